This design comes from an exercise in tuning for small area and a short achievable clock period on the open sky130 flow, not from production work. In this exercise RTL edits were held to simulation tests only and were not proved equivalent to the original. Runs are listed by start time; runs that overlapped did not see each other's results, and the first one shown may already differ from the original design. The series may have gaps, and a smaller design here may also do less where the tests do not look. Power figures rest on the tool's default switching activity, not on a simulated workload.

## flow/run.sh

```bash
#!/bin/bash
# synth_recipe.tcl (not shown) runs the flow's synth.tcl, then flattens the netlist and writes it again
# the make line also repeats each setting of config.mk as NAME=value (left out here)
make -C /OpenROAD-flow-scripts/flow DESIGN_CONFIG=/design/flow/config.mk WORK_HOME=/design/flow/orfs CLKGATE_MAP_FILE= SYNTH_SCRIPT=/design/flow/synth_recipe.tcl finish
```

## flow/config.mk

```make
export PLATFORM = sky130hd
export DESIGN_NAME = crane_dot4
export DESIGN_NICKNAME = crane_dot4
export VERILOG_FILES = /design/flow/design.v
export SDC_FILE = /design/flow/constraint.sdc
export NUM_CORES = 4
export LEC_CHECK = 0
export CAP_MARGIN = 20
export CORE_MARGIN = 2
export CORE_UTILIZATION = 40
export SLEW_MARGIN = 20
```

## flow/constraint.sdc

```tcl
create_clock -name core_clock -period 24.0 [get_ports {clk}]
set_input_delay 4.8000 -clock core_clock [delete_from_list [all_inputs] [get_ports {clk}]]
set_output_delay 4.8000 -clock core_clock [all_outputs]
set_load 0.01 [all_outputs]
```

## flow/design.v

```verilog
module crane_add #(parameter W = 16) (
    input  wire [W-1:0] a,
    input  wire [W-1:0] b,
    input  wire         ci,
    output wire [W-1:0] s
);
    reg [W-1:0] g, p, pp;
    integer i, d;
    always @* begin
        g  = a & b;
        p  = a ^ b;
        pp = p;
        g[0] = g[0] | (p[0] & ci);
        for (d = 1; d < W; d = d * 2)
            for (i = 2 * d - 1; i < W; i = i + 2 * d) begin
                g[i]  = g[i] | (pp[i] & g[i-d]);
                pp[i] = pp[i] & pp[i-d];
            end
        for (d = 128; d >= 1; d = d / 2)
            for (i = 3 * d - 1; i < W; i = i + 2 * d) begin
                g[i]  = g[i] | (pp[i] & g[i-d]);
                pp[i] = pp[i] & pp[i-d];
            end
    end
    assign s = p ^ {g[W-2:0], ci};
endmodule
module crane_csa #(parameter W = 16) (
    input  wire [W-1:0] a,
    input  wire [W-1:0] b,
    input  wire [W-1:0] c,
    output wire [W-1:0] s,
    output wire [W-1:0] cy
);
    assign s  = a ^ b ^ c;
    assign cy = {(a[W-2:0] & b[W-2:0]) | (a[W-2:0] & c[W-2:0]) | (b[W-2:0] & c[W-2:0]), 1'b0};
endmodule
module crane_mul8 (
    input  wire [7:0]  a,
    input  wire [7:0]  b,
    output wire [15:0] p
);
    wire [15:0] r [0:8];
    genvar i;
    generate
        for (i = 0; i < 7; i = i + 1) begin : g_row
            assign r[i] = {8'd0, ~(a[7] & b[i]), a[6:0] & {7{b[i]}}} << i;
        end
    endgenerate
    assign r[7] = {1'b0, a[7] & b[7], ~(a[6:0] & {7{b[7]}}), 7'd0};
    assign r[8] = 16'h8100;
    wire [15:0] s0, c0, s1, c1, s2, c2, s3, c3, s4, c4, s5, c5, s6, c6;
    crane_csa #(16) u0 (r[0], r[1], r[2], s0, c0);
    crane_csa #(16) u1 (r[3], r[4], r[5], s1, c1);
    crane_csa #(16) u2 (r[6], r[7], r[8], s2, c2);
    crane_csa #(16) u3 (s0, c0, s1, s3, c3);
    crane_csa #(16) u4 (c1, s2, c2, s4, c4);
    crane_csa #(16) u5 (s3, c3, s4, s5, c5);
    crane_csa #(16) u6 (s5, c5, c4, s6, c6);
    crane_add #(16) ua (s6, c6, 1'b0, p);
endmodule
module crane_elem_decode (
    input  wire [2:0] fmt,
    input  wire [7:0] code,
    output reg        nf,
    output reg  [7:0] sv,
    output reg  [4:0] le
);
    reg       s;
    reg [3:0] m;
    always @* begin
        nf = 1'b0;
        s  = 1'b0;
        m  = 4'd0;
        le = 5'd0;
        case (fmt)
            3'd0: begin  
                s  = code[7];
                nf = (code[6:0] == 7'h7f);
                m  = {code[6:3] != 4'd0, code[2:0]};
                le = (code[6:3] == 4'd0) ? 5'd0 : {1'b0, code[6:3]} - 5'd1;
            end
            3'd1: begin  
                s  = code[7];
                nf = (code[6:2] == 5'h1f);
                m  = {1'b0, code[6:2] != 5'd0, code[1:0]};
                le = (code[6:2] == 5'd0) ? 5'd0 : code[6:2] - 5'd1;
            end
            3'd2: begin  
                s  = code[5];
                m  = {1'b0, code[4:2] != 3'd0, code[1:0]};
                le = (code[4:2] == 3'd0) ? 5'd0 : {2'd0, code[4:2]} - 5'd1;
            end
            3'd3: begin  
                s  = code[5];
                m  = {code[4:3] != 2'd0, code[2:0]};
                le = (code[4:3] == 2'd0) ? 5'd0 : {3'd0, code[4:3]} - 5'd1;
            end
            3'd4: begin  
                s  = code[3];
                m  = {2'd0, code[2:1] != 2'd0, code[0]};
                le = (code[2:1] == 2'd0) ? 5'd0 : {3'd0, code[2:1]} - 5'd1;
            end
            default: ;
        endcase
        if (fmt == 3'd5)
            sv = code;                                    
        else
            sv = ({4'd0, m} ^ {8{s}}) + {7'd0, s};
    end
endmodule
module crane_fmt_emin (
    input  wire [2:0] fmt,
    output reg  [4:0] neg_emin
);
    always @* begin
        case (fmt)
            3'd0:    neg_emin = 5'd9;
            3'd1:    neg_emin = 5'd16;
            3'd2:    neg_emin = 5'd4;
            3'd3:    neg_emin = 5'd3;
            3'd4:    neg_emin = 5'd1;
            default: neg_emin = 5'd0;
        endcase
    end
endmodule
module crane_lane_s1 #(parameter G = 3) (
    input  wire [2:0]  wfmt,
    input  wire [2:0]  xfmt,
    input  wire        wnan,      
    input  wire        xnan,
    input  wire [7:0]  w,
    input  wire [7:0]  x,
    input  wire signed [11:0] c,  
    input  wire        en,
    output wire [15:0] pq,        
    output wire [6:0]  sh,        
    output wire        ev_nf,
    output wire        ev_inx,    
    output wire        ev_ovf
);
    wire       w_nf, x_nf;
    wire [7:0] w_sv, x_sv;
    wire [4:0] w_le, x_le;
    crane_elem_decode u_wdec (.fmt(wfmt), .code(w), .nf(w_nf), .sv(w_sv), .le(w_le));
    crane_elem_decode u_xdec (.fmt(xfmt), .code(x), .nf(x_nf), .sv(x_sv), .le(x_le));
    wire [15:0] p;
    crane_mul8 u_mul (.a(w_sv), .b(x_sv), .p(p));                   
    wire        p_nf = w_nf | x_nf | wnan | xnan;
    wire        nz   = (w_sv != 8'd0) && (x_sv != 8'd0);
    wire        live = !p_nf && nz;
    wire [5:0]         l    = {1'b0, w_le} + {1'b0, x_le};
    wire signed [11:0] k    = $signed({6'd0, l}) + c;     
    wire               cneg = c[11];
    wire        too_low = cneg & (k < -12'sd14);
    wire [3:0]  d     = 4'd14 - (k[3:0] - 4'd2);       
    wire [14:0] mhi   = 15'h7fff << d;                 
    wire [14:0] np    = ~p[14:0];
    wire        big   = p[15] ? ((|(np & mhi)) | (&(np | mhi))) : (|(p[14:0] & mhi));
    wire        overflow = (k > 12'sd112) || ((k >= 12'sd98) && big);
    wire        keep  = en & live & !overflow & !too_low;
    assign pq     = p & {16{keep}};
    assign sh     = cneg ? k[6:0] + 7'd14 : ({1'b0, l} + {{(7-G){1'b0}}, c[G-1:0]} + 7'd14);
    assign ev_nf  = en & p_nf;
    assign ev_inx = en & live & too_low;
    assign ev_ovf = en & live & overflow;
endmodule
module crane_lane_s2 #(parameter LW = 72) (
    input  wire [15:0]   pq,
    input  wire [6:0]    sh,
    output wire [LW-1:0] t,       
    output wire          rup,     
    output wire          inx
);
    wire [LW+13:0] f = $signed(pq) <<< sh;
    wire guard  = f[13];
    wire sticky = |f[12:0];
    assign t   = f[LW+13:14];
    assign rup = guard & (sticky | t[0]);
    assign inx = guard | sticky;
endmodule
module crane_dot4 (
    input  wire         clk,
    input  wire         rst,
    input  wire         in_valid,
    input  wire         in_acc,
    input  wire [9:0]   in_anchor,
    input  wire [2:0]   in_wfmt,
    input  wire [2:0]   in_xfmt,
    input  wire         in_wmx,
    input  wire         in_xmx,
    input  wire [7:0]   in_wscale,
    input  wire [7:0]   in_xscale,
    input  wire [31:0]  in_w,
    input  wire [31:0]  in_x,
    output reg          out_valid,
    output wire [127:0] out_acc,
    output wire         out_ovf,
    output wire         out_inx,
    output wire         out_nf
);
    localparam G  = 3;                  
    localparam LW = 72;                 
    localparam SW = 74;                 
    reg        v0, acc0, wmx0, xmx0;
    reg [9:0]  a0;
    reg [2:0]  wf0, xf0;
    reg [7:0]  ws0, xs0;
    reg [31:0] w0, x0;
    always @(posedge clk) begin
        v0   <= in_valid & ~rst;
        acc0 <= in_acc;
        a0   <= in_anchor;
        wf0  <= in_wfmt;   xf0 <= in_xfmt;
        wmx0 <= in_wmx;    xmx0 <= in_xmx;
        ws0  <= in_wscale; xs0 <= in_xscale;
        w0   <= in_w;      x0 <= in_x;
    end
    wire [4:0] w_nemin, x_nemin;
    crane_fmt_emin u_wem (.fmt(wf0), .neg_emin(w_nemin));
    crane_fmt_emin u_xem (.fmt(xf0), .neg_emin(x_nemin));
    wire signed [11:0] c = 12'sd96 - $signed({7'd0, w_nemin}) - $signed({7'd0, x_nemin})
                         + (wmx0 ? $signed({4'd0, ws0}) - 12'sd127 : 12'sd0)
                         + (xmx0 ? $signed({4'd0, xs0}) - 12'sd127 : 12'sd0)
                         - $signed({{2{a0[9]}}, a0});
    wire wnan = wmx0 & (ws0 == 8'hff);
    wire xnan = xmx0 & (xs0 == 8'hff);
    wire [15:0] pq1 [0:3];
    wire [6:0]  sh1 [0:3];
    wire [3:0]  ev_nf, ev_inx, ev_ovf;
    genvar i;
    generate
        for (i = 0; i < 4; i = i + 1) begin : g_lane1
            crane_lane_s1 #(.G(G)) u_lane (
                .wfmt(wf0), .xfmt(xf0), .wnan(wnan), .xnan(xnan),
                .w(w0[8*i +: 8]), .x(x0[8*i +: 8]), .c(c), .en(v0),
                .pq(pq1[i]), .sh(sh1[i]),
                .ev_nf(ev_nf[i]), .ev_inx(ev_inx[i]), .ev_ovf(ev_ovf[i])
            );
        end
    endgenerate
    wire [6-G:0] cc1 = c[11] ? {(7-G){1'b0}} : c[6:G];
    reg         v1, acc1;
    reg [15:0]  pq1r [0:3];
    reg [6:0]   sh1r [0:3];
    reg [6-G:0] cc1r;
    reg [2:0]   ev1;
    integer j;
    always @(posedge clk) begin
        v1   <= v0 & ~rst;
        acc1 <= acc0;
        for (j = 0; j < 4; j = j + 1) begin
            pq1r[j] <= pq1[j];
            sh1r[j] <= sh1[j];
        end
        cc1r <= cc1;
        ev1  <= {|ev_ovf, |ev_inx, |ev_nf};
    end
    wire [LW-1:0] t [0:3];
    wire [3:0]    rup, inx2;
    generate
        for (i = 0; i < 4; i = i + 1) begin : g_lane2
            crane_lane_s2 #(.LW(LW)) u_lane (
                .pq(pq1r[i]), .sh(sh1r[i]), .t(t[i]), .rup(rup[i]), .inx(inx2[i])
            );
        end
    endgenerate
    wire [SW-1:0] e0 = {{(SW-LW){t[0][LW-1]}}, t[0]};
    wire [SW-1:0] e1 = {{(SW-LW){t[1][LW-1]}}, t[1]};
    wire [SW-1:0] e2 = {{(SW-LW){t[2][LW-1]}}, t[2]};
    wire [SW-1:0] e3 = {{(SW-LW){t[3][LW-1]}}, t[3]};
    wire [SW-1:0] sa, ca, sb, cb, sc, cc;
    crane_csa #(SW) u_c0 (e0, e1, e2, sa, ca);
    crane_csa #(SW) u_c1 (e3, sa, ca | {{(SW-1){1'b0}}, rup[0]}, sb, cb);
    crane_csa #(SW) u_c2 (sb, cb | {{(SW-1){1'b0}}, rup[1]}, {{(SW-1){1'b0}}, rup[2]}, sc, cc);
    wire [SW-1:0] lsum;
    crane_add #(SW) u_lsum (sc, cc | {{(SW-1){1'b0}}, rup[3]}, 1'b0, lsum);
    reg          v2, acc2;
    reg [SW-1:0] lsum2;
    reg [6-G:0]  cc2;
    reg [2:0]    ev2;
    always @(posedge clk) begin
        v2    <= v1 & ~rst;
        acc2  <= acc1;
        lsum2 <= lsum;
        cc2   <= cc1r;
        ev2   <= ev1 | {1'b0, |inx2, 1'b0};
    end
    reg         stale;    
    reg [127:0] acc_r;
    reg [2:0]   flg;
    wire        keep  = acc2 & ~stale;
    wire [127:0] tsum = $signed({{(128-SW){lsum2[SW-1]}}, lsum2}) <<< {cc2, {G{1'b0}}};
    wire [127:0] nacc;
    crane_add #(128) u_acc (acc_r & {128{keep | ~v2}}, tsum, 1'b0, nacc);
    always @(posedge clk) begin
        out_valid <= v2 & ~rst;
        acc_r     <= nacc;
        if (v2) flg <= (flg & {3{keep}}) | ev2;
        if (rst)     stale <= 1'b1;
        else if (v2) stale <= 1'b0;
    end
    assign out_acc = acc_r;
    assign {out_ovf, out_inx, out_nf} = flg;
endmodule
```

==> impl_metrics.ini, run 1 <==
[outcome]
status = complete, no violations

[sta]
fin_crit_sh_pct = 43.8
rsz0062_at_grt = no
maxSlewHeadroom_pct = 25.9
final-max-slew-violation-count = 0
setup_tns_ps = 0
hold_slack_ps = 327
clock_skew_ps = 30.8
fin_crit_ps = 10520
final_hold_viol_count = 0
setup_slack_ps = 13480
max_freq_mhz = 95.0
setup_violations = 0
worst_pin_slew_ps = 1110

[placement]
gp_congestion = 0.999
dpl_worst_slack_ps = 13540
portBuffers = 233
dp.final_hpwl_um = 159000

[cells_and_area]
final_common_cell = inv_1
finalNetCount = 7880
mostFrequentLayoutCells = inv_1 (755), a21oi_1 (599), ha_1 (576), nor2_1 (548), nand2_1 (534)
area.growth.synth_to_final_pct = 10.3
drive_gt1_share_pct = 5.37
fillers = 13500

[floorplanning]
die_h_um = 373
die_w_um = 373
dieArea_sq_um = 139000
num_rows = 135
coreArea_sq_um = 135000
ios = 234
start_util_pct = 40.2

[setup_path]
crit_top_cell = fa_1
cp_slowest_stage_delay_ps = 890
worst_path_max_delay_cell = dfxtp_1
crit_fanout = 18
crit_type = reg2reg
endpoint_kind = register
worstPathArrival_ps = 11110
cp-start-kind = register
cp.required_ps = 24590

[global_routing]
grt_max_degree = 84
grt_pass1_vias = 47400
globalRouteTotalUtil_pct = 27.0
grt_pass1_wl_um = 293000
grt_overflow = 0
antenna_found_initial = 5

[route]
drt_wl_total_um = 193000
drc = 0
vias = 48700
ant_nets = 0
firstDrtPassIters = 8
drt_iter0_markers = 4138
vias_per_cell = 5.68
routedWlPerCell_um = 22.5

[yosys]
synthArstFlopShare_pct = 0
syn_area_sq_um = 54400
ys_warn_count = 11
synth_edf_count = 3
ys_seq_elements = 417
syn-num-nets = 7847
synth-main-ff-cell = dfxtp_1
yosysUniqueCellTypes = 116
avgSynthCellArea_sq_um = 8.10
synth-seq-area-share_pct = 15.4
synthCells = 6717

[clock_network]
cts_tree = done
path_clk_slew_ps = 60
cts_resized = 0
cts-root-buf = clkbuf_16
clock_sinks = 417
cts_setup_buffers = 0
hold_buffers = 0
htree_levels = 2
clk_latency_ps = 660
cts_buffers = 50
clockBufferDepth = 3

[flow_run]
cap_violations = 0

[worst_hold_path]
hp-class = reg2reg
## cells in the mapped netlist (all sizes together), types with 72 or more instances
master / n / share of area [%]
fa: 452 / 17
nand2b: 116 / 1.3
ha: 576 / 13
nand3: 74 / 0.68
nor3: 81 / 0.79
buf: 75 / 0.72
xnor2: 143 / 2.3
o22ai: 123 / 1.4
dfxtp: 414 / 15
inv: 763 / 5.3
nand2: 536 / 3.7
a21oi: 605 / 5.6
clkbuf: 244 / 1.7
a21o: 177 / 2.4
o21ai: 313 / 2.9
xor2: 110 / 1.8
mux2i: 203 / 3.7
nand4: 72 / 0.83
a211oi: 78 / 1.1
and2: 217 / 2.5
nor2: 560 / 3.9
nor2b: 115 / 1.3
## worst paths after layout
check,depth (start not counted),slack (ps),end,start
worst max register to register,38,13480,pq1r[0][13],xf0[1]
worst min-delay path,0,330,acc2,acc1
worst min register to register,0,330,acc2,acc1
worst max-delay path,38,13480,pq1r[0][13],xf0[1]
## per-layer routing
layer | track usage (%) | vias up | part of all wire [%]
met4 | 11.8 | 2 | 4.9
met3 | 3.20 | 375 | 5.7
met1 | 34.9 | 23500 | 43
met5 | 0 | - | 0.0062
met2 | 45.3 | 1763 | 47
li1 | - | 23000 | -
## critical path, delay by kind of cell, from the launching register on
kind	cells	cell delay [ps]
buffers and inverters	5	480
multiplexers	2	1040
AND/OR/NAND/NOR	10	2280
flip-flops	1	890
adder cells (fa/ha/maj)	7	3220
AO/OA/AOI/OAI	14	2570
## registers in the layout (all words and copies together) (netlist names), 4 cells and up
signal,flops
lsum2,74
ws0,8
sh1r,28
cc2,4
xs0,8
pq1r,64
a0,10
acc_r,128
x0,32
w0,32
cc1r,4
## kinds of logic (layout without fill, tap and decap cells)
| family | after synthesis | count (layout) | synth area share, % |
|---|---|---|---|
| xor+xnor | 260 | 260 | 4.42 |
| simple gates | 1959 | 1959 | 17.6 |
| compound gates | 1696 | 1696 | 19.6 |
| mux | 268 | 268 | 5.42 |
| other cells | 0 | 1 | 0 |
| flops | 417 | 417 | 15.4 |
| fa+ha+maj | 1028 | 1028 | 29.9 |
| buf+inv | 1089 | 1163 | 7.72 |
## per-stage QoR
stage,instance area [sq um],utilization [%],std cells
finish,60000,44.3,8573
CTS,60000,44.3,8572
detailed placement,58200,43.0,8479
global route,60000,44.3,8572
floorplan,54400,-,6717
global placement,58200,43.0,8479
## final cells by class
| class | instances | area [sq um] | area share (%) |
|---|---|---|---|
| Sequential cell | 417 | 8390 | 14.0 |
| Clock inverter | 32 | 387 | 0.645 |
| Tap cell | 1781 | 2230 | 3.72 |
| Clock buffer | 61 | 1350 | 2.26 |
| Antenna cell | 1 | 2.50 | 0.00417 |
| Multi-Input combinational cell | 5211 | 41900 | 69.8 |
| Inverter | 770 | 2890 | 4.82 |
| Timing Repair Buffer | 300 | 2840 | 4.73 |
Power of run 1 is not shown: the default activity estimate is doubtful for this run.
==> run 2: changes to the inputs <==
==> flow/design.v (replaced) <==
module crane_add #(parameter W = 16) (
    input  wire [W-1:0] a,
    input  wire [W-1:0] b,
    input  wire         ci,
    output wire [W-1:0] s
);
    reg [W-1:0] g, p, pp;
    integer i, d;
    always @* begin
        g  = a & b;
        p  = a ^ b;
        pp = p;
        g[0] = g[0] | (p[0] & ci);
        for (d = 1; d < W; d = d * 2)
            for (i = 2 * d - 1; i < W; i = i + 2 * d) begin
                g[i]  = g[i] | (pp[i] & g[i-d]);
                pp[i] = pp[i] & pp[i-d];
            end
        for (d = 128; d >= 1; d = d / 2)
            for (i = 3 * d - 1; i < W; i = i + 2 * d) begin
                g[i]  = g[i] | (pp[i] & g[i-d]);
                pp[i] = pp[i] & pp[i-d];
            end
    end
    assign s = p ^ {g[W-2:0], ci};
endmodule
module crane_csa #(parameter W = 16) (
    input  wire [W-1:0] a,
    input  wire [W-1:0] b,
    input  wire [W-1:0] c,
    output wire [W-1:0] s,
    output wire [W-1:0] cy
);
    assign s  = a ^ b ^ c;
    assign cy = {(a[W-2:0] & b[W-2:0]) | (a[W-2:0] & c[W-2:0]) | (b[W-2:0] & c[W-2:0]), 1'b0};
endmodule
module crane_mul8 (
    input  wire [7:0]  a,
    input  wire [7:0]  b,
    output wire [15:0] p
);
    wire [15:0] r [0:8];
    genvar i;
    generate
        for (i = 0; i < 7; i = i + 1) begin : g_row
            assign r[i] = {8'd0, ~(a[7] & b[i]), a[6:0] & {7{b[i]}}} << i;
        end
    endgenerate
    assign r[7] = {1'b0, a[7] & b[7], ~(a[6:0] & {7{b[7]}}), 7'd0};
    assign r[8] = 16'h8100;
    wire [15:0] s0, c0, s1, c1, s2, c2, s3, c3, s4, c4, s5, c5, s6, c6;
    crane_csa #(16) u0 (r[0], r[1], r[2], s0, c0);
    crane_csa #(16) u1 (r[3], r[4], r[5], s1, c1);
    crane_csa #(16) u2 (r[6], r[7], r[8], s2, c2);
    crane_csa #(16) u3 (s0, c0, s1, s3, c3);
    crane_csa #(16) u4 (c1, s2, c2, s4, c4);
    crane_csa #(16) u5 (s3, c3, s4, s5, c5);
    crane_csa #(16) u6 (s5, c5, c4, s6, c6);
    crane_add #(16) ua (s6, c6, 1'b0, p);
endmodule
module crane_fmt_ctl (
    input  wire [2:0] fmt,
    output wire [8:0] ctl,        
    output reg  [4:0] neg_emin    
);
    assign ctl = {fmt == 3'd5,                        
                  fmt == 3'd4,                        
                  (fmt == 3'd2) | (fmt == 3'd3),      
                  fmt[2:1] == 2'd0,                   
                  fmt == 3'd1,                        
                  fmt == 3'd0,                        
                  (fmt == 3'd0) | (fmt == 3'd3),      
                  (fmt == 3'd1) | (fmt == 3'd2),      
                  fmt == 3'd3};                       
    always @* begin
        case (fmt)
            3'd0:    neg_emin = 5'd9;
            3'd1:    neg_emin = 5'd16;
            3'd2:    neg_emin = 5'd4;
            3'd3:    neg_emin = 5'd3;
            3'd4:    neg_emin = 5'd1;
            default: neg_emin = 5'd0;
        endcase
    end
endmodule
module crane_elem_decode (
    input  wire [8:0] ctl,
    input  wire [7:0] code,
    output wire       nf,
    output wire       nz,         
    output wire [7:0] sv,
    output wire [4:0] le
);
    wire i8 = ctl[8], e21 = ctl[7], six = ctl[6], fp8 = ctl[5];
    wire e52 = ctl[4], e43 = ctl[3], m3 = ctl[2], m2 = ctl[1], e23 = ctl[0];
    wire c0 = code[0], c1 = code[1], c2 = code[2], c3 = code[3];
    wire c4 = code[4], c5 = code[5], c6 = code[6], c7 = code[7];
    wire [4:0] e = {e52 & c6,
                    (e43 & c6) | (e52 & c5),
                    (e43 & c5) | (m2 & c4),
                    (m3 & c4) | (m2 & c3) | (e21 & c2),
                    (m3 & c3) | (m2 & c2) | (e21 & c1)};
    wire ez = (e == 5'd0);
    wire s  = (fp8 & c7) | (six & c5) | (e21 & c3);
    wire [3:0] m = {m3 & ~ez,
                    (m3 & c2) | (m2 & ~ez),
                    (m3 | m2) ? c1 : (e21 & ~ez),
                    (m3 | m2 | e21) & c0};
    wire mnz = |m;
    wire [3:0] mn = {m[3] ^ (s & (|m[2:0])), m[2] ^ (s & (|m[1:0])), m[1] ^ (s & m[0]), m[0]};
    assign sv = i8 ? code : {{4{s & mnz}}, mn};
    assign nz = i8 ? (|code) : mnz;
    assign le = {e[4:1], e[0] | ez};
    assign nf = (c6 & c5 & c4 & c3 & c2) & (e52 | (e43 & c1 & c0));
endmodule
module crane_lane_s1 (
    input  wire [8:0]  wctl,
    input  wire [8:0]  xctl,
    input  wire        nan,       
    input  wire [7:0]  w,
    input  wire [7:0]  x,
    input  wire [6:0]  cs,        
    input  wire        hi_all,    
    input  wire        hi_none,   
    input  wire [5:0]  hi_lo,     
    input  wire        bg_all,    
    input  wire        bg_none,
    input  wire [5:0]  bg_lo,     
    input  wire        lo_all,    
    input  wire        lo_none,
    input  wire [5:0]  lo_lo,     
    input  wire        en,
    output wire [15:0] p,         
    output wire        keep,      
    output wire        bg,        
    output wire [3:0]  d,         
    output wire [6:0]  sh,        
    output wire        ev_nf,
    output wire        ev_inx,    
    output wire        ev_ovf     
);
    wire       w_nf, x_nf, w_nz, x_nz;
    wire [7:0] w_sv, x_sv;
    wire [4:0] w_le, x_le;
    crane_elem_decode u_wdec (.ctl(wctl), .code(w), .nf(w_nf), .nz(w_nz), .sv(w_sv), .le(w_le));
    crane_elem_decode u_xdec (.ctl(xctl), .code(x), .nf(x_nf), .nz(x_nz), .sv(x_sv), .le(x_le));
    crane_mul8 u_mul (.a(w_sv), .b(x_sv), .p(p));                   
    wire        p_nf = w_nf | x_nf | nan;
    wire        live = en & !p_nf & w_nz & x_nz;
    wire [5:0]  l  = {1'b0, w_le} + {1'b0, x_le};
    wire        hi = hi_all | (!hi_none & (l > hi_lo));
    wire        lo = lo_all | (!lo_none & (l < lo_lo));
    assign d      = hi_lo[3:0] - l[3:0];
    assign bg     = bg_all | (!bg_none & (l > bg_lo));
    assign keep   = live & !hi & !lo;
    assign sh     = {1'b0, l} + cs;
    assign ev_nf  = en & p_nf;
    assign ev_inx = live & lo;
    assign ev_ovf = live & hi;
endmodule
module crane_lane_s2 #(parameter LW = 72) (
    input  wire [15:0]   p,
    input  wire          keep,
    input  wire          bg,
    input  wire [3:0]    d,
    input  wire [6:0]    sh,
    output wire [LW-1:0] t,       
    output wire          rup,     
    output wire          inx,
    output wire          ovf
);
    wire [14:0] mhi = 15'h7fff << d;                   
    wire [14:0] np  = ~p[14:0];
    wire        big = p[15] ? ((|(np & mhi)) | (&(np | mhi))) : (|(p[14:0] & mhi));
    wire        ov  = bg & big;
    wire        on  = keep & !ov;
    wire signed [22:0] sa = $signed(p) <<< sh[2:0];
    wire signed [30:0] sb = sh[3] ? {sa, 8'd0} : {{8{sa[22]}}, sa};
    wire signed [30:0] sm = sb & {31{on}};
    wire [LW+13:0] f = $signed(sm) <<< {sh[6:4], 4'd0};
    wire guard  = f[13];
    wire sticky = |f[12:0];
    assign t   = f[LW+13:14];
    assign rup = guard & (sticky | t[0]);
    assign inx = guard | sticky;
    assign ovf = keep & ov;
endmodule
module crane_dot4 (
    input  wire         clk,
    input  wire         rst,
    input  wire         in_valid,
    input  wire         in_acc,
    input  wire [9:0]   in_anchor,
    input  wire [2:0]   in_wfmt,
    input  wire [2:0]   in_xfmt,
    input  wire         in_wmx,
    input  wire         in_xmx,
    input  wire [7:0]   in_wscale,
    input  wire [7:0]   in_xscale,
    input  wire [31:0]  in_w,
    input  wire [31:0]  in_x,
    output reg          out_valid,
    output wire [127:0] out_acc,
    output wire         out_ovf,
    output wire         out_inx,
    output wire         out_nf
);
    localparam G  = 3;                  
    localparam LW = 72;                 
    localparam SW = 74;                 
    reg        v0, acc0, wmx0, xmx0;
    reg [9:0]  a0;
    reg [2:0]  wf0, xf0;
    reg [8:0]  wctl, xctl;      
    wire [8:0] wctl_in, xctl_in;
    wire [4:0] w_nemin_in, x_nemin_in;
    crane_fmt_ctl u_wctl (.fmt(in_wfmt), .ctl(wctl_in), .neg_emin(w_nemin_in));
    crane_fmt_ctl u_xctl (.fmt(in_xfmt), .ctl(xctl_in), .neg_emin(x_nemin_in));
    reg [7:0]  ws0, xs0;
    reg [31:0] w0, x0;
    always @(posedge clk) begin
        v0   <= in_valid & ~rst;
        acc0 <= in_acc;
        a0   <= in_anchor;
        wf0  <= in_wfmt;   xf0 <= in_xfmt;
        wctl <= wctl_in;   xctl <= xctl_in;
        wmx0 <= in_wmx;    xmx0 <= in_xmx;
        ws0  <= in_wscale; xs0 <= in_xscale;
        w0   <= in_w;      x0 <= in_x;
    end
    wire [8:0] wctl_u, xctl_u;
    wire [4:0] w_nemin, x_nemin;
    crane_fmt_ctl u_wem (.fmt(wf0), .ctl(wctl_u), .neg_emin(w_nemin));
    crane_fmt_ctl u_xem (.fmt(xf0), .ctl(xctl_u), .neg_emin(x_nemin));
    wire signed [11:0] c = 12'sd96 - $signed({7'd0, w_nemin}) - $signed({7'd0, x_nemin})
                         + (wmx0 ? $signed({4'd0, ws0}) - 12'sd127 : 12'sd0)
                         + (xmx0 ? $signed({4'd0, xs0}) - 12'sd127 : 12'sd0)
                         - $signed({{2{a0[9]}}, a0});
    wire nan = (wmx0 & (ws0 == 8'hff)) | (xmx0 & (xs0 == 8'hff));
    wire signed [11:0] th_hi = 12'sd114 - c;     
    wire signed [11:0] th_bg = 12'sd99 - c;      
    wire signed [11:0] th_lo = -12'sd12 - c;     
    wire        cneg = c[11];
    wire [6:0]  cs   = cneg ? c[6:0] + 7'd12 : {4'd0, c[2:0]} + 7'd12;
    wire [15:0] p1 [0:3];
    wire [6:0]  sh1 [0:3];
    wire [3:0]  keep1, bg1, ev_nf, ev_inx, ev_ovf;
    wire [3:0]  d1 [0:3];
    genvar i;
    generate
        for (i = 0; i < 4; i = i + 1) begin : g_lane1
            crane_lane_s1 u_lane (
                .wctl(wctl), .xctl(xctl), .nan(nan),
                .w(w0[8*i +: 8]), .x(x0[8*i +: 8]), .cs(cs),
                .hi_all(th_hi[11]), .hi_none(!th_hi[11] && th_hi[10:6] != 5'd0), .hi_lo(th_hi[5:0]),
                .bg_all(th_bg[11]), .bg_none(!th_bg[11] && th_bg[10:6] != 5'd0), .bg_lo(th_bg[5:0]),
                .lo_all(!th_lo[11] && th_lo[10:6] != 5'd0), .lo_none(th_lo[11] || th_lo == 12'sd0),
                .lo_lo(th_lo[5:0]), .en(v0),
                .p(p1[i]), .keep(keep1[i]), .bg(bg1[i]), .d(d1[i]), .sh(sh1[i]),
                .ev_nf(ev_nf[i]), .ev_inx(ev_inx[i]), .ev_ovf(ev_ovf[i])
            );
        end
    endgenerate
    wire [6-G:0] cc1 = cneg ? {(7-G){1'b0}} : c[6:G];
    reg         v1, acc1;
    reg [15:0]  p1r [0:3];
    reg [6:0]   sh1r [0:3];
    reg [3:0]   keep1r, bg1r;
    reg [3:0]   d1r [0:3];
    reg [6-G:0] cc1r;
    reg [2:0]   ev1;
    integer j;
    always @(posedge clk) begin
        v1   <= v0 & ~rst;
        acc1 <= acc0;
        for (j = 0; j < 4; j = j + 1) begin
            p1r[j]  <= p1[j];
            sh1r[j] <= sh1[j];
            d1r[j]  <= d1[j];
        end
        keep1r <= keep1;
        bg1r   <= bg1;
        cc1r   <= cc1;
        ev1    <= {|ev_ovf, |ev_inx, |ev_nf};
    end
    wire [LW-1:0] t [0:3];
    wire [3:0]    rup, inx2, ovf2;
    generate
        for (i = 0; i < 4; i = i + 1) begin : g_lane2
            crane_lane_s2 #(.LW(LW)) u_lane (
                .p(p1r[i]), .keep(keep1r[i]), .bg(bg1r[i]), .d(d1r[i]), .sh(sh1r[i]),
                .t(t[i]), .rup(rup[i]), .inx(inx2[i]), .ovf(ovf2[i])
            );
        end
    endgenerate
    wire [SW-1:0] e0 = {{(SW-LW){t[0][LW-1]}}, t[0]};
    wire [SW-1:0] e1 = {{(SW-LW){t[1][LW-1]}}, t[1]};
    wire [SW-1:0] e2 = {{(SW-LW){t[2][LW-1]}}, t[2]};
    wire [SW-1:0] e3 = {{(SW-LW){t[3][LW-1]}}, t[3]};
    wire [SW-1:0] sa, ca, sb, cb;
    crane_csa #(SW) u_c0 (e0, e1, e2, sa, ca);
    crane_csa #(SW) u_c1 (e3, sa, ca | {{(SW-1){1'b0}}, rup[0]}, sb, cb);
    wire [SW-1:0] lsum;
    crane_add #(SW) u_lsum (sb, cb | {{(SW-1){1'b0}}, rup[1]}, rup[2], lsum);
    reg          v2, acc2;
    reg [SW-1:0] lsum2;
    reg [6-G:0]  cc2;
    reg [2:0]    ev2;
    reg          rup2;
    always @(posedge clk) begin
        rup2  <= rup[3];
        v2    <= v1 & ~rst;
        acc2  <= acc1;
        lsum2 <= lsum;
        cc2   <= cc1r;
        ev2   <= ev1 | {|ovf2, |inx2, 1'b0};
    end
    reg         stale;    
    reg [127:0] acc_r;
    reg [2:0]   flg;
    wire        keep  = acc2 & ~stale;
    wire [127:0] tsum = $signed({{(128-SW){lsum2[SW-1]}}, lsum2}) <<< {cc2, {G{1'b0}}};
    wire [127:0] nacc;
    crane_add #(128) u_acc (acc_r & {128{keep | ~v2}}, tsum, rup2, nacc);
    always @(posedge clk) begin
        out_valid <= v2 & ~rst;
        acc_r     <= nacc;
        if (v2) flg <= (flg & {3{keep}}) | ev2;
        if (rst)     stale <= 1'b1;
        else if (v2) stale <= 1'b0;
    end
    assign out_acc = acc_r;
    assign {out_ovf, out_inx, out_nf} = flg;
endmodule
==> run 2 against run 1 <==
Compared with the run above: still clean on timing, DRC and antenna; wire length decreased by 5.4%; clock-buffer cell count rose by 11; utilization is 0.17 points higher; flip-flop and latch count grew 37; first-iteration DRC count rose by 10%; cell count shrank 7.3%; register-to-register slack improved by 1500 ps; worst setup slack better by 1500 ps.
==> impl_metrics.ini, run 2 <==
[clock_network]
clockBufferDepth = 3
cts_setup_buffers = 0
cts_buffers = 53
htree_levels = 2
clk_latency_ps = 700
path_clk_slew_ps = 60
cts_tree = done
hold_buffers = 0
cts_resized = 0
clock_sinks = 454
cts-root-buf = clkbuf_16

[yosys]
syn-num-nets = 7236
yosysUniqueCellTypes = 101
synth-seq-area-share_pct = 17.8
synth-compound-area-share_pct = 20.2
synth-main-ff-cell = dfxtp_1
synthCells = 6215
syn_area_sq_um = 51100
ys_seq_elements = 454
synthArstFlopShare_pct = 0
synthTopCellsByArea = fa_1 (18%), dfxtp_1 (18%), ha_1 (11%)
synth_top_area_share_pct = 17.7
synthMuxAreaShare_pct = 5.18
avgSynthCellArea_sq_um = 8.23
synth_most_common_cell = inv_1
yosysTopAreaCell = fa_1
synth_edf_count = 3
synth_comb_area_leader = adder cells
netlist_top_cells_count = inv_1 (572), nand2_1 (563), nor2_1 (521), a21oi_1 (507), ha_1 (466)
synth-adder-area-share_pct = 29.2
synth_xor_area_share_pct = 3.51
ys_warn_count = 12
synth_simple_gate_area_share_pct = 17.3

[setup_path]
reg2reg_slack_ps = 14980
worst_path_max_delay_cell = dfxtp_1
crit_path_start = d1r[2][3]
cp.required_ps = 24610
cp_slowest_stage_delay_ps = 740
crit_type = reg2reg
endpoint_kind = register
cp-endpoint = lsum2[73]
regToRegEndpoint = lsum2[73]
cp-start-kind = register
crit_top_cell = fa_1
worstPathArrival_ps = 9630
crit_fanout = 40
r2r-start = d1r[2][3]
r2r_cells = 28

[placement]
gp_congestion = 1.05
dpl_cell_area_sq_um = 54800
dp.final_hpwl_um = 150000
portBuffers = 233
dpl_worst_slack_ps = 15140

[flow_run]
cap_violations = 0

[sta]
setup_slack_ps = 14980
max_freq_mhz = 111
rsz0062_at_grt = no
worst_pin_slew_ps = 1200
final-max-slew-violation-count = 0
maxSlewHeadroom_pct = 18.9
setup_violations = 0
final_hold_viol_count = 0
fin_crit_sh_pct = 37.6
clock_skew_ps = 82.8
fin_crit_ps = 9020
setup_tns_ps = 0

[cells_and_area]
n_antenna_cell = 0
fin_area_sq_um = 56600
finalNetCount = 7267
area.growth.synth_to_final_pct = 10.7
mostFrequentLayoutCells = inv_1 (572), nand2_1 (563), nor2_1 (519), a21oi_1 (507), ha_1 (466)
utilization_pct = 44.5
largest_register_ffs = 128
largestRegisters = acc_r (128), lsum2 (74), p1r (64)
final_common_cell = inv_1
drive_gt1_share_pct = 4.93
top_register = acc_r

[floorplanning]
num_rows = 131
die_h_um = 362
coreArea_sq_um = 127000
dieArea_sq_um = 131000
ios = 234
die_w_um = 362
start_util_pct = 40.2

[worst_hold_path]
hp-class = reg2reg
hold_depth = 0

[global_routing]
grt_pass1_vias = 45000
antenna_found_initial = 2
globalRouteTotalUtil_pct = 27.5
grt_max_degree = 96
grt_pass1_wl_um = 279000
grt_overflow = 0

[route]
drt_wl_total_um = 182000
drc = 0
firstDrtPassIters = 9
vias_per_cell = 5.75
routedWlPerCell_um = 22.9
vias = 45800
ant_nets = 0
drt_iter0_markers = 4570

[outcome]
status = complete, no violations
[run 2: cell types whose count changed after synthesis, sizes merged, moves of 43 or more]
cell | before | now
xnor2 | 143 | 66
a21oi | 605 | 507
nand2b | 116 | 72
ha | 576 | 466
o21ai | 313 | 356
mux2i | 203 | 132
inv | 763 | 573
[run 2: cell families (layout without fill, tap and decap cells)]
kind of cell | after synthesis | in the layout
AO/OA/AOI/OAI | 1646 | 1646
XOR/XNOR | 205 | 205
adder cells (fa/ha/maj) | 924 | 924
buffers and inverters | 907 | 981
flip-flops | 454 | 454
multiplexers | 222 | 222
AND/OR/NAND/NOR | 1857 | 1857
[run 2: worst min path at each step]
| stage | endpoint | slack [ps] | from |
|---|---|---|---|
| global placement | acc1 | 310 | acc0 |
| floorplan | acc1 | 310 | acc0 |
| finish | acc2 | 330 | acc1 |
| CTS | acc2 | 330 | acc1 |
| global route | cc2[1] | 330 | cc1r[1] |
| detailed placement | acc2 | 320 | acc1 |
[run 2: cell type report]
cell class / instances / area, sq um
multi-input cells: 4854 / 38600
clock inverters: 26 / 290
fillers: 12700 / 70600
repair buffers: 302 / 2850
well taps: 1662 / 2080
flip-flops and latches: 454 / 9130
clock buffers: 72 / 1500
inverters: 581 / 2180
[run 2: layer usage]
layer | track usage [%] | vias to the layer above | part of all wire (%)
met5 | 0 | - | 0
met4 | 13.1 | 0 | 5.6
met3 | 3.77 | 406 | 6.5
met2 | 45.9 | 1807 | 46
met1 | 35.0 | 22000 | 41
li1 | - | 21500 | -
[run 2: stage by stage]
stage | hold WS (ps) | std cells
after floorplan | 310 | 6215
after global placement | 312 | 7853
after detailed placement | 316 | 7853
after CTS | 331 | 7951
after global routing | 333 | 7951
final | 330 | 7951
[run 2: critical path, delay by kind of cell, from the launching register on]
| kind | cells | cell delay [ps] |
|---|---|---|
| adders and majority gates | 5 | 2460 |
| DFF | 1 | 740 |
| and+or+nand+nor | 8 | 2000 |
| buffers and inverters | 3 | 610 |
| AOI/OAI and AO/OA | 10 | 2830 |
| xor gates and xnor gates | 2 | 380 |
Power of run 2 is not shown: the default activity estimate is doubtful for this run.
==> run 3: changes to the inputs <==
--- a/flow/config.mk
+++ b/flow/config.mk
@@ -7,5 +7,7 @@
 export LEC_CHECK = 0
+export ABC_AREA = 1
 export CAP_MARGIN = 20
 export CORE_MARGIN = 2
-export CORE_UTILIZATION = 40
+export CORE_UTILIZATION = 65
+export PLACE_DENSITY = 0.75
 export SLEW_MARGIN = 20
==> run 3 against run 2 <==
Compared with the run above: via count increased by 13%; utilization increased by 27 points; synthesized area increased by 0.11%; clock-buffer cell count decreased by 7; still clean; hold slack got worse by 21 ps; maximum frequency increased by 6.7%; sequential share of layout area increased by 0.18 points; design area decreased by 1.1%; flip-flop and latch count unchanged; register-to-register slack improved by 570 ps; critical path depth increased by 13.
==> impl_metrics.ini, run 3 <==
[sta]
worst_pin_slew_ps = 1350
maxSlewHeadroom_pct = 10.1
clock_skew_ps = 36.8
final-max-slew-violation-count = 0
setup_tns_ps = 0
rsz0062_at_grt = no
final_hold_viol_count = 0
setup_violations = 0
fin_crit_sh_pct = 35.2
max_freq_mhz = 118
fin_crit_ps = 8450

[global_routing]
grt_overflow = 0
globalRouteTotalUtil_pct = 46.2
grt_pass1_wl_um = 288000
grt_pass1_vias = 50300
grt_max_degree = 90
antenna_found_initial = 13

[clock_network]
hold_buffers = 0
clk_latency_ps = 640
cts_setup_buffers = 0
htree_levels = 2
path_clk_slew_ps = 80
cts_tree = done
clockBufferDepth = 3
clock_sinks = 454
cts-root-buf = clkbuf_16
cts_buffers = 50
cts_resized = 0

[yosys]
synthCells = 7309
yosysTopAreaCell = fa_1
syn_area_sq_um = 51200
avgSynthCellArea_sq_um = 7.00
synth_edf_count = 3
ys_warn_count = 12
synth-seq-area-share_pct = 17.8
synth_most_common_cell = nand2_1
synthTopCellsByArea = fa_1 (18%), dfxtp_1 (18%), ha_1 (11%)
synth-main-ff-cell = dfxtp_1
yosysUniqueCellTypes = 67
netlist_top_cells_count = nand2_1 (1,515), inv_1 (1,128), nor2_1 (823), o21ai_0 (546), ha_1 (466)
synthArstFlopShare_pct = 0
syn-num-nets = 8330
ys_seq_elements = 454
synth_top_area_share_pct = 17.7

[route]
ant_nets = 0
drt_wl_total_um = 190000
vias_per_cell = 6.13
firstDrtPassIters = 13
routedWlPerCell_um = 22.5
drt_iter0_markers = 6174
drc = 0
vias = 51900

[setup_path]
worst_path_max_delay_cell = dfxtp_1
cp.required_ps = 24540
regToRegEndpoint = lsum2[73]
cp_slowest_stage_delay_ps = 810
r2r_cells = 41
crit_type = reg2reg
worstPathArrival_ps = 8990
cp-endpoint = lsum2[73]
cp-start-kind = register
endpoint_kind = register
crit_top_cell = nand2_1
crit_fanout = 28
r2r-start = d1r[0][0]
crit_path_start = d1r[0][0]
reg2reg_slack_ps = 15550

[cells_and_area]
top_register = acc_r
fillers = 6148
mostFrequentLayoutCells = nand2_1 (1,515), inv_1 (1,126), nor2_1 (821), o21ai_0 (540), ha_1 (466)
multi_input_area_sq_um = 36600
area.growth.synth_to_final_pct = 9.28
finalNetCount = 8399
seq_area_sq_um = 9130
final_common_cell = nand2_1
largestRegisters = acc_r (128), lsum2 (74), p1r (64)
drive_gt1_share_pct = 3.57
largest_register_ffs = 128

[outcome]
status = complete, no violations

[placement]
gp_congestion = 1.12
portBuffers = 233
dp.final_hpwl_um = 150000

[floorplanning]
start_util_pct = 65.9
die_w_um = 285
die_h_um = 285
coreArea_sq_um = 77700
num_rows = 102
ios = 234
dieArea_sq_um = 81000

[flow_run]
cap_violations = 0

[worst_hold_path]
hp-class = reg2reg
## run 3: worst max-delay path, delay by kind of cell, from the launching register on
family	cells	cell delay, ps
xor+xnor	2	380
fa+ha+maj	5	2310
simple gates	26	3300
compound gates	4	1100
flops	1	810
buf+inv	4	410
## run 3: final cells by class
cell class                 instances  share of cell area [%]
antenna                            6                  0.0268
clock buffer                      65                    2.52
clock inverter                    29                   0.751
inverter                        1166                    7.84
multi-input combinational       5428                    65.4
sequential                       454                    16.3
tap                             1040                    2.33
timing repair buffer             278                    4.78
## run 3: through the flow
| stage | std cells | util [%] | area [sq um] | hold slack (ps) | worst slack [ps] |
|---|---|---|---|---|---|
| 6_report | 8466 | 72.0 | 55900 | 309 | 15550 |
| 5_1_grt | 8461 | 72.0 | 55900 | 327 | 14980 |
| 4_1_cts | 8458 | 71.9 | 55900 | 311 | 15740 |
| 3_5_place_dp | 8364 | 69.6 | 54100 | 312 | 15890 |
| 3_3_place_gp | 8363 | 69.6 | 54100 | 310 | 15980 |
| 2_1_floorplan | 7309 | - | 51200 | 310 | 17810 |
## run 3: kinds of logic (layout without fill, tap and decap cells)
kind of cell             after synthesis  in the layout  synth area share (%)
AO/OA/AOI/OAI                       1288           1288                  14.2
XOR/XNOR                             196            196                  3.40
adder cells (fa/ha/maj)              919            919                  29.1
buffers and inverters               1427           1538                  10.7
flip-flops                           454            454                  17.8
multiplexers                          32             32                 0.626
other                                  0              6                     0
AND/OR/NAND/NOR                     2993           2993                  24.2
## run 3: worst min path at each step
stage               slack [ps]  depth (start not counted)     from      to
global placement           310                          0  cc1r[3]  cc2[3]
floorplan                  310                          0     acc0    acc1
detailed placement         310                          0   ev1[0]  ev2[0]
global route               330                          0  cc1r[1]  cc2[1]
CTS                        310                          0  cc1r[1]  cc2[1]
finish                     310                          0  cc1r[1]  cc2[1]
## run 3: per-layer routing
layer | GRT usage, % | part of all wire [%] | vias to the layer above
met5 | 0 | 0.064 | -
li1 | - | - | 23600
met1 | 49.4 | 33 | 23800
met2 | 74.5 | 45 | 3327
met3 | 10.7 | 9.6 | 1160
met4 | 45.5 | 12 | 18
Power of run 3 is not shown: the default activity estimate is doubtful for this run.
==> run 4: changes to the inputs <==
--- a/flow/design.v
+++ b/flow/design.v
@@ -1,2 +1,2 @@
-module crane_add #(parameter W = 16) (
+module crane_add #(parameter W = 16, parameter SK = 0) (
     input  wire [W-1:0] a,
@@ -13,12 +13,21 @@
         g[0] = g[0] | (p[0] & ci);
-        for (d = 1; d < W; d = d * 2)
-            for (i = 2 * d - 1; i < W; i = i + 2 * d) begin
-                g[i]  = g[i] | (pp[i] & g[i-d]);
-                pp[i] = pp[i] & pp[i-d];
-            end
-        for (d = 128; d >= 1; d = d / 2)
-            for (i = 3 * d - 1; i < W; i = i + 2 * d) begin
-                g[i]  = g[i] | (pp[i] & g[i-d]);
-                pp[i] = pp[i] & pp[i-d];
-            end
+        if (SK) begin
+            for (d = 1; d < W; d = d * 2)
+                for (i = 0; i < W; i = i + 1)
+                    if ((i & d) != 0) begin
+                        g[i]  = g[i] | (pp[i] & g[(i & ~(2 * d - 1)) + d - 1]);
+                        pp[i] = pp[i] & pp[(i & ~(2 * d - 1)) + d - 1];
+                    end
+        end else begin
+            for (d = 1; d < W; d = d * 2)
+                for (i = 2 * d - 1; i < W; i = i + 2 * d) begin
+                    g[i]  = g[i] | (pp[i] & g[i-d]);
+                    pp[i] = pp[i] & pp[i-d];
+                end
+            for (d = 128; d >= 1; d = d / 2)
+                for (i = 3 * d - 1; i < W; i = i + 2 * d) begin
+                    g[i]  = g[i] | (pp[i] & g[i-d]);
+                    pp[i] = pp[i] & pp[i-d];
+                end
+        end
     end
@@ -39,4 +48,6 @@
     input  wire [7:0]  b,
+    input  wire        ng,
     output wire [15:0] p
 );
+    wire [7:0]  an = a ^ {8{ng}};
     wire [15:0] r [0:8];
@@ -45,7 +56,7 @@
         for (i = 0; i < 7; i = i + 1) begin : g_row
-            assign r[i] = {8'd0, ~(a[7] & b[i]), a[6:0] & {7{b[i]}}} << i;
+            assign r[i] = {8'd0, ~(an[7] & b[i]), an[6:0] & {7{b[i]}}} << i;
         end
     endgenerate
-    assign r[7] = {1'b0, a[7] & b[7], ~(a[6:0] & {7{b[7]}}), 7'd0};
-    assign r[8] = 16'h8100;
+    assign r[7] = {1'b0, an[7] & b[7], ~(an[6:0] & {7{b[7]}}), 7'd0};
+    assign r[8] = {1'b1, 6'd0, ~(ng & b[7]), ng & b[7], b[6:0] & {7{ng}}};
     wire [15:0] s0, c0, s1, c1, s2, c2, s3, c3, s4, c4, s5, c5, s6, c6;
@@ -58,3 +69,3 @@
     crane_csa #(16) u6 (s5, c5, c4, s6, c6);
-    crane_add #(16) ua (s6, c6, 1'b0, p);
+    crane_add #(16, 1) ua (s6, c6, 1'b0, p);
 endmodule
@@ -62,4 +73,3 @@
     input  wire [2:0] fmt,
-    output wire [8:0] ctl,        
-    output reg  [4:0] neg_emin    
+    output wire [8:0] ctl         
 );
@@ -74,12 +84,2 @@
                   fmt == 3'd3};                       
-    always @* begin
-        case (fmt)
-            3'd0:    neg_emin = 5'd9;
-            3'd1:    neg_emin = 5'd16;
-            3'd2:    neg_emin = 5'd4;
-            3'd3:    neg_emin = 5'd3;
-            3'd4:    neg_emin = 5'd1;
-            default: neg_emin = 5'd0;
-        endcase
-    end
 endmodule
@@ -90,3 +90,4 @@
     output wire       nz,         
-    output wire [7:0] sv,
+    output wire [7:0] sv,         
+    output wire       sg,         
     output wire [4:0] le
@@ -109,4 +110,4 @@
     wire mnz = |m;
-    wire [3:0] mn = {m[3] ^ (s & (|m[2:0])), m[2] ^ (s & (|m[1:0])), m[1] ^ (s & m[0]), m[0]};
-    assign sv = i8 ? code : {{4{s & mnz}}, mn};
+    assign sv = i8 ? code : {4'd0, m};
+    assign sg = s;
     assign nz = i8 ? (|code) : mnz;
@@ -141,8 +142,8 @@
 );
-    wire       w_nf, x_nf, w_nz, x_nz;
+    wire       w_nf, x_nf, w_nz, x_nz, w_sg, x_sg;
     wire [7:0] w_sv, x_sv;
     wire [4:0] w_le, x_le;
-    crane_elem_decode u_wdec (.ctl(wctl), .code(w), .nf(w_nf), .nz(w_nz), .sv(w_sv), .le(w_le));
-    crane_elem_decode u_xdec (.ctl(xctl), .code(x), .nf(x_nf), .nz(x_nz), .sv(x_sv), .le(x_le));
-    crane_mul8 u_mul (.a(w_sv), .b(x_sv), .p(p));                   
+    crane_elem_decode u_wdec (.ctl(wctl), .code(w), .nf(w_nf), .nz(w_nz), .sv(w_sv), .sg(w_sg), .le(w_le));
+    crane_elem_decode u_xdec (.ctl(xctl), .code(x), .nf(x_nf), .nz(x_nz), .sv(x_sv), .sg(x_sg), .le(x_le));
+    crane_mul8 u_mul (.a(w_sv), .b(x_sv), .ng(w_sg ^ x_sg), .p(p));                   
     wire        p_nf = w_nf | x_nf | nan;
@@ -155,3 +156,3 @@
     assign keep   = live & !hi & !lo;
-    assign sh     = {1'b0, l} + cs;
+    crane_add #(7, 1) u_sh ({1'b0, l}, cs, 1'b0, sh);
     assign ev_nf  = en & p_nf;
@@ -171,11 +172,10 @@
 );
-    wire [14:0] mhi = 15'h7fff << d;                   
-    wire [14:0] np  = ~p[14:0];
-    wire        big = p[15] ? ((|(np & mhi)) | (&(np | mhi))) : (|(p[14:0] & mhi));
-    wire        ov  = bg & big;
-    wire        on  = keep & !ov;
-    wire signed [22:0] sa = $signed(p) <<< sh[2:0];
-    wire signed [30:0] sb = sh[3] ? {sa, 8'd0} : {{8{sa[22]}}, sa};
-    wire signed [30:0] sm = sb & {31{on}};
-    wire [LW+13:0] f = $signed(sm) <<< {sh[6:4], 4'd0};
+    wire [14:0] mhi  = 15'h7fff << d;                  
+    wire [14:0] np   = ~p[14:0];
+    wire        big  = p[15] ? ((|(np & mhi)) | (&(np | mhi))) : (|(p[14:0] & mhi));
+    wire        ov   = bg & big;
+    wire        kill = !keep | ov;
+    wire signed [46:0] sa = $signed(p) <<< sh[4:0];
+    wire signed [78:0] sb = (sh[5] | kill) ? {sa, 32'd0} : {{32{sa[46]}}, sa};
+    wire [LW+13:0] f = (sh[6] | kill) ? {sb[LW-51:0], 64'd0} : {{(LW+14-79){sb[78]}}, sb};
     wire guard  = f[13];
@@ -210,31 +210,40 @@
     localparam SW = 74;                 
-    reg        v0, acc0, wmx0, xmx0;
-    reg [9:0]  a0;
-    reg [2:0]  wf0, xf0;
-    reg [8:0]  wctl, xctl;      
     wire [8:0] wctl_in, xctl_in;
-    wire [4:0] w_nemin_in, x_nemin_in;
-    crane_fmt_ctl u_wctl (.fmt(in_wfmt), .ctl(wctl_in), .neg_emin(w_nemin_in));
-    crane_fmt_ctl u_xctl (.fmt(in_xfmt), .ctl(xctl_in), .neg_emin(x_nemin_in));
-    reg [7:0]  ws0, xs0;
+    crane_fmt_ctl u_wctl (.fmt(in_wfmt), .ctl(wctl_in));
+    crane_fmt_ctl u_xctl (.fmt(in_xfmt), .ctl(xctl_in));
+    wire [7:0] ws_in = in_wmx ? in_wscale : 8'd127;
+    wire [7:0] xs_in = in_xmx ? in_xscale : 8'd127;
+    reg        v0, acc0, nan0;
+    reg [9:0]  a0;
+    reg [8:0]  wctl, xctl;
+    reg [7:0]  ws0, xs0;        
     reg [31:0] w0, x0;
     always @(posedge clk) begin
-        v0   <= in_valid & ~rst;
-        acc0 <= in_acc;
-        a0   <= in_anchor;
-        wf0  <= in_wfmt;   xf0 <= in_xfmt;
-        wctl <= wctl_in;   xctl <= xctl_in;
-        wmx0 <= in_wmx;    xmx0 <= in_xmx;
-        ws0  <= in_wscale; xs0 <= in_xscale;
-        w0   <= in_w;      x0 <= in_x;
+        v0    <= in_valid & ~rst;
+        acc0  <= in_acc;
+        a0    <= in_anchor;
+        wctl  <= wctl_in;
+        xctl  <= xctl_in;
+        ws0   <= ws_in;
+        xs0   <= xs_in;
+        nan0  <= (ws_in == 8'hff) | (xs_in == 8'hff);
+        w0    <= in_w;
+        x0    <= in_x;
     end
-    wire [8:0] wctl_u, xctl_u;
-    wire [4:0] w_nemin, x_nemin;
-    crane_fmt_ctl u_wem (.fmt(wf0), .ctl(wctl_u), .neg_emin(w_nemin));
-    crane_fmt_ctl u_xem (.fmt(xf0), .ctl(xctl_u), .neg_emin(x_nemin));
-    wire signed [11:0] c = 12'sd96 - $signed({7'd0, w_nemin}) - $signed({7'd0, x_nemin})
-                         + (wmx0 ? $signed({4'd0, ws0}) - 12'sd127 : 12'sd0)
-                         + (xmx0 ? $signed({4'd0, xs0}) - 12'sd127 : 12'sd0)
-                         - $signed({{2{a0[9]}}, a0});
-    wire nan = (wmx0 & (ws0 == 8'hff)) | (xmx0 & (xs0 == 8'hff));
+    wire [4:0] w_ne = {wctl[4], wctl[3], wctl[6] & wctl[1], wctl[0], wctl[3] | wctl[0] | wctl[7]};
+    wire [4:0] x_ne = {xctl[4], xctl[3], xctl[6] & xctl[1], xctl[0], xctl[3] | xctl[0] | xctl[7]};
+    wire [5:0] nsum0 = {1'b0, w_ne} + {1'b0, x_ne};
+    wire [11:0] ca0 = {4'd0, ws0};
+    wire [11:0] ca1 = {4'd0, xs0};
+    wire [11:0] ca2 = ~{{2{a0[9]}}, a0};
+    wire [11:0] ca3 = ~{6'd0, nsum0};
+    wire [11:0] ca4 = 12'hf64;                  
+    wire [11:0] xs_0, xc_0, xs_1, xc_1, xs_2, xc_2;
+    crane_csa #(12) u_cc0 (ca0, ca1, ca2, xs_0, xc_0);
+    crane_csa #(12) u_cc1 (xs_0, xc_0, ca3, xs_1, xc_1);
+    crane_csa #(12) u_cc2 (xs_1, xc_1, ca4, xs_2, xc_2);
+    wire [11:0] c_sum;
+    crane_add #(12, 1) u_cadd (xs_2, xc_2, 1'b0, c_sum);
+    wire signed [11:0] c = c_sum;
+    wire nan = nan0;
     wire signed [11:0] th_hi = 12'sd114 - c;     
@@ -303,3 +312,3 @@
     wire [SW-1:0] lsum;
-    crane_add #(SW) u_lsum (sb, cb | {{(SW-1){1'b0}}, rup[1]}, rup[2], lsum);
+    crane_add #(SW, 1) u_lsum (sb, cb | {{(SW-1){1'b0}}, rup[1]}, rup[2], lsum);
     reg          v2, acc2;
==> run 4 against run 3 <==
Compared with the run above: via count is 3.8% higher; first-iteration DRC count is 1.7% lower; highest routed layer unchanged; design area is 2.4% higher; register-to-register slack better by 800 ps; synthesized area is 2.5% higher; still clean on timing, DRC and antenna; largest cell class unchanged.
==> impl_metrics.ini, run 4 <==
[floorplanning]
die_h_um = 288
num_rows = 104
coreArea_sq_um = 80300
dieArea_sq_um = 83100
die_w_um = 288
ios = 234
start_util_pct = 65.4

[setup_path]
cp-start-kind = register
path_delay_family = simple AND/OR/NAND/NOR gates
worstPathArrival_ps = 8160
crit_top_cell = nand2_1
cp_slowest_stage_delay_ps = 920
endpoint_kind = register
crit_type = reg2reg
crit_fanout = 17
cp.required_ps = 24520
worst_path_max_delay_cell = nor2_1
path_buf_inv = 2

[yosys]
synth_top_area_share_pct = 17.0
synth_edf_count = 3
synth-seq-area-share_pct = 17.2
synthCells = 7651
syn_area_sq_um = 52500
yosysTopAreaCell = dfxtp_1
avgSynthCellArea_sq_um = 6.86
netlist_top_cells_count = nand2_1 (1,793), inv_1 (1,259), nor2_1 (808), o21ai_0 (560), ha_1 (488)
synth_most_common_cell = nand2_1
ys_warn_count = 13
ys_seq_elements = 449
syn-num-nets = 8683
synthArstFlopShare_pct = 0
synthTopCellsByArea = dfxtp_1 (17%), fa_1 (17%), nand2_1 (13%)
yosysUniqueCellTypes = 61
synth-main-ff-cell = dfxtp_1

[power]
switching_share_pct = 56.1
switchingPower_w = 0.00425
power_w = 0.00757
seqPwrFrac_pct = 17.9
pwr-share-comb_pct = 69.9
p_per_area_nw_per_um2 = 132
p_clk_share_pct = 12.2
p_int_w = 0.00332
ir_drop_uv = 76.0
leakage_nw = 30.1

[cells_and_area]
utilization_pct = 71.4
largest_register_ffs = 128
top_register = acc_r
area.growth.synth_to_final_pct = 9.17
drive_gt1_share_pct = 3.37
mostFrequentLayoutCells = nand2_1 (1,793), inv_1 (1,259), nor2_1 (808), o21ai_0 (548), ha_1 (488)
finalNetCount = 8733
final_common_cell = nand2_1
largestRegisters = acc_r (128), lsum2 (74), p1r (64)

[sta]
clock_skew_ps = 34.8
setup_slack_ps = 16350
hold_slack_ps = 330
max_freq_mhz = 131
rsz0062_at_grt = no
setup_tns_ps = 0
final_hold_viol_count = 0
final-max-slew-violation-count = 0
fin_crit_ps = 7650
setup_violations = 0
worst_pin_slew_ps = 1240
maxSlewHeadroom_pct = 16.6
fin_crit_sh_pct = 31.9

[route]
vias = 53900
firstDrtPassIters = 10
routedWlPerCell_um = 22.8
drt_wl_total_um = 201000
vias_per_cell = 6.11
drt_iter0_markers = 6070
drc = 0
ant_nets = 0

[clock_network]
cts_setup_buffers = 0
cts_buffers = 53
clk_latency_ps = 650
cts-root-buf = clkbuf_16
cts_resized = 0
hold_buffers = 0
cts_tree = done
clock_sinks = 449
path_clk_slew_ps = 70
htree_levels = 2
clockBufferDepth = 3

[global_routing]
antenna_found_initial = 11
globalRouteTotalUtil_pct = 48.0
grt_pass1_vias = 52500
grt_pass1_wl_um = 303000
grt_max_degree = 79
grt_overflow = 0

[outcome]
status = complete, no violations

[placement]
portBuffers = 233
dp.final_hpwl_um = 157000
dpl_worst_slack_ps = 16550
gp_congestion = 1.11

[worst_hold_path]
hp-class = reg2reg

[flow_run]
cap_violations = 0
==> run 4: power by group through the flow <==
stage	Sequential [W]	Combinational, W	Clock, W
after detailed placement	0.00135	0.00497	0
after global routing	0.00138	0.00575	0.000945
after floorplan	0.00123	0.00339	0
after global placement	0.00135	0.00476	0
after CTS	0.00134	0.00505	0.000918
final	0.00136	0.00529	0.000921
==> run 4: final timing paths <==
check,startpoint,to,slack (ps),cells past startpoint
worst max register to register,d1r[1][3],lsum2[52],16350,32
worst min-delay path,acc1,acc2,330,0
worst min register to register,acc1,acc2,330,0
worst max-delay path,d1r[1][3],lsum2[52],16350,32
==> run 4: layout make-up <==
cell class,count,area (sq um)
Antenna cell,10,25.0
Clock buffer,66,1490
Clock inverter,33,480
Fill cell,6389,23000
Inverter,1297,4870
Multi-Input combinational cell,5636,37500
Sequential cell,449,9030
Tap cell,1060,1330
Timing Repair Buffer,264,2570
==> run 4: kinds of logic after synthesis <==
logic type               count (synthesis)  synth area share, %
multiplexers                            28                0.536
AO/OA/AOI/OAI                         1270                 14.1
XOR/XNOR                               204                 3.40
buffers and inverters                 1566                 11.4
adder cells (fa/ha/maj)                930                 28.5
AND/OR/NAND/NOR                       3204                 24.9
flip-flops                             449                 17.2
==> run 4: metal layers <==
metal	share of wire [%]	global-route usage (%)
met1	33	50.7
met2	45	77.6
met3	9.6	12.6
met4	12	45.8
met5	0.020	0
==> run 4: per-stage QoR <==
stage	area, sq um	cells
6_report	57300	8815
3_5_place_dp	55300	8702
5_1_grt	57300	8807
2_1_floorplan	52500	7651
3_3_place_gp	55300	8702
4_1_cts	57200	8801
==> run 5: changes to the inputs <==
==> flow/flow/run.sh (new file) <==
#!/bin/bash
# Layout flow: the standard layout (standard.sh) with two changes to how
# it is made, none to the constraints it is measured against:
#  - the ports are buffered by the smallest plain buffer instead of the
#    delay buffer ORFS picks by default (every port still gets a buffer);
#  - ORFS's timing repair aims for more setup slack than the default, so
#    that it works on the paths that set the achieved period.
# The full output of the make run goes to flow_make.log in the work folder.
set -euo pipefail
export BUFFER_PORTS_ARGS="-buffer_cell sky130_fd_sc_hd__buf_1"
export SETUP_SLACK_MARGIN=16.5
bash standard.sh finish > flow_make.log 2>&1
==> flow/standard.sh (new file) <==
#!/bin/bash
# synth_recipe.tcl (not shown) runs the flow's synth.tcl, then flattens the netlist and writes it again
# the make line also repeats each setting of config.mk as NAME=value (left out here)
make -C /OpenROAD-flow-scripts/flow DESIGN_CONFIG=/design/flow/config.mk WORK_HOME=/design/flow/orfs CLKGATE_MAP_FILE= SYNTH_SCRIPT=/design/flow/synth_recipe.tcl "${@:-finish}"
--- a/flow/config.mk
+++ b/flow/config.mk
@@ -11,2 +11,3 @@
 export CORE_UTILIZATION = 65
+export CTS_BUF_LIST = sky130_fd_sc_hd__clkbuf_4 sky130_fd_sc_hd__clkbuf_8
 export PLACE_DENSITY = 0.75
removed: flow/run.sh
==> run 5 against run 4 <==
Compared with the run above: largest power group unchanged; critical path type unchanged; clock-buffer cell count up 47; non-clock buffer count decreased by 1; critical endpoint is now acc_r[127]; register-to-register slack better by 460 ps; via count is 1.3% lower.
==> impl_metrics.ini, run 5 <==
[power]
p_clk_share_pct = 11.1
p_int_w = 0.00306
seqPwrFrac_pct = 18.8
pwr-share-comb_pct = 70.1
leakage_nw = 29.4
ir_drop_uv = 73.3
switching_share_pct = 57.7
p_per_area_nw_per_um2 = 130
switchingPower_w = 0.00417
power_w = 0.00722

[clock_network]
path_clk_slew_ps = 60
clk_latency_ps = 780
cts_tree = done
clock_sinks = 449
cts_resized = 0
cts-root-buf = clkbuf_8
htree_levels = 3
cts_setup_buffers = 0
clockBufferDepth = 3
cts_buffers = 80
hold_buffers = 0

[yosys]
synth_most_common_cell = nand2_1
synthTopCellsByArea = dfxtp_1 (17%), fa_1 (17%), nand2_1 (13%)
synth-main-ff-cell = dfxtp_1
synth_comb_area_leader = adder cells
synth-compound-area-share_pct = 14.1
synthCells = 7651
synth_top_area_share_pct = 17.0
synth-adder-area-share_pct = 28.5
ys_seq_elements = 449
avgSynthCellArea_sq_um = 6.86
ys_warn_count = 13
netlist_top_cells_count = nand2_1 (1,793), inv_1 (1,259), nor2_1 (808), o21ai_0 (560), ha_1 (488)
yosysTopAreaCell = dfxtp_1
synth_edf_count = 3
syn-num-nets = 8683
syn_area_sq_um = 52500
synth_simple_gate_area_share_pct = 24.9
synth-seq-area-share_pct = 17.2
synth_xor_area_share_pct = 3.40
yosysUniqueCellTypes = 61
synthMuxAreaShare_pct = 0.536
synthArstFlopShare_pct = 0

[cells_and_area]
mostFrequentLayoutCells = nand2_1 (1,792), inv_1 (1,258), nor2_1 (806), o21ai_0 (549), ha_1 (488)
final_common_cell = nand2_1
largestRegisters = acc_r (128), lsum2 (74), p1r (64)
utilization_pct = 69.3
area.growth.synth_to_final_pct = 5.98
top_register = acc_r
fillers = 6594
drive_gt1_share_pct = 3.99
largest_register_ffs = 128
finalNetCount = 8759

[worst_hold_path]
hold_depth = 0
hp-class = reg2reg
holdPathEnd = cc2[2]
hp-start = cc1r[2]

[sta]
setup_violations = 0
fin_crit_ps = 7190
max_freq_mhz = 139
rsz0062_at_grt = no
worst_pin_slew_ps = 1410
final-max-slew-violation-count = 0
fin_crit_sh_pct = 29.9
maxSlewHeadroom_pct = 5.10
clock_skew_ps = 37.3
setup_slack_ps = 16810
final_hold_viol_count = 0
setup_tns_ps = 0
hold_slack_ps = 320

[global_routing]
grt_overflow = 0
globalRouteTotalUtil_pct = 47.0
grt_pass1_vias = 51200
grtUsageMet2_pct = 75.2
grt_max_degree = 86
antenna_found_initial = 13
use_met3_pct = 13.6
grtUsageMet1_pct = 49.7
grt_most_used_layer = met2
grt_pass1_wl_um = 296000

[placement]
dp.final_hpwl_um = 155000
portBuffers = 233
gp_congestion = 1.13
dpl_worst_slack_ps = 16620

[floorplanning]
coreArea_sq_um = 80300
ios = 234
num_rows = 104
dieArea_sq_um = 83100
die_h_um = 288
start_util_pct = 65.4
die_w_um = 288

[route]
drc = 0
routedWlPerCell_um = 22.1
firstDrtPassIters = 8
ant_nets = 0
vias_per_cell = 6.01
vias = 53200
drt_wl_total_um = 196000
drt_iter0_markers = 5870

[setup_path]
cp-start-kind = register
endpoint_kind = register
crit_type = reg2reg
worstPathArrival_ps = 7860
regToRegEndpoint = acc_r[127]
cp.required_ps = 24670
crit_top_cell = nand2_1
r2r_cells = 28
reg2reg_slack_ps = 16810
crit_fanout = 77
path_delay_family = simple AND/OR/NAND/NOR gates
path_buf_inv = 3
r2r-start = cc2[2]
cp_slowest_stage_delay_ps = 550
worst_path_max_delay_cell = nand2_1

[flow_run]
cap_violations = 0

[outcome]
status = complete, no violations
run 5: layout make-up:
| type | count | area [sq um] | area share (%) |
|---|---|---|---|
| clock inverter | 27 | 313 | 0.562 |
| antenna | 4 | 10.0 | 0.0180 |
| sequential | 449 | 9030 | 16.2 |
| inverter | 1297 | 4880 | 8.76 |
| multi-input combinational | 5636 | 37500 | 67.5 |
| timing repair buffer | 263 | 1110 | 1.99 |
| tap | 1060 | 1330 | 2.38 |
| clock buffer | 113 | 1430 | 2.57 |
run 5: kinds of logic after synthesis:
logic type               Yosys count
AO/OA/AOI/OAI                   1270
XOR/XNOR                         204
AND/OR/NAND/NOR                 3204
multiplexers                      28
flip-flops                       449
buffers and inverters           1566
adder cells (fa/ha/maj)          930
run 5: stage by stage:
stage,area [sq um],cells
after floorplan,52500,7651
after global placement,53800,8701
after detailed placement,53800,8701
after CTS,55500,8841
after global routing,55600,8847
final,55600,8849
run 5: power by group through the flow:
| stage | Sequential, W | Combinational (W) | Clock, W |
|---|---|---|---|
| final | 0.00136 | 0.00506 | 0.000800 |
| after global routing | 0.00139 | 0.00554 | 0.000835 |
| after CTS | 0.00134 | 0.00484 | 0.000801 |
| after detailed placement | 0.00136 | 0.00480 | 0 |
| after global placement | 0.00135 | 0.00461 | 0 |
| after floorplan | 0.00123 | 0.00339 | 0 |
run 5: per-layer routing:
| layer | up-vias | part of all wire [%] |
|---|---|---|
| li1 | 24500 | - |
| met1 | 24300 | 34 |
| met2 | 3306 | 45 |
| met3 | 1048 | 10 |
| met4 | 18 | 12 |
| met5 | - | 0.083 |
run 5: worst max-delay path by stage:
stage               from          to  slack, ps  cells after the start
6_report          cc2[2]  acc_r[127]      16810                     28
4_1_cts        d1r[1][3]   lsum2[30]      16570                     27
2_1_floorplan    wctl[7]  sh1r[1][6]      18270                     21
3_3_place_gp   d1r[1][3]   lsum2[63]      16760                     32
5_1_grt        d1r[1][3]   lsum2[61]      16500                     28
3_5_place_dp   d1r[1][3]   lsum2[50]      16620                     32
==> run 6: changes to the inputs <==
--- a/flow/flow/run.sh
+++ b/flow/flow/run.sh
@@ -10,3 +10,3 @@
 export BUFFER_PORTS_ARGS="-buffer_cell sky130_fd_sc_hd__buf_1"
-export SETUP_SLACK_MARGIN=16.5
+export SETUP_SLACK_MARGIN=17.8
 bash standard.sh finish > flow_make.log 2>&1
--- a/flow/config.mk
+++ b/flow/config.mk
@@ -14 +14,2 @@
 export SLEW_MARGIN = 20
+export TNS_END_PERCENT = 5
==> run 6 against run 5 <==
Compared with the run above: synthesized area did not move; clock skew rose by 1.8 ps; highest routed layer unchanged; flip-flop and latch count did not move; design area rose by 1.9%; critical path depth fell by 4; non-clock buffer count rose by 38; utilization rose by 1.3 points; largest cell class unchanged; die area did not move; register-to-register slack improved by 1000 ps.
==> impl_metrics.ini, run 6 <==
[placement]
dp.final_hpwl_um = 155000
gp_congestion = 1.13
portBuffers = 233

[yosys]
synth_top_area_share_pct = 17.0
ys_warn_count = 13
yosysTopAreaCell = dfxtp_1
synthCells = 7651
avgSynthCellArea_sq_um = 6.86
synthTopCellsByArea = dfxtp_1 (17%), fa_1 (17%), nand2_1 (13%)
synth_most_common_cell = nand2_1
synth_edf_count = 3
syn_area_sq_um = 52500
ys_seq_elements = 449
yosysUniqueCellTypes = 61
netlist_top_cells_count = nand2_1 (1,793), inv_1 (1,259), nor2_1 (808), o21ai_0 (560), ha_1 (488)
syn-num-nets = 8683
synth-main-ff-cell = dfxtp_1
synthArstFlopShare_pct = 0
synth-seq-area-share_pct = 17.2

[setup_path]
cp-start-kind = register
path_cells = nor2_1 > inv_1 > nor2_2 > a22oi_1 > nand2_1 > o21ai_0 > or2_2 > nand2_1 > inv_1 > nand2_1 > fa_1 > fa_1 > fa_1 > inv_1 > fa_1 > inv_1 > ha_1 > nand2_1 > nor3_1 > a21oi_2 > o21ai_0 > a21o_1 > a21oi_1 > xnor2_1
crit_fanout = 15
worst_path_max_delay_cell = fa_1
cp.required_ps = 24680
path_buf_inv = 4
cp_slowest_stage_delay_ps = 560
worstPathArrival_ps = 6860
path_delay_family = adder cells
endpoint_kind = register
crit_type = reg2reg

[cells_and_area]
area.growth.synth_to_final_pct = 7.98
mostFrequentLayoutCells = nand2_1 (1,775), inv_1 (1,250), nor2_1 (791), o21ai_0 (532), ha_1 (488)
top_register = acc_r
finalNetCount = 8803
largest_register_ffs = 128
largestRegisters = acc_r (128), lsum2 (74), p1r (64)
drive_gt1_share_pct = 5.95
final_common_cell = nand2_1
fillers = 6470

[sta]
final_hold_viol_count = 0
fin_crit_sh_pct = 25.7
final-max-slew-violation-count = 0
worst_pin_slew_ps = 1390
clock_skew_ps = 39.2
rsz0062_at_grt = yes
maxSlewHeadroom_pct = 6.51
max_freq_mhz = 162
setup_tns_ps = 0
setup_violations = 0
fin_crit_ps = 6180

[route]
vias = 53600
drt_wl_total_um = 199000
firstDrtPassIters = 9
routedWlPerCell_um = 22.4
vias_per_cell = 6.03
drt_iter0_markers = 5889
ant_nets = 0
drc = 0

[floorplanning]
ios = 234
die_w_um = 288
dieArea_sq_um = 83100
die_h_um = 288
start_util_pct = 65.4
coreArea_sq_um = 80300
num_rows = 104

[global_routing]
use_met3_pct = 12.7
grtUsageMet1_pct = 49.8
antenna_found_initial = 10
globalRouteTotalUtil_pct = 46.9
grt_overflow = 0
grtUsageMet2_pct = 75.3
grt_pass1_wl_um = 296000
grt_pass1_vias = 51500
grt_most_used_layer = met2
grt_max_degree = 86

[clock_network]
cts_tree = done
path_clk_slew_ps = 70
cts-root-buf = clkbuf_8
cts_buffers = 80
clockBufferDepth = 3
htree_levels = 3
clk_latency_ps = 780
clock_sinks = 449

[power]
leakage_nw = 29.7
ir_drop_uv = 73.1
power_w = 0.00732
p_per_area_nw_per_um2 = 129

[worst_hold_path]
hp-class = reg2reg

[outcome]
status = complete, no violations

[flow_run]
cap_violations = 0
-- run 6: cell counts after synthesis --
Identical to the previous run, type by type.
-- run 6: layer usage --
layer | vias to the layer above | wire [um]
met5 | - | 100
met4 | 14 | 23600
met3 | 1137 | 20100
met2 | 3419 | 88800
met1 | 24500 | 66500
li1 | 24600 | -
-- run 6: final timing paths --
kind | startpoint | to | slack [ps] | cells past startpoint
max reg2reg | wctl[2] | p1r[2][15] | 17820 | 24
max | wctl[2] | p1r[2][15] | 17820 | 24
min | cc1r[2] | cc2[2] | 320 | 0
min reg2reg | cc1r[2] | cc2[2] | 320 | 0
-- run 6: kinds of logic (layout without fill, tap and decap cells) --
family / after synthesis / after routing / synth area share (%)
flops: 449 / 449 / 17.2
compound gates: 1270 / 1271 / 14.1
buf+inv: 1566 / 1742 / 11.4
mux: 28 / 28 / 0.536
xor+xnor: 204 / 204 / 3.40
simple gates: 3204 / 3205 / 24.9
other cells: 0 / 4 / 0
fa+ha+maj: 930 / 930 / 28.5
-- run 6: report_power, final --
part           internal (W)  switching (W)
logic               0.00162        0.00354
clock network      0.000442       0.000358
registers           0.00104       0.000323
-- run 6: stage by stage --
stage / utilization, % / hold WS, ps / cells / setup WS [ps] / cell area [sq um]
2_1_floorplan: - / 310 / 7651 / 18270 / 52500
3_3_place_gp: 67.0 / 310 / 8701 / 16760 / 53800
3_5_place_dp: 67.0 / 314 / 8701 / 16620 / 53800
4_1_cts: 69.4 / 319 / 8844 / 17670 / 55700
5_1_grt: 70.6 / 327 / 8890 / 17600 / 56700
6_report: 70.6 / 320 / 8893 / 17820 / 56700
-- run 6: layout make-up --
type / instances / area [sq um] / area share, %
multi-input cells: 5638 / 38000 / 67.0
flip-flops and latches: 449 / 9090 / 16.0
inverters: 1297 / 4930 / 8.70
repair buffers: 301 / 1560 / 2.75
clock buffers: 113 / 1430 / 2.52
well taps: 1060 / 1330 / 2.34
clock inverters: 27 / 313 / 0.552
repair inverters: 4 / 22.5 / 0.0397
diodes: 4 / 10.0 / 0.0177
-- run 6: repair_timing --
item                                    4_1_cts  5_1_grt
gates cloned                                  1        6
pin swaps                                     2        8
resized for setup                            47      161
setup buffers                                 2       35
hold buffers                                  0        0
hold endpoints to repair                      0        0
endpoints found under the setup margin      105      137
==> run 7: changes to the inputs <==
--- a/flow/flow/run.sh
+++ b/flow/flow/run.sh
@@ -10,3 +10,3 @@
 export BUFFER_PORTS_ARGS="-buffer_cell sky130_fd_sc_hd__buf_1"
-export SETUP_SLACK_MARGIN=17.8
+export SETUP_SLACK_MARGIN=18.5
 bash standard.sh finish > flow_make.log 2>&1
==> run 7 against run 6 <==
Compared with the run above: design area rose by 4.3%; cell count rose by 1.4%; worst setup slack improved by 25 ps; clock-buffer cell count rose by 7; die area did not move; combinational power rose by 7.2%; total power rose by 6.1%; global-route usage rose by 1.7 points; synthesized area did not move; clock power rose by about 10%; largest power group unchanged.
==> impl_metrics.ini, run 7 <==
[sta]
worst_pin_slew_ps = 1280
rsz0062_at_grt = yes
clock_skew_ps = 69.6
final_hold_viol_count = 0
setup_violations = 0
fin_crit_sh_pct = 25.6
setup_slack_ps = 17850
max_freq_mhz = 163
fin_crit_ps = 6150
final-max-slew-violation-count = 0
setup_tns_ps = 0
maxSlewHeadroom_pct = 14.8

[yosys]
yosysTopAreaCell = dfxtp_1
synth_most_common_cell = nand2_1
synth-main-ff-cell = dfxtp_1
ys_seq_elements = 449
synth_edf_count = 3
synthCells = 7651
syn-num-nets = 8683
yosysUniqueCellTypes = 61
synthArstFlopShare_pct = 0
ys_warn_count = 13
netlist_top_cells_count = nand2_1 (1,793), inv_1 (1,259), nor2_1 (808), o21ai_0 (560), ha_1 (488)
synth_top_area_share_pct = 17.0
syn_area_sq_um = 52500
avgSynthCellArea_sq_um = 6.86
synthTopCellsByArea = dfxtp_1 (17%), fa_1 (17%), nand2_1 (13%)
synth-seq-area-share_pct = 17.2

[global_routing]
antenna_found_initial = 17
grt_overflow = 0
grt_max_degree = 91
grt_pass1_vias = 52000
grt_pass1_wl_um = 304000
globalRouteTotalUtil_pct = 48.6

[power]
switchingPower_w = 0.00446
seqPwrFrac_pct = 17.5
leakage_nw = 30.5
p_per_area_nw_per_um2 = 131
pwr-share-comb_pct = 71.2
p_clk_share_pct = 11.3
p_int_w = 0.00331
power_w = 0.00777
switching_share_pct = 57.4
ir_drop_uv = 90.1

[clock_network]
cts-root-buf = clkbuf_8
cts_buffers = 83
cts_tree = done
clk_latency_ps = 800
htree_levels = 3
hold_buffers = 0
path_clk_slew_ps = 80
clock_sinks = 449
clockBufferDepth = 3

[floorplanning]
ios = 234
dieArea_sq_um = 83100
die_w_um = 288
num_rows = 104
die_h_um = 288
start_util_pct = 65.4
coreArea_sq_um = 80300

[setup_path]
path_buf_inv = 1
worstPathArrival_ps = 1350
cp_slowest_stage_delay_ps = 420
path_delay_family = flip-flops
regToRegEndpoint = p1r[0][15]
cp-start-kind = register
cp.required_ps = 19200
crit_fanout = 2
path_cells = buf_1
endpoint_kind = primary output
worst_path_max_delay_cell = edfxtp_1
r2r-start = wctl[7]
crit_type = reg2out
r2r_cells = 26
reg2reg_slack_ps = 17910

[worst_hold_path]
hp-start = cc1r[1]
holdPathEnd = cc2[1]
hold_depth = 0
hp-class = reg2reg

[route]
vias = 56200
drc = 0
drt_iter0_markers = 7168
routedWlPerCell_um = 23.8
drt_wl_total_um = 215000
vias_per_cell = 6.23
ant_nets = 0
firstDrtPassIters = 12

[cells_and_area]
top_register = acc_r
utilization_pct = 73.6
largest_register_ffs = 128
seq_area_sq_um = 9120
instances_no_fill = 9017
drive_gt1_share_pct = 10.0
final_common_cell = nand2_1
mostFrequentLayoutCells = nand2_1 (1,736), inv_1 (1,223), nor2_1 (781), o21ai_0 (507), ha_1 (467)
fillers = 6032
area.growth.synth_to_final_pct = 12.6
finalNetCount = 8909
multi_input_area_sq_um = 39100
largestRegisters = acc_r (128), lsum2 (74), p1r (64)

[placement]
portBuffers = 233
dpl_worst_slack_ps = 16370
dp_cells = 8708
gp_congestion = 1.12
dp.final_hpwl_um = 156000

[outcome]
status = complete, no violations

[flow_run]
cap_violations = 0
-- run 7: cell counts after synthesis --
Identical to the previous run, type by type.
-- run 7: area by class of cell --
cell class / instances / area share, %
repair inverters: 5 / 0.0635
diodes: 12 / 0.0508
inverters: 1297 / 8.41
flip-flops and latches: 449 / 15.4
multi-input cells: 5639 / 66.2
clock inverters: 33 / 0.665
well taps: 1060 / 2.24
clock buffers: 120 / 2.58
repair buffers: 402 / 4.34
-- run 7: worst max-delay path by stage --
stage	endpoint	start	depth (start not counted)	slack [ps]
after floorplan	sh1r[1][5]	wctl[7]	31	18430
after global placement	lsum2[63]	d1r[1][3]	32	16620
after detailed placement	lsum2[52]	d1r[1][3]	32	16370
after CTS	out_nf	flg[0]	1	17860
after global routing	out_ovf	flg[2]	1	17840
final	out_ovf	flg[2]	1	17850
-- run 7: cells by family (layout without fill, tap and decap cells) --
group | after synthesis | in the layout | synth area share (%)
buffers and inverters | 1566 | 1857 | 11.4
multiplexers | 28 | 28 | 0.536
XOR/XNOR | 204 | 204 | 3.40
AND/OR/NAND/NOR | 3204 | 3207 | 24.9
other | 0 | 12 | 0
adder cells (fa/ha/maj) | 930 | 930 | 28.5
flip-flops | 449 | 449 | 17.2
AO/OA/AOI/OAI | 1270 | 1270 | 14.1
-- run 7: timing repair --
| action | 4_1_cts | 5_1_grt |
|---|---|---|
| gates resized for setup | 195 | 332 |
| pin swaps | 17 | 64 |
| setup buffers | 40 | 79 |
| endpoints found under the setup margin | 292 | 336 |
| gates cloned | 12 | 1 |
-- run 7: through the flow --
| step | hold WS [ps] | instance area [sq um] |
|---|---|---|
| after floorplan | 310 | 52500 |
| after global placement | 311 | 53800 |
| after detailed placement | 317 | 53800 |
| after CTS | 329 | 56900 |
| after global routing | 338 | 59100 |
| final | 324 | 59100 |
-- run 7: layer usage --
metal	GRT usage, %	part of all wire (%)
met1	51.2	32
met2	77.2	44
met3	14.7	11
met4	46.8	13
met5	1.02	0.066
-- run 7: power groups by stage --
stage	logic [W]	clock network (W)	registers, W
final	0.00553	0.000881	0.00136
after floorplan	0.00339	0	0.00123
after global placement	0.00465	0	0.00133
after CTS	0.00499	0.000868	0.00133
after detailed placement	0.00484	0	0.00133
after global routing	0.00596	0.000903	0.00138
==> run 8: changes to the inputs <==
--- a/flow/flow/run.sh
+++ b/flow/flow/run.sh
@@ -10,3 +10,3 @@
 export BUFFER_PORTS_ARGS="-buffer_cell sky130_fd_sc_hd__buf_1"
-export SETUP_SLACK_MARGIN=18.5
+export SETUP_SLACK_MARGIN=17.8
 bash standard.sh finish > flow_make.log 2>&1
--- a/flow/config.mk
+++ b/flow/config.mk
@@ -7,3 +7,2 @@
 export LEC_CHECK = 0
-export ABC_AREA = 1
 export CAP_MARGIN = 20
==> run 8 against run 7 <==
Compared with the run above: still clean; cell count shrank 17%; first-iteration DRC count shrank 32%; via count shrank 15%; clock power shrank 3.6%; worst setup slack lost 220 ps; synthesized area shrank 4.0%; sequential share of layout area grew 0.65 points; wire length shrank 17%; combinational power shrank 8.5%; maximum frequency shrank 3.5%; critical path type is now reg2reg; critical endpoint is now p1r[0][14]; highest routed layer unchanged.
==> impl_metrics.ini, run 8 <==
[floorplanning]
coreArea_sq_um = 77100
ios = 234
dieArea_sq_um = 79800
die_w_um = 282
die_h_um = 282
start_util_pct = 65.4
num_rows = 102

[route]
firstDrtPassIters = 9
drt_iter0_markers = 4851
vias = 47700
vias_per_cell = 6.40
drc = 0
ant_nets = 0
drt_wl_total_um = 178000
routedWlPerCell_um = 23.9

[clock_network]
cts_buffers = 80
cts_tree = done
clockBufferDepth = 3
htree_levels = 3
clock_sinks = 449
hold_buffers = 0
path_clk_slew_ps = 60
clk_latency_ps = 750
cts-root-buf = clkbuf_8

[sta]
worst_pin_slew_ps = 1270
maxSlewHeadroom_pct = 14.2
rsz0062_at_grt = yes
fin_crit_ps = 6370
setup_tns_ps = 0
fin_crit_sh_pct = 26.6
final-max-slew-violation-count = 0
hold_slack_ps = 325
final_hold_viol_count = 0
clock_skew_ps = 49.1
setup_violations = 0
max_freq_mhz = 157

[cells_and_area]
fin_area_sq_um = 57000
largest_register_ffs = 128
largestRegisters = acc_r (128), lsum2 (74), p1r (64)
mostFrequentLayoutCells = inv_1 (591), nor2_1 (578), nand2_1 (475), ha_1 (475), a21oi_1 (460)
finalNetCount = 7367
final_common_cell = inv_1
drive_gt1_share_pct = 12.7
top_register = acc_r
area.growth.synth_to_final_pct = 13.1

[power]
leakage_nw = 27.4
p_per_area_nw_per_um2 = 129
ir_drop_uv = 78.6

[yosys]
avgSynthCellArea_sq_um = 8.29
synthArstFlopShare_pct = 0
syn-num-nets = 7109
synth-seq-area-share_pct = 17.9
synth_top_area_share_pct = 17.7
synth_most_common_cell = inv_1
yosysUniqueCellTypes = 100
ys_seq_elements = 449
synthTopCellsByArea = dfxtp_1 (18%), fa_1 (18%), ha_1 (12%)
syn_area_sq_um = 50400
yosysTopAreaCell = dfxtp_1
netlist_top_cells_count = inv_1 (600), nor2_1 (596), a21oi_1 (508), ha_1 (488), nand2_1 (483)
synth_edf_count = 3
synthCells = 6077
ys_warn_count = 13
synth-main-ff-cell = dfxtp_1

[global_routing]
grt_pass1_wl_um = 262000
antenna_found_initial = 5
grt_overflow = 0
globalRouteTotalUtil_pct = 43.0
grt_pass1_vias = 45700
grt_max_degree = 79

[placement]
dp.final_hpwl_um = 137000
gp_congestion = 1.09
portBuffers = 233
dpl_cell_area_sq_um = 51900

[setup_path]
cp-start-kind = register
crit_type = reg2reg
endpoint_kind = register
worstPathArrival_ps = 6950
path_buf_inv = 4
worst_path_max_delay_cell = fa_1
cp.required_ps = 24580
cp_slowest_stage_delay_ps = 490
path_delay_family = compound AO/OA/AOI/OAI gates
crit_fanout = 7

[outcome]
status = complete, no violations

[flow_run]
cap_violations = 0

[worst_hold_path]
hp-class = reg2reg
run 8: path summary, 6_finish.rpt:
check / from / end / slack [ps] / depth (start not counted)
max: wctl[1] / p1r[0][14] / 17630 / 26
min: cc1r[3] / cc2[3] / 330 / 0
max reg2reg: wctl[1] / p1r[0][14] / 17630 / 26
min reg2reg: cc1r[3] / cc2[3] / 330 / 0
run 8: per-stage QoR:
step	instances	worst slack (ps)	util [%]	power [W]
2_1_floorplan	6077	17710	-	0.00453
3_3_place_gp	7116	16060	67.4	0.00589
3_5_place_dp	7116	15920	67.4	0.00600
4_1_cts	7377	17740	72.2	0.00704
5_1_grt	7441	17420	73.9	0.00781
6_report	7442	17630	73.9	0.00734
run 8: report_power, final:
| group | internal, W | switching (W) | leakage [nW] | total [W] |
|---|---|---|---|---|
| Combinational | 0.00190 | 0.00317 | 22.7 | 0.00506 |
| Sequential | 0.00103 | 0.000391 | 3.75 | 0.00142 |
| Clock | 0.000492 | 0.000357 | 0.980 | 0.000849 |
| Total | 0.00342 | 0.00391 | 27.4 | 0.00734 |
run 8: timing repair:
action,in CTS,in global routing
resized for setup,251,202
gates cloned,6,6
pin swaps,76,115
setup buffers,109,56
endpoints found under the setup margin,128,86
run 8: area by class of cell:
cell class	instances	area [sq um]
Sequential cell	449	9160
Fill cell	5864	20100
Antenna cell	3	7.51
Inverter	614	2330
Timing Repair Buffer	462	2900
Clock buffer	119	1550
Multi-Input combinational cell	4728	39400
Tap cell	1040	1300
Clock inverter	27	347
run 8: per-layer routing:
layer	part of all wire, %	vias up	GRT usage [%]
li1	-	21300	-
met1	36	22600	49.2
met2	45	2857	69.4
met3	9.2	902	9.73
met4	9.8	2	34.5
met5	0.0085	-	0
run 8: cells by family after synthesis:
logic type,count (synthesis),share of synthesized area (%)
AOI/OAI and AO/OA,1498,18.7
xor gates and xnor gates,272,4.77
buffers and inverters,901,6.75
DFF,449,17.9
adders and majority gates,941,29.9
and+or+nand+nor,1753,16.3
muxes,263,5.77
==> run 9: changes to the inputs <==
--- a/flow/config.mk
+++ b/flow/config.mk
@@ -7,7 +7,8 @@
 export LEC_CHECK = 0
+export ABC_AREA = 1
 export CAP_MARGIN = 20
 export CORE_MARGIN = 2
-export CORE_UTILIZATION = 65
+export CORE_UTILIZATION = 70
 export CTS_BUF_LIST = sky130_fd_sc_hd__clkbuf_4 sky130_fd_sc_hd__clkbuf_8
-export PLACE_DENSITY = 0.75
+export PLACE_DENSITY = 0.8
 export SLEW_MARGIN = 20
==> run 9 against run 8 <==
Compared with the run above: still clean; critical path depth unchanged; sequential power is 4% lower; via count is 14% higher; clock skew increased by 31 ps; maximum frequency up 3.1%; critical endpoint is now p1r[2][15]; largest power group unchanged; highest routed layer unchanged.
==> impl_metrics.ini, run 9 <==
[clock_network]
cts-root-buf = clkbuf_8
clk_latency_ps = 760
path_clk_slew_ps = 70
cts_tree = done
clockBufferDepth = 3
clock_sinks = 449
cts_buffers = 78
htree_levels = 3
hold_buffers = 0

[yosys]
synth_edf_count = 3
synth_top_area_share_pct = 17.0
yosysUniqueCellTypes = 61
syn_area_sq_um = 52500
synth-seq-area-share_pct = 17.2
synthArstFlopShare_pct = 0
avgSynthCellArea_sq_um = 6.86
synth_most_common_cell = nand2_1
ys_warn_count = 13
syn-num-nets = 8683
ys_seq_elements = 449
synthTopCellsByArea = dfxtp_1 (17%), fa_1 (17%), nand2_1 (13%)
yosysTopAreaCell = dfxtp_1
synth-main-ff-cell = dfxtp_1
netlist_top_cells_count = nand2_1 (1,793), inv_1 (1,259), nor2_1 (808), o21ai_0 (560), ha_1 (488)
synthCells = 7651

[setup_path]
cp_slowest_stage_delay_ps = 540
endpoint_kind = register
regToRegEndpoint = p1r[2][15]
cp.required_ps = 24660
crit_fanout = 7
cp-endpoint = p1r[2][15]
crit_type = reg2reg
worst_path_max_delay_cell = fa_1
r2r-start = wctl[1]
worstPathArrival_ps = 6840
cp-start-kind = register
crit_top_cell = fa_1
r2r_cells = 26
crit_path_start = wctl[1]
reg2reg_slack_ps = 17820

[cells_and_area]
final_common_cell = nand2_1
top_register = acc_r
fillers = 5649
area.growth.synth_to_final_pct = 7.42
utilization_pct = 75.9
seq_area_sq_um = 9100
largest_register_ffs = 128
drive_gt1_share_pct = 5.79
multi_input_area_sq_um = 38000
mostFrequentLayoutCells = nand2_1 (1,782), inv_1 (1,249), nor2_1 (794), o21ai_0 (529), ha_1 (488)
fin_area_sq_um = 56400
largestRegisters = acc_r (128), lsum2 (74), p1r (64)
finalNetCount = 8797

[route]
vias = 54200
drc = 0
drt_iter0_markers = 6993
routedWlPerCell_um = 22.0
drt_wl_total_um = 194000
firstDrtPassIters = 10
vias_per_cell = 6.16
ant_nets = 0

[sta]
worst_pin_slew_ps = 1200
fin_crit_sh_pct = 25.8
setup_tns_ps = 0
hold_slack_ps = 331
fin_crit_ps = 6180
setup_slack_ps = 17820
final-max-slew-violation-count = 0
maxSlewHeadroom_pct = 19.1
max_freq_mhz = 162
rsz0062_at_grt = yes
clock_skew_ps = 80.2
final_hold_viol_count = 0
setup_violations = 0

[floorplanning]
start_util_pct = 70.6
num_rows = 100
ios = 234
coreArea_sq_um = 74300
die_w_um = 278
dieArea_sq_um = 77200
die_h_um = 278

[flow_run]
cap_violations = 0

[global_routing]
grt_max_degree = 86
grt_pass1_vias = 51600
grt_overflow = 0
grt_pass1_wl_um = 292000
antenna_found_initial = 15
globalRouteTotalUtil_pct = 49.2

[placement]
dp.final_hpwl_um = 149000
portBuffers = 233
gp_congestion = 1.14
dpl_worst_slack_ps = 16310
dpl_cell_area_sq_um = 53700

[power]
ir_drop_uv = 75.5
leakage_nw = 29.6
p_per_area_nw_per_um2 = 129

[outcome]
status = complete, no violations

[worst_hold_path]
hp-class = reg2reg
run 9: cell count changes in the layout (fill, tap and decap cells not counted), moves of 191 or more:
cell,before,now
and2_1,195,4
nor2_1,578,794
nand2_1,475,1782
nand3_1,73,395
o21ai_0,269,529
inv_1,591,1249
run 9: worst min path at each step:
stage	start	to	slack, ps	cells after the start
5_1_grt	cc1r[0]	cc2[0]	340	0
3_3_place_gp	cc1r[2]	cc2[2]	310	0
3_5_place_dp	cc1r[2]	cc2[2]	320	0
4_1_cts	cc1r[2]	cc2[2]	330	0
2_1_floorplan	acc0	acc1	310	0
6_report	cc1r[0]	cc2[0]	330	0
run 9: area by class of cell:
cell class                 count  area share, %
timing repair inverter         3         0.0311
tap                          969           2.15
inverter                    1297           8.76
multi-input combinational   5638           67.4
antenna                        9         0.0399
timing repair buffer         298           2.64
sequential                   449           16.1
clock inverter                31          0.530
clock buffer                 104           2.34
run 9: through the flow:
stage	instances	total power, W
2_1_floorplan	7651	0.00462
6_report	8798	0.00725
3_3_place_gp	8609	0.00590
4_1_cts	8745	0.00690
3_5_place_dp	8609	0.00611
5_1_grt	8793	0.00775
run 9: per-layer routing:
layer | share of wire, % | up-vias | GRT usage (%)
met5 | 0.037 | - | 0.250
met4 | 13 | 10 | 46.7
met3 | 11 | 1293 | 14.6
met2 | 44 | 3722 | 77.5
met1 | 33 | 24700 | 52.8
li1 | - | 24500 | -
run 9: kinds of logic (layout without fill, tap and decap cells):
family          count (synthesis)  count (layout)  share of synthesized area, %
flops                         449             449                          17.2
xor+xnor                      204             204                          3.40
buf+inv                      1566            1733                          11.4
mux                            28              28                         0.536
fa+ha+maj                     930             930                          28.5
other cells                     0               9                             0
compound gates               1270            1271                          14.1
simple gates                 3204            3205                          24.9
run 9: what timing repair did:
item	CTS	global route
setup buffers	1	32
setup endpoints to repair	111	185
cloned	0	6
pin swaps	1	7
gates resized for setup	35	169
run 9: where the power goes:
group          internal, W  leakage (nW)  switching (W)
Sequential         0.00104          3.76       0.000320
Combinational      0.00161          25.0        0.00351
Clock             0.000404         0.833       0.000358
run 9: worst max-delay path: cells and delay by family, from the launching register on:
family                     cells  cell delay, ps
xor gates and xnor gates       1             140
DFF                            1             380
and+or+nand+nor                8            1370
adders and majority gates      5            2290
buffers and inverters          4             470
AOI/OAI and AO/OA              8            1460
==> run 10: changes to the inputs <==
--- a/flow/flow/run.sh
+++ b/flow/flow/run.sh
@@ -10,3 +10,3 @@
 export BUFFER_PORTS_ARGS="-buffer_cell sky130_fd_sc_hd__buf_1"
-export SETUP_SLACK_MARGIN=17.8
+export SETUP_SLACK_MARGIN=18.0
 bash standard.sh finish > flow_make.log 2>&1
--- a/flow/config.mk
+++ b/flow/config.mk
@@ -10,6 +10,6 @@
 export CORE_MARGIN = 2
-export CORE_UTILIZATION = 70
+export CORE_UTILIZATION = 65
 export CTS_BUF_LIST = sky130_fd_sc_hd__clkbuf_4 sky130_fd_sc_hd__clkbuf_8
-export PLACE_DENSITY = 0.8
+export PLACE_DENSITY = 0.75
 export SLEW_MARGIN = 20
-export TNS_END_PERCENT = 5
+export TNS_END_PERCENT = 0
==> run 10 against run 9 <==
Compared with the run above: critical path depth is 25 lower; largest cell class unchanged; die area up 7.6%; first-iteration DRC count shrank 17%; total power up 1.4%; maximum frequency increased by 0.73%; via count down 0.69%.
==> impl_metrics.ini, run 10 <==
[yosys]
netlist_top_cells_count = nand2_1 (1,793), inv_1 (1,259), nor2_1 (808), o21ai_0 (560), ha_1 (488)
syn_area_sq_um = 52500
syn-num-nets = 8683
avgSynthCellArea_sq_um = 6.86
synth-main-ff-cell = dfxtp_1
yosysTopAreaCell = dfxtp_1
yosysUniqueCellTypes = 61
synthCells = 7651
synthTopCellsByArea = dfxtp_1 (17%), fa_1 (17%), nand2_1 (13%)
synthArstFlopShare_pct = 0
synth_most_common_cell = nand2_1
synth_edf_count = 3
synth_top_area_share_pct = 17.0
synth-seq-area-share_pct = 17.2
ys_warn_count = 13
ys_seq_elements = 449

[flow_run]
cap_violations = 0

[setup_path]
worstPathArrival_ps = 1340
worst_path_max_delay_cell = dfxtp_1
endpoint_kind = primary output
crit_fanout = 2
crit_cells = 1
regToRegEndpoint = acc_r[127]
cp.required_ps = 19200
path_cells = buf_1
cp_slowest_stage_delay_ps = 390
r2r-start = cc2[0]
path_delay_family = flip-flops
path_buf_inv = 1
r2r_cells = 31
cp-start-kind = register
crit_type = reg2out
reg2reg_slack_ps = 17910

[route]
vias_per_cell = 6.05
drc = 0
drt_wl_total_um = 200000
drt_iter0_markers = 5804
routedWlPerCell_um = 22.4
firstDrtPassIters = 10
ant_nets = 0
vias = 53800

[cells_and_area]
top_register = acc_r
mostFrequentLayoutCells = nand2_1 (1,766), inv_1 (1,249), nor2_1 (791), o21ai_0 (518), ha_1 (488)
final_common_cell = nand2_1
area.growth.synth_to_final_pct = 8.27
largestRegisters = acc_r (128), lsum2 (74), p1r (64)
drive_gt1_share_pct = 6.38
utilization_pct = 70.8
finalNetCount = 8816
largest_register_ffs = 128

[floorplanning]
ios = 234
die_h_um = 288
num_rows = 104
die_w_um = 288
start_util_pct = 65.4
coreArea_sq_um = 80300
dieArea_sq_um = 83100

[sta]
rsz0062_at_grt = yes
max_freq_mhz = 163
setup_violations = 0
worst_pin_slew_ps = 1120
maxSlewHeadroom_pct = 25.0
final-max-slew-violation-count = 0
fin_crit_ps = 6140
fin_crit_sh_pct = 25.6
clock_skew_ps = 46.9
setup_tns_ps = 0
final_hold_viol_count = 0

[global_routing]
grt_pass1_wl_um = 297000
antenna_found_initial = 15
grt_overflow = 0
grt_max_degree = 86
grt_pass1_vias = 51600
globalRouteTotalUtil_pct = 47.2

[worst_hold_path]
hp-start = acc0
holdPathEnd = acc1
hold_depth = 0
hp-class = reg2reg

[clock_network]
cts-root-buf = clkbuf_8
hold_buffers = 0
clk_latency_ps = 780
cts_buffers = 80
path_clk_slew_ps = 60
clock_sinks = 449
clockBufferDepth = 3
htree_levels = 3
cts_tree = done

[power]
leakage_nw = 29.8
power_w = 0.00735
ir_drop_uv = 72.5
p_per_area_nw_per_um2 = 129

[placement]
portBuffers = 233
dp.final_hpwl_um = 155000
gp_congestion = 1.13

[outcome]
status = complete, no violations
## run 10: worst max path at each step
stage	start	to
finish	acc_r[74]	out_acc[74]
global route	wctl[1]	p1r[2][15]
CTS	flg[0]	out_nf
detailed placement	d1r[1][3]	lsum2[50]
global placement	d1r[1][3]	lsum2[63]
floorplan	wctl[7]	sh1r[1][6]
## run 10: power breakdown
group / leakage, nW / internal (W) / switching (W)
combinational: 25.1 / 0.00163 / 0.00355
clock: 0.889 / 0.000442 / 0.000359
sequential: 3.76 / 0.00104 / 0.000322
## run 10: logic make-up after synthesis
family	count (synthesis)	share of synthesized area, %
multiplexers	28	0.536
flip-flops	449	17.2
XOR/XNOR	204	3.40
buffers and inverters	1566	11.4
AO/OA/AOI/OAI	1270	14.1
adder cells (fa/ha/maj)	930	28.5
AND/OR/NAND/NOR	3204	24.9
## run 10: layout make-up
class                           count  area (sq um)
Antenna cell                        5          12.5
Clock buffer                      113          1430
Clock inverter                     27           313
Fill cell                        6438         23500
Inverter                         1297          4930
Multi-Input combinational cell   5637         38100
Sequential cell                   449          9090
Tap cell                         1060          1330
Timing Repair Buffer              315          1630
Timing Repair inverter              4          22.5
## run 10: timing repair
| item | CTS | global route |
|---|---|---|
| pin swaps | 3 | 9 |
| endpoints found under the setup margin | 260 | 311 |
| hold endpoints to repair | 0 | 0 |
| setup buffers | 10 | 39 |
| gates cloned | 2 | 4 |
| resized for setup | 81 | 165 |
## run 10: per-stage QoR
step / instances / setup WS, ps / cell area [sq um] / hold slack, ps
6_report: 8907 / 17860 / 56800 / 323
3_3_place_gp: 8701 / 16760 / 53800 / 310
4_1_cts: 8853 / 17850 / 55900 / 319
3_5_place_dp: 8701 / 16620 / 53800 / 314
2_1_floorplan: 7651 / 18270 / 52500 / 310
5_1_grt: 8903 / 17700 / 56800 / 327
## run 10: layer usage
metal  share of wire, %  track usage (%)  up-vias
met5              0.076                0        -
met4                 12             44.7       22
met2                 44             75.8     3506
met1                 33             50.2    24600
met3                 10             13.2     1172
li1                   -                -    24600
## run 10: worst reg2reg max path, delay by kind of cell, from the launching register on
| family | cells | cell delay, ps |
|---|---|---|
| AND/OR/NAND/NOR | 20 | 2570 |
| AO/OA/AOI/OAI | 3 | 1210 |
| adder cells (fa/ha/maj) | 2 | 870 |
| flip-flops | 1 | 480 |
| buffers and inverters | 4 | 460 |
| XOR/XNOR | 2 | 400 |

what the ideal ports hide:
No port has a modelled driver above. Below, the same layouts with a new extraction and two added sets of constraints. Step 1 (the two cells are an assumption about what drives the block):
set clk [get_ports {clk}]
set_driving_cell -lib_cell sky130_fd_sc_hd__clkbuf_16 $clk
set_driving_cell -lib_cell sky130_fd_sc_hd__buf_2 [delete_from_list [all_inputs] $clk]
Step 2 also shifts input and output timing later by t, the mid clock arrival at the registers, as if the neighbouring blocks saw the same clock. Three values: ideal ports, drivers, drivers and shift; two values: the first two.
run | t, ns | setup WS [ns] | hold WS [ns] | clock arrival spread, ns | worst register clock-pin slew, ns
run 1 | 0.724 | 13.479 / 13.479 / 13.479 | 0.327 / 0.327 / 0.327 | 0.031 / 0.031 | 0.08 / 0.08
run 2 | 0.732 | 14.983 / 14.983 / 14.983 | 0.330 / 0.330 / 0.330 | 0.082 / 0.083 | 0.07 / 0.07
run 3 | 0.692 | 15.549 / 15.549 / 15.549 | 0.309 / 0.309 / 0.309 | 0.037 / 0.037 | 0.08 / 0.08
run 4 | 0.704 | 16.353 / 16.353 / 16.353 | 0.330 / 0.330 / 0.330 | 0.036 / 0.036 | 0.07 / 0.07
run 5 | 0.832 | 16.814 / 16.814 / 16.814 | 0.320 / 0.320 / 0.320 | 0.038 / 0.038 | 0.07 / 0.07
run 6 | 0.828 | 17.824 / 17.788 / 17.824 | 0.320 / 0.320 / 0.320 | 0.042 / 0.041 | 0.07 / 0.07
run 7 | 0.838 | 17.850 / 17.775 / 17.915 | 0.324 / 0.324 / 0.324 | 0.074 / 0.074 | 0.10 / 0.10
run 8 | 0.794 | 17.626 / 17.626 / 17.626 | 0.325 / 0.325 / 0.325 | 0.050 / 0.049 | 0.09 / 0.09
run 9 | 0.795 | 17.819 / 17.785 / 17.819 | 0.331 / 0.331 / 0.331 | 0.080 / 0.080 | 0.08 / 0.08
run 10 | 0.831 | 17.864 / 17.790 / 17.914 | 0.323 / 0.323 / 0.323 | 0.048 / 0.048 | 0.07 / 0.07
After both steps setup and hold are still met in every run listed.
